What follows belongs to an exercise in optimizing a design on an open flow for small area and a short achievable clock period; a production flow would make more cautious choices. At most, simulation tests tie the RTL to the original design; equivalence was not proved. Runs are listed by start time; runs that overlapped did not see each other's results, and the first one shown may already differ from the original design. Not every run is shown, and edits may drop behaviour that the tests do not exercise. Only the layout flow was run in run 2; the RTL was not checked for function there. Power figures rest on the tool's default switching activity, not on a simulated workload.

[flow/config.mk]
export PLATFORM = sky130hd
export DESIGN_NAME = lacc_slot
export DESIGN_NICKNAME = lacc_slot
export VERILOG_FILES = /design/flow/design.v
export SDC_FILE = /design/flow/constraint.sdc
export NUM_CORES = 4
export LEC_CHECK = 0
export CAP_MARGIN = 20
export CORE_MARGIN = 2
export CORE_UTILIZATION = 30
export PLACE_DENSITY = 0.5
export SLEW_MARGIN = 20
[flow/constraint.sdc]
create_clock -name core_clock -period 17.5 [get_ports {clk}]
set_input_delay 3.5000 -clock core_clock [delete_from_list [all_inputs] [get_ports {clk}]]
set_output_delay 3.5000 -clock core_clock [all_outputs]
set_load 0.01 [all_outputs]
[flow/design.v]
module lacc_slot (
    input  wire         clk,
    input  wire         rst,           
    input  wire         term_valid,
    input  wire [3:0]   term_fmt,      
    input  wire [335:0] term_data,
    input  wire [3:0]   term_flags,    
    input  wire         clr,
    input  wire         rd_valid,
    input  wire [2:0]   rd_dest,       
    input  wire [1:0]   rd_mode,       
    output reg          out_valid,
    output reg  [63:0]  out_data,
    output reg  [3:0]   out_flags      
);
    reg         t_sign;
    reg  [63:0] t_mag;        
    reg  [8:0]  t_shift;
    reg         t_nan, t_inf;
    reg  [7:0]  be;
    always @* begin
        t_sign  = 1'b0;
        t_mag   = 64'd0;
        t_shift = 9'd160;
        t_nan   = 1'b0;
        t_inf   = 1'b0;
        be      = 8'd0;
        case (term_fmt)
            4'd0: begin  
                t_sign = term_data[31];
                be     = term_data[30:23];
                if (be == 8'hFF) begin
                    t_nan = term_data[22:0] != 0;
                    t_inf = term_data[22:0] == 0;
                end
                t_mag   = {40'd0, (be != 0), term_data[22:0]};
                t_shift = (be == 0 ? 9'd1 : {1'b0, be}) + 9'd10;
            end
            4'd1: begin  
                t_sign = term_data[15];
                be     = term_data[14:7];
                if (be == 8'hFF) begin
                    t_nan = term_data[6:0] != 0;
                    t_inf = term_data[6:0] == 0;
                end
                t_mag   = {56'd0, (be != 0), term_data[6:0]};
                t_shift = (be == 0 ? 9'd1 : {1'b0, be}) + 9'd26;
            end
            4'd2: begin  
                t_sign = term_data[15];
                be     = {3'd0, term_data[14:10]};
                if (be == 8'h1F) begin
                    t_nan = term_data[9:0] != 0;
                    t_inf = term_data[9:0] == 0;
                end
                t_mag   = {53'd0, (be != 0), term_data[9:0]};
                t_shift = (be == 0 ? 9'd1 : {1'b0, be}) + 9'd135;
            end
            4'd3: begin  
                t_sign = term_data[7];
                be     = {4'd0, term_data[6:3]};
                t_nan  = term_data[6:0] == 7'h7F;
                t_mag   = {60'd0, (be != 0), term_data[2:0]};
                t_shift = (be == 0 ? 9'd1 : {1'b0, be}) + 9'd150;
            end
            4'd4: begin  
                t_sign = term_data[7];
                be     = {3'd0, term_data[6:2]};
                if (be == 8'h1F) begin
                    t_nan = term_data[1:0] != 0;
                    t_inf = term_data[1:0] == 0;
                end
                t_mag   = {61'd0, (be != 0), term_data[1:0]};
                t_shift = (be == 0 ? 9'd1 : {1'b0, be}) + 9'd143;
            end
            4'd5: begin  
                t_sign = term_data[7];
                t_mag  = t_sign ? {56'd0, -term_data[7:0]} : {56'd0, term_data[7:0]};
            end
            4'd6: begin  
                t_sign = term_data[31];
                t_mag  = t_sign ? {32'd0, -term_data[31:0]} : {32'd0, term_data[31:0]};
            end
            4'd7: begin  
                t_sign = term_data[63];
                t_mag  = t_sign ? -term_data[63:0] : term_data[63:0];
            end
            default: ;
        endcase
    end
    wire [335:0] t_placed = {272'd0, t_mag} << t_shift;
    wire [335:0] t_value  = t_sign ? -t_placed : t_placed;
    wire         is_raw   = term_fmt == 4'd8;
    reg [335:0] acc;
    reg         pinf, ninf, nanf, poison;
    wire [335:0] acc_base = clr ? 336'd0 : acc;
    wire         add_num  = term_valid && (is_raw || !(t_nan || t_inf));
    wire [335:0] addend   = is_raw ? term_data : t_value;
    always @(posedge clk) begin
        if (rst) begin
            acc    <= 336'd0;
            pinf   <= 1'b0;
            ninf   <= 1'b0;
            nanf   <= 1'b0;
            poison <= 1'b0;
        end else begin
            acc    <= add_num ? acc_base + addend : acc_base;
            pinf   <= (clr ? 1'b0 : pinf)   | (term_valid && (is_raw ? term_flags[0] : t_inf && !t_sign));
            ninf   <= (clr ? 1'b0 : ninf)   | (term_valid && (is_raw ? term_flags[1] : t_inf &&  t_sign));
            nanf   <= (clr ? 1'b0 : nanf)   | (term_valid && (is_raw ? term_flags[2] : t_nan));
            poison <= (clr ? 1'b0 : poison) | (term_valid &&  is_raw && term_flags[3]);
        end
    end
    reg         s1_valid;
    reg [335:0] s1_v;
    reg [3:0]   s1_fl;     
    reg [2:0]   s1_dest;
    reg [1:0]   s1_mode;
    always @(posedge clk) begin
        if (rst) s1_valid <= 1'b0;
        else     s1_valid <= rd_valid;
        s1_v    <= acc;
        s1_fl   <= {poison, nanf, ninf, pinf};
        s1_dest <= rd_dest;
        s1_mode <= rd_mode;
    end
    wire         s1_neg = s1_v[335];
    wire [335:0] s1_mag = s1_neg ? -s1_v : s1_v;
    reg [8:0] s1_lz;
    integer i;
    always @* begin
        s1_lz = 9'd336;
        for (i = 0; i < 336; i = i + 1)
            if (s1_mag[i]) s1_lz = 9'd335 - i[8:0];
    end
    reg         s2_valid;
    reg [335:0] s2_mag;
    reg         s2_neg;
    reg [8:0]   s2_lz;
    reg [3:0]   s2_fl;
    reg [2:0]   s2_dest;
    reg [1:0]   s2_mode;
    always @(posedge clk) begin
        if (rst) s2_valid <= 1'b0;
        else     s2_valid <= s1_valid;
        s2_mag  <= s1_mag;
        s2_neg  <= s1_neg;
        s2_lz   <= s1_lz;
        s2_fl   <= s1_fl;
        s2_dest <= s1_dest;
        s2_mode <= s1_mode;
    end
    reg  [4:0]  d_p;
    reg  signed [10:0] d_emin;
    reg  [7:0]  d_bias;
    wire        d_int = s2_dest >= 3'd5;
    always @* begin
        case (s2_dest)
            3'd0:    begin d_p = 5'd23; d_emin = -11'sd126; d_bias = 8'd127; end
            3'd1:    begin d_p = 5'd7;  d_emin = -11'sd126; d_bias = 8'd127; end
            3'd2:    begin d_p = 5'd10; d_emin = -11'sd14;  d_bias = 8'd15;  end
            3'd3:    begin d_p = 5'd3;  d_emin = -11'sd6;   d_bias = 8'd7;   end
            3'd4:    begin d_p = 5'd2;  d_emin = -11'sd14;  d_bias = 8'd15;  end
            default: begin d_p = 5'd0;  d_emin = 11'sd0;    d_bias = 8'd0;   end
        endcase
    end
    wire signed [10:0] ex  = 11'sd175 - $signed({2'b00, s2_lz});
    wire signed [10:0] e_f = (ex < d_emin) ? d_emin : ex;
    wire signed [10:0] rs_s = d_int ? 11'sd160 : (e_f + 11'sd160 - $signed({6'd0, d_p}));
    wire [8:0]         rs   = rs_s[8:0];
    wire [335:0] q_all   = s2_mag >> rs;
    wire [335:0] lowmask = ~({336{1'b1}} << rs);
    wire [335:0] rem     = s2_mag & lowmask;
    wire         guard   = (rs == 9'd0) ? 1'b0 : s2_mag[rs - 9'd1];
    wire [335:0] below_g = rem & ~({336'd1} << (rs - 9'd1));
    wire         sticky  = (rs == 9'd0) ? 1'b0 : (below_g != 0);
    wire         inexact = guard | sticky;
    reg round_up;
    always @* begin
        case (s2_mode)
            2'd0:    round_up = guard & (sticky | q_all[0]);
            2'd1:    round_up = 1'b0;
            2'd2:    round_up = inexact & !s2_neg;
            default: round_up = inexact &  s2_neg;
        endcase
    end
    wire [176:0] q_rnd = {1'b0, q_all[175:0]} + {176'd0, round_up};
    reg         s3_valid;
    reg [176:0] s3_q;
    reg signed [10:0] s3_e;
    reg         s3_inexact;
    reg         s3_neg;
    reg [3:0]   s3_fl;
    reg [2:0]   s3_dest;
    reg [1:0]   s3_mode;
    always @(posedge clk) begin
        if (rst) s3_valid <= 1'b0;
        else     s3_valid <= s2_valid;
        s3_q       <= q_rnd;
        s3_e       <= e_f;
        s3_inexact <= inexact;
        s3_neg     <= s2_neg;
        s3_fl      <= s2_fl;
        s3_dest    <= s2_dest;
        s3_mode    <= s2_mode;
    end
    reg  [4:0]  f_p;
    reg  [7:0]  f_bias;
    reg  [4:0]  f_ebits;
    reg  [6:0]  f_width;
    always @* begin
        case (s3_dest)
            3'd0:    begin f_p = 5'd23; f_bias = 8'd127; f_ebits = 5'd8; f_width = 7'd32; end
            3'd1:    begin f_p = 5'd7;  f_bias = 8'd127; f_ebits = 5'd8; f_width = 7'd16; end
            3'd2:    begin f_p = 5'd10; f_bias = 8'd15;  f_ebits = 5'd5; f_width = 7'd16; end
            3'd3:    begin f_p = 5'd3;  f_bias = 8'd7;   f_ebits = 5'd4; f_width = 7'd8;  end
            3'd4:    begin f_p = 5'd2;  f_bias = 8'd15;  f_ebits = 5'd5; f_width = 7'd8;  end
            3'd5:    begin f_p = 5'd0;  f_bias = 8'd0;   f_ebits = 5'd0; f_width = 7'd8;  end
            3'd6:    begin f_p = 5'd0;  f_bias = 8'd0;   f_ebits = 5'd0; f_width = 7'd32; end
            default: begin f_p = 5'd0;  f_bias = 8'd0;   f_ebits = 5'd0; f_width = 7'd64; end
        endcase
    end
    wire [63:0] width_mask = (f_width == 7'd64) ? {64{1'b1}} : ~({64{1'b1}} << f_width);
    wire [63:0] sign_bit   = 64'd1 << (f_width - 7'd1);
    wire [63:0] exp_ones   = (~({64{1'b1}} << f_ebits)) << f_p;         
    wire [63:0] f_inf      = exp_ones;
    wire [63:0] f_qnan     = exp_ones | (64'd1 << (f_p - 5'd1));
    wire        f_is_e4m3  = s3_dest == 3'd3;
    wire        f_int      = s3_dest >= 3'd5;
    wire         carry   = s3_q[f_p + 5'd1];
    wire [24:0]  n_f     = carry ? s3_q[25:1] : s3_q[24:0];
    wire signed [10:0] e_n = carry ? s3_e + 11'sd1 : s3_e;
    wire         n_norm  = n_f[f_p];
    wire [63:0]  frac    = {39'd0, n_f} & ~({64{1'b1}} << f_p);
    wire [10:0]  bexp    = e_n + $signed({3'd0, f_bias});
    wire [63:0]  f_code  = n_norm ? (({53'd0, bexp} << f_p) | frac) : {39'd0, n_f};
    wire         f_ovf   = f_is_e4m3 ? (e_n > 11'sd8 || (e_n == 11'sd8 && n_f[2:0] == 3'b111))
                                     : (e_n > $signed({3'd0, f_bias}));
    wire [63:0]  f_e4m3_max = 64'h7E;
    wire [176:0] int_max = ({177'd1} << (f_width - 7'd1)) - 177'd1;
    wire         i_ovf   = s3_neg ? (s3_q > int_max + 177'd1) : (s3_q > int_max);
    wire [63:0]  i_pos   = s3_q[63:0];
    wire [63:0]  i_code  = (s3_neg ? -i_pos : i_pos) & width_mask;
    wire [63:0]  i_max   = int_max[63:0];
    wire [63:0]  i_min   = sign_bit;
    reg [63:0] r_data;
    reg [3:0]  r_flags;    
    always @* begin
        r_data  = 64'd0;
        r_flags = 4'd0;
        if (f_int) begin
            if (s3_fl[3]) begin
                r_data = 64'd0;
            end else if (s3_fl[2] || (s3_fl[1] && s3_fl[0])) begin
                r_data  = 64'd0;
                r_flags = 4'b1000;
            end else if (s3_fl[1] || s3_fl[0]) begin
                r_data  = s3_fl[1] ? i_min : i_max;
                r_flags = 4'b0100;
            end else if (i_ovf) begin
                r_data  = s3_neg ? i_min : i_max;
                r_flags = 4'b0110;
            end else begin
                r_data  = i_code;
                r_flags = {3'b000, s3_inexact};
            end
        end else begin
            if (s3_fl[3] || s3_fl[2] || (s3_fl[1] && s3_fl[0])) begin
                r_data = f_is_e4m3 ? 64'h7F : f_qnan;
            end else if (s3_fl[1] || s3_fl[0]) begin
                if (f_is_e4m3) begin
                    r_data  = {56'd0, s3_fl[1], 7'h7E};
                    r_flags = 4'b0100;
                end else begin
                    r_data  = (s3_fl[1] ? sign_bit : 64'd0) | f_inf;
                end
            end else if (f_ovf) begin
                if (f_is_e4m3) begin
                    r_data  = {56'd0, s3_neg, 7'h7E};
                    r_flags = 4'b0110;
                end else begin
                    r_data  = (s3_neg ? sign_bit : 64'd0) | f_inf;
                    r_flags = 4'b0010;
                end
            end else begin
                r_data  = (s3_neg ? sign_bit : 64'd0) | f_code;
                r_flags = {3'b000, s3_inexact};
            end
        end
    end
    always @(posedge clk) begin
        if (rst) out_valid <= 1'b0;
        else     out_valid <= s3_valid;
        out_data  <= r_data;
        out_flags <= r_flags;
    end
endmodule
[flow/run.sh]
#!/bin/bash
# synth_recipe.tcl (not shown) runs the flow's synth.tcl, then flattens the netlist and writes it again
# the make line also repeats each setting of config.mk as NAME=value (left out here)
make -C /OpenROAD-flow-scripts/flow DESIGN_CONFIG=/design/flow/config.mk WORK_HOME=/design/flow/orfs CLKGATE_MAP_FILE= SYNTH_SCRIPT=/design/flow/synth_recipe.tcl finish
==> results.tsv, run 1 <==
metric	value	unit
core area	453000	sq um
H-tree levels	4	
vias in the first global route	144728	
Seq/Total Area, Yosys	19.2	%
Max-Cap Viols	0	
Post-Layout Cell Count	24674	
Final Max Slew Viols	0	
EDFF count, synth	0	
flop2flop setup slack	3.44	ns
Die Area	460000	sq um
RSZ-0062 raised after global routing	false	
number of buffers created by CTS	157	
dpl cells	24310	
final worst slack	1.17	ns
Final Cycle Share	93.3	%
Synth cell types	127	
reg2reg path depth	43	
share of layout cells above drive strength 1	12.2	%
Critical R2R Launch	s2_dest[1]	
Fill cells	48257	
wirelength, routed	933000	um
Cell Pwr Density	160	nW/um^2
Lkg Pwr	64.9	nW
nature of the critical path startpoint	input port	
Hold Crit Class	reg2reg	
syn_area_per_cell	7.58	sq um
worst stage delay on the critical path	0.83	ns
Clock Path Buffers	4	
final hold violations	0	
Buffers & Inverters on Critical Path	9	
Tot GR Track Use	38.8	%
Slew @ Worst Pin	1.39	ns
end-of-flow core utilization	35.0	%
Rows	247	
TritonRoute pass-1 iters	9	
Post-DP Area	152000	sq um
GPL Wtd Cong	1.17	
Post-Place Worst Slack	0.582	ns
Simple-Gate Fraction of Synth Area	24.0	%
Vias/cell	6.36	
Iter 0 DRT Violations	21622	
first-pass GRT wire length	1250000	um
Worst EP required	18.39	ns
VDD IR max	226	uV
cell count after synthesis	18013	
cts hold-fix bufs	0	
mux contribution to synthesized area	17.6	%
clock root cell	clkbuf_16	
Die Y	679	um
mapped cell area	136000	sq um
Synth Warn #	1	
Worst-Skew Late Latency	0.97	ns
CP dominant cell by count	buf_4	
# setup viols final	0	
CTS tree	done	
worst-path maximum fanout	26	
Hold Path Depth	0	
Setup Total Neg Slack	0	ns
Critical Path Slowest Stage Cell	nor4_1	
Starting Density	30.1	%
Worst Hold Path EP	s1_v[89]	
hold_sp	acc[89]	
drt wl/cell	37.8	um
critical path class	in2reg	
ANT nets after route	0	
status	complete, no violations	
crit path launch	term_fmt[0]	
compound-gate portion of the synthesized area	22.8	%
CTS sink count	1308	
area share of fa/ha/maj cells after synthesis	4.45	%
number of port buffers	422	
fin nets	19338	
DRC Markers	0	
Worst EP arrival	17.22	ns
Synth Flop Type	dfxtp_1	
Hold Slack	0.310	ns
total gr overflow	0	
Finished Cell Area	158000	sq um
total power	25.3	mW
Slew HR	7.07	%
Final Critical Period	16.33	ns
Die W	679	um
FF+latch count, synth	1308	
area grow syn2layout	16.0	%
setup bufs post-CTS	0	
via count	156899	
FFs w/ async S/R, synth	0	%
Clock Pin Slew Worst Setup and Hold Paths	0.07	ns
Top-Level Pins	423	
crit end category	flop	
f_max	61.2	MHz
Critical R2R Capture	s3_q[162]	
antenna violations before repair	139	
Post-CTS Resized	0	
Final Skew	0.110	ns
hpwl dp	763000	um
post-synthesis xor/xnor area fraction	7.27	%
largest family of logic cells by synthesized area	simple AND/OR/NAND/NOR gates	
largest net degree at the start of global routing	170	
delay-heaviest family, CP	simple AND/OR/NAND/NOR gates	
-- flip-flops by register name, summed over array words and instances, names as in the netlist, 2 cells and up --
register   flops
s3_q         177
s1_dest        3
s1_mode        2
out_flags      4
s1_fl          4
s2_mag       336
s2_lz          9
out_data      64
s2_fl          4
s3_e          10
s1_v         336
s2_mode        2
s3_fl          4
acc          336
s3_dest        3
s2_dest        3
-- worst register-to-register path, delay by kind of cell, from the launching register on --
family	cells	cell delay [ns]
compound gates	12	2.81
buf+inv	6	1.35
simple gates	17	6.44
flops	1	0.39
xor+xnor	1	0.28
fa+ha+maj	7	2.67
-- kinds of logic after synthesis --
family          Yosys count
mux                    1812
compound gates         4848
other cells               1
buf+inv                1560
simple gates           6868
flops                  1308
xor+xnor               1132
fa+ha+maj               484
-- report_power, final --
part	total, mW	switching [mW]	internal (mW)
Clock	3.54	1.47	2.07
Sequential	4.02	0.669	3.35
Combinational	17.8	12.5	5.28
-- per-layer routing --
metal / wire length, um / vias up / global-route usage, %
li1: - / 67793 / -
met1: 366000 / 76685 / 48.2
met2: 383000 / 9906 / 56.5
met3: 90400 / 2457 / 9.93
met4: 93700 / 58 / 31.5
met5: 397 / - / 0
-- synthesized netlist by cell type, drive strengths merged (110+ instances only) --
master	count	area share, %
nand2	2415	6.6
nor2	1485	4.1
a21oi	1480	5.4
dfxtp	1308	19
mux2i	1306	9.6
o21ai	1039	3.8
clkbuf	786	2.2
xnor2	745	4.8
nand3	521	1.9
ha	478	4.4
nor3	467	1.8
mux4	463	7.6
buf	418	1.6
nor2b	415	1.9
xor2	387	2.5
inv	352	0.97
a21o	312	1.7
nand4	278	1.3
nor4	229	1.1
or3	208	0.95
o31ai	200	1.1
a31oi	198	0.91
nand2b	167	0.77
a211oi	162	0.90
o22ai	158	0.72
o221ai	145	0.94
o211ai	138	0.76
o21bai	137	0.75
and3	133	0.61
or2	129	0.59
or4	124	0.70
and2	110	0.50
-- layout by cell type, fill, tap and decap left out, types with 118 or more instances in the layout --
cell type        instances
a211oi_1               155
a21o_1                 312
a21oi_1               1453
a31oi_1                193
and3_1                 131
buf_4                 1073
clkbuf_16              157
clkdlybuf4s50_1        420
dfxtp_1               1306
ha_1                   476
inv_1                  347
mux2i_1               1286
mux4_2                 463
nand2_1               2408
nand2b_1               165
nand3_1                519
nand4_1                276
nor2_1                1458
nor2b_1                414
nor3_1                 452
nor4_1                 213
o211ai_1               137
o21ai_0                991
o21bai_1               136
o221ai_1               144
o22ai_1                156
o31ai_1                198
or2_2                  118
or3_1                  207
or4_1                  119
xnor2_1                739
xor2_1                 387
-- how the worst max path moves through the flow --
stage	end	slack, ns	cells past startpoint
after floorplan	acc[322]	3.95	43
after global placement	acc[322]	0.29	47
after detailed placement	acc[326]	0.58	45
after CTS	acc[326]	1.55	48
after global routing	acc[326]	0.66	48
final	acc[326]	1.17	46
-- final cells by class --
type	instances	area [sq um]	share of cell area, %
antenna	76	190	0.120
multi-input combinational	15147	105000	66.1
inverter	356	1350	0.855
clock inverter	86	1250	0.792
tap	5976	7480	4.72
sequential	1308	26200	16.5
clock buffer	192	4220	2.66
timing repair buffer	1533	13000	8.20
==> inputs of run 2 (changes only) <==
==> flow/design.v (replaced) <==
module lacc_slot (
    input  wire         clk,
    input  wire         rst,           
    input  wire         term_valid,
    input  wire [3:0]   term_fmt,      
    input  wire [335:0] term_data,
    input  wire [3:0]   term_flags,    
    input  wire         clr,
    input  wire         rd_valid,
    input  wire [2:0]   rd_dest,       
    input  wire [1:0]   rd_mode,       
    output reg          out_valid,
    output reg  [63:0]  out_data,
    output reg  [3:0]   out_flags      
);
    integer i, j;
    reg         f_sgn;        
    reg  [7:0]  f_be;         
    reg  [22:0] f_frac;       
    reg  [8:0]  f_off;        
    reg         f_nan, f_inf;
    reg         is_fp, is_int, is_raw;
    reg  [63:0] i_val;        
    always @* begin
        f_sgn  = 1'b0;
        f_be   = 8'd0;
        f_frac = 23'd0;
        f_off  = 9'd10;
        f_nan  = 1'b0;
        f_inf  = 1'b0;
        is_fp  = 1'b0;
        is_int = 1'b0;
        is_raw = 1'b0;
        i_val  = 64'd0;
        case (term_fmt)
            4'd0: begin  
                is_fp  = 1'b1;
                f_sgn  = term_data[31];
                f_be   = term_data[30:23];
                f_frac = term_data[22:0];
                f_off  = 9'd10;
                f_nan  = (term_data[30:23] == 8'hFF) && (term_data[22:0] != 0);
                f_inf  = (term_data[30:23] == 8'hFF) && (term_data[22:0] == 0);
            end
            4'd1: begin  
                is_fp  = 1'b1;
                f_sgn  = term_data[15];
                f_be   = term_data[14:7];
                f_frac = {term_data[6:0], 16'd0};
                f_off  = 9'd10;
                f_nan  = (term_data[14:7] == 8'hFF) && (term_data[6:0] != 0);
                f_inf  = (term_data[14:7] == 8'hFF) && (term_data[6:0] == 0);
            end
            4'd2: begin  
                is_fp  = 1'b1;
                f_sgn  = term_data[15];
                f_be   = {3'd0, term_data[14:10]};
                f_frac = {term_data[9:0], 13'd0};
                f_off  = 9'd122;
                f_nan  = (term_data[14:10] == 5'h1F) && (term_data[9:0] != 0);
                f_inf  = (term_data[14:10] == 5'h1F) && (term_data[9:0] == 0);
            end
            4'd3: begin  
                is_fp  = 1'b1;
                f_sgn  = term_data[7];
                f_be   = {4'd0, term_data[6:3]};
                f_frac = {term_data[2:0], 20'd0};
                f_off  = 9'd130;
                f_nan  = term_data[6:0] == 7'h7F;
            end
            4'd4: begin  
                is_fp  = 1'b1;
                f_sgn  = term_data[7];
                f_be   = {3'd0, term_data[6:2]};
                f_frac = {term_data[1:0], 21'd0};
                f_off  = 9'd122;
                f_nan  = (term_data[6:2] == 5'h1F) && (term_data[1:0] != 0);
                f_inf  = (term_data[6:2] == 5'h1F) && (term_data[1:0] == 0);
            end
            4'd5: begin is_int = 1'b1; i_val = {{56{term_data[7]}},  term_data[7:0]};  end
            4'd6: begin is_int = 1'b1; i_val = {{32{term_data[31]}}, term_data[31:0]}; end
            4'd7: begin is_int = 1'b1; i_val = term_data[63:0];                       end
            4'd8: is_raw = 1'b1;
            default: ;
        endcase
    end
    wire        f_hid  = f_be != 8'd0;
    wire [8:0]  f_s    = {1'b0, f_be | {7'd0, ~f_hid}} + f_off;    
    wire [4:0]  f_r    = f_s[4:0];
    wire [3:0]  f_q    = f_s[8:5];
    wire [24:0] f_m    = {1'b0, f_hid, f_frac};
    wire [24:0] f_ms   = f_sgn ? (~f_m + 25'd1) : f_m;             
    wire        f_fill = f_ms[24];
    wire [55:0] f_y    = {{31{f_fill}}, f_ms} << f_r;
    wire        tv     = term_valid & ~rst;
    wire        sel_fp = tv & is_fp & ~f_nan & ~f_inf;
    wire        sel_in = tv & is_int;
    wire        sel_rw = tv & is_raw;
    reg  [8:0]  q_eq;       
    reg  [8:0]  q_fill;     
    always @* begin
        for (i = 0; i < 9; i = i + 1)
            q_eq[i] = sel_fp & (f_q == i);
        q_fill[0] = 1'b0;
        q_fill[1] = 1'b0;
        for (i = 2; i < 9; i = i + 1)
            q_fill[i] = sel_fp & f_fill & (f_q < i - 1);
    end
    wire        q_fill_hi = sel_fp & f_fill;
    reg [335:0] x_next;
    reg         xb;
    integer     qi, bi;
    always @* begin
        for (i = 0; i < 336; i = i + 1) begin
            qi = i / 32;
            bi = i % 32;
            xb = sel_rw & term_data[i];
            if (qi <= 8)
                xb = xb | (q_eq[qi] & f_y[bi]);
            if (qi >= 1 && qi <= 9)
                xb = xb | (q_eq[qi-1] & ((bi + 32 <= 55) ? f_y[(bi + 32 <= 55) ? bi + 32 : 55] : f_fill));
            if (qi >= 2 && qi <= 8)
                xb = xb | q_fill[qi];
            if (qi >= 9)
                xb = xb | (q_fill_hi & (f_q < qi - 1));
            if (i >= 160 && i < 224)
                xb = xb | (sel_in & i_val[i - 160]);
            if (i >= 224)
                xb = xb | (sel_in & i_val[63]);
            x_next[i] = xb;
        end
    end
    reg [335:0] x_r;
    reg  [3:0]  fl_r;      
    reg         clr_r;
    reg         rd_r;
    reg  [2:0]  rdd_r;
    reg  [1:0]  rdm_r;
    always @(posedge clk) begin
        x_r   <= x_next;
        fl_r  <= {sel_rw & term_flags[3],
                  (sel_rw & term_flags[2]) | (tv & is_fp & f_nan),
                  (sel_rw & term_flags[1]) | (tv & is_fp & f_inf &  f_sgn),
                  (sel_rw & term_flags[0]) | (tv & is_fp & f_inf & ~f_sgn)};
        clr_r <= clr | rst;
        rd_r  <= rd_valid & ~rst;
        rdd_r <= rd_dest;
        rdm_r <= rd_mode;
    end
    reg [335:0] s_q;       
    reg [40:0]  c_q;       
    reg  [3:0]  flg;       
    reg [335:0] s_n;
    reg [40:0]  c_n;
    reg         cy, ab, xx;
    always @* begin
        for (j = 0; j < 42; j = j + 1) begin
            cy = (j == 0) ? 1'b0 : (c_q[(j == 0) ? 0 : j - 1] & ~clr_r);
            for (i = 0; i < 8; i = i + 1) begin
                ab = s_q[8*j+i] & ~clr_r;
                xx = x_r[8*j+i];
                s_n[8*j+i] = ab ^ xx ^ cy;
                cy = (ab & xx) | (cy & (ab ^ xx));
            end
            if (j < 41) c_n[j] = cy;
        end
    end
    always @(posedge clk) begin
        s_q <= s_n;
        c_q <= c_n;
        flg <= (clr_r ? 4'd0 : flg) | fl_r;
    end
    reg [41:0]  rc;        
    reg         a_all, b_fe;
    reg [335:0] v;         
    reg [1:0]   u;
    always @* begin
        rc[0] = 1'b0;
        for (j = 0; j < 41; j = j + 1) begin
            a_all = &s_q[8*j +: 8];
            b_fe  = s_q[8*j +: 8] == 8'hFE;
            if (j == 0)
                rc[j+1] = 1'b0;
            else
                rc[j+1] = (c_q[j-1] & a_all) | (rc[j] & (a_all | (b_fe & c_q[j-1])));
        end
        for (j = 0; j < 42; j = j + 1) begin
            u = (j == 0) ? 2'd0 : ({1'b0, c_q[(j == 0) ? 0 : j - 1]} + {1'b0, rc[j]});
            v[8*j +: 8] = s_q[8*j +: 8] + {6'd0, u};
        end
    end
    wire        v_sgn = v[335];
    reg  [10:0] ns;        
    reg  [10:0] nz;        
    always @* begin
        for (j = 0; j < 10; j = j + 1) begin
            nz[j] = |v[32*j +: 32];
            ns[j] = v_sgn ? ~&v[32*j +: 32] : nz[j];
        end
        nz[10] = |v[335:320];
        ns[10] = v_sgn ? ~&v[335:320] : nz[10];
    end
    reg [3:0] lc;
    always @* begin
        lc = 4'd0;
        for (j = 1; j < 9; j = j + 1)
            if (ns[j]) lc = j;
    end
    wire        fp_big = ns[9] | ns[10];
    wire        d_int1 = rdd_r[2] & (rdd_r[1] | rdd_r[0]);    
    wire [367:0] vp = {v, 32'd0};
    reg  [8:0]  nzlo;      
    always @* begin
        nzlo[0] = nz[0];
        for (j = 1; j < 9; j = j + 1) nzlo[j] = nzlo[j-1] | nz[j];
    end
    reg  [64:0] win;
    reg         stk1;
    always @* begin
        win = 65'd0;
        if (d_int1) win = v[223:159];
        else begin
            for (j = 0; j < 9; j = j + 1)
                if (lc == j) win = vp[32*j +: 65];
        end
        stk1 = 1'b0;
        if (d_int1) stk1 = (|nz[3:0]) | (|v[158:128]);
        else begin
            for (j = 2; j < 9; j = j + 1)
                if (lc == j) stk1 = nzlo[j-2];
        end
    end
    wire        u192 = ~|ns[10:6];
    wire        u224 = ~|ns[10:7];
    wire        ok8  = u192 & (v_sgn ? &v[191:167] : ~|v[191:167]);
    wire        ok32 = u192 & (v[191] == v_sgn);
    wire        ok64 = u224 & (v[223] == v_sgn);
    wire        okr  = (rdd_r == 3'd5) ? ok8 : (rdd_r == 3'd6) ? ok32 : ok64;
    reg         r1_v;
    reg  [64:0] r1_w;
    reg  [3:0]  r1_lc;
    reg         r1_sgn, r1_big, r1_stk, r1_ok;
    reg  [3:0]  r1_fl;
    reg  [2:0]  r1_dest;
    reg  [1:0]  r1_mode;
    always @(posedge clk) begin
        r1_v    <= rd_r & ~rst;
        r1_w    <= win;
        r1_lc   <= lc;
        r1_sgn  <= v_sgn;
        r1_big  <= fp_big;
        r1_stk  <= stk1;
        r1_ok   <= okr;
        r1_fl   <= flg;
        r1_dest <= rdd_r;
        r1_mode <= rdm_r;
    end
    reg  [4:0]  p_p;                  
    reg  signed [9:0] p_emin;
    always @* begin
        case (r1_dest)
            3'd0:    begin p_p = 5'd23; p_emin = -10'sd126; end
            3'd1:    begin p_p = 5'd7;  p_emin = -10'sd126; end
            3'd2:    begin p_p = 5'd10; p_emin = -10'sd14;  end
            3'd3:    begin p_p = 5'd3;  p_emin = -10'sd6;   end
            default: begin p_p = 5'd2;  p_emin = -10'sd14;  end
        endcase
    end
    wire        d_int2 = r1_dest[2] & (r1_dest[1] | r1_dest[0]);
    wire [31:0] fz = r1_w[63:32] ^ {32{r1_sgn}};
    reg  [4:0]  fpos;
    always @* begin
        fpos = 5'd0;
        for (i = 0; i < 32; i = i + 1)
            if (fz[i]) fpos = i;
    end
    wire        fnone = ~|fz;
    wire signed [9:0] e_l    = $signed({1'b0, r1_lc, fpos}) - 10'sd160;
    wire        normal = ~fnone & (e_l >= p_emin);
    wire signed [9:0] e_f    = normal ? e_l : p_emin;
    wire signed [10:0] o_n  = $signed({6'd0, fpos}) + 11'sd32 - $signed({6'd0, p_p});
    wire signed [10:0] o_s  = $signed({p_emin[9], p_emin}) - $signed({6'd0, p_p}) + 11'sd160
                              - $signed({2'd0, r1_lc, 5'd0}) + 11'sd32;
    wire signed [10:0] o_a  = normal ? o_n : o_s;
    wire [5:0]  sh = (o_a > 11'sd66) ? 6'd57 : o_a[5:0] - 6'd9;
    wire [90:0] wext = {{26{r1_sgn}}, r1_w};
    wire [82:0] wsh  = wext[90:8] >> sh;
    wire [25:0] qg   = wsh[25:0];           
    reg         stk_w;
    always @* begin
        stk_w = |r1_w[7:0];
        for (i = 8; i < 65; i = i + 1)
            if ({1'b0, sh} > i - 8) stk_w = stk_w | r1_w[i];
    end
    reg         r2_v;
    reg  [63:0] r2_q;        
    reg         r2_g, r2_s, r2_q0;
    reg  signed [9:0] r2_e;
    reg         r2_sgn, r2_big, r2_ok;
    reg  [3:0]  r2_fl;
    reg  [2:0]  r2_dest;
    reg  [1:0]  r2_mode;
    always @(posedge clk) begin
        r2_v    <= r1_v & ~rst;
        r2_q    <= d_int2 ? r1_w[64:1] : {39'd0, qg[25:1] ^ {25{r1_sgn}}};
        r2_q0   <= d_int2 ? r1_w[1] : qg[1];
        r2_g    <= d_int2 ? r1_w[0] : qg[0];
        r2_s    <= d_int2 ? r1_stk : (r1_stk | stk_w);
        r2_e    <= e_f;
        r2_sgn  <= r1_sgn;
        r2_big  <= r1_big;
        r2_ok   <= r1_ok;
        r2_fl   <= r1_fl;
        r2_dest <= r1_dest;
        r2_mode <= r1_mode;
    end
    wire        d_int3 = r2_dest[2] & (r2_dest[1] | r2_dest[0]);
    wire        inexact = r2_g | r2_s;
    reg         inc;
    always @* begin
        case (r2_mode)
            2'd0:    inc = r2_g & (r2_s | r2_q0);
            2'd1:    inc = r2_sgn & inexact;
            2'd2:    inc = inexact;
            default: inc = 1'b0;
        endcase
    end
    wire        ci    = d_int3 ? inc : (inc ^ r2_sgn);
    wire [63:0] qsum  = r2_q + {63'd0, ci};
    reg  [63:0] i_wmask, i_max, i_min;
    reg         i_top;
    always @* begin
        case (r2_dest)
            3'd5:    begin i_wmask = 64'hFF;       i_top = qsum[7];  end
            3'd6:    begin i_wmask = 64'hFFFFFFFF; i_top = qsum[31]; end
            default: begin i_wmask = {64{1'b1}};   i_top = qsum[63]; end
        endcase
        i_max = i_wmask >> 1;
        i_min = i_wmask & ~i_max;
    end
    wire        i_ovf = ~r2_ok | (~r2_sgn & i_top);
    reg  [4:0]  g_p;
    reg  [7:0]  g_bias;
    always @* begin
        case (r2_dest)
            3'd0:    begin g_p = 5'd23; g_bias = 8'd127; end
            3'd1:    begin g_p = 5'd7;  g_bias = 8'd127; end
            3'd2:    begin g_p = 5'd10; g_bias = 8'd15;  end
            3'd3:    begin g_p = 5'd3;  g_bias = 8'd7;   end
            default: begin g_p = 5'd2;  g_bias = 8'd15;  end
        endcase
    end
    wire [24:0] mag   = qsum[24:0];
    wire        carry = mag[g_p + 5'd1];
    wire [23:0] mant  = carry ? mag[24:1] : mag[23:0];
    wire signed [9:0] e_n = r2_e + (carry ? 10'sd1 : 10'sd0);
    wire        n_norm = mant[g_p];
    wire [22:0] frac  = mant[22:0] & ~({23{1'b1}} << g_p);
    wire [9:0]  bexp  = e_n + $signed({2'b00, g_bias});
    wire        f_ovf = r2_big | ((r2_dest == 3'd3) ? (e_n > 10'sd8 || (e_n == 10'sd8 && mant[2:0] == 3'b111))
                                                     : (e_n > $signed({2'b00, g_bias})));
    reg  [63:0] f_code, f_inf_c, f_nan_c;
    always @* begin
        case (r2_dest)
            3'd0: begin
                f_code  = {32'd0, r2_sgn, (n_norm ? bexp[7:0] : 8'd0), frac[22:0]};
                f_inf_c = 64'h7F800000;
                f_nan_c = 64'h7FC00000;
            end
            3'd1: begin
                f_code  = {48'd0, r2_sgn, (n_norm ? bexp[7:0] : 8'd0), frac[6:0]};
                f_inf_c = 64'h7F80;
                f_nan_c = 64'h7FC0;
            end
            3'd2: begin
                f_code  = {48'd0, r2_sgn, (n_norm ? bexp[4:0] : 5'd0), frac[9:0]};
                f_inf_c = 64'h7C00;
                f_nan_c = 64'h7E00;
            end
            3'd3: begin
                f_code  = {56'd0, r2_sgn, (n_norm ? bexp[3:0] : 4'd0), frac[2:0]};
                f_inf_c = 64'h7E;
                f_nan_c = 64'h7F;
            end
            default: begin
                f_code  = {56'd0, r2_sgn, (n_norm ? bexp[4:0] : 5'd0), frac[1:0]};
                f_inf_c = 64'h7C;
                f_nan_c = 64'h7E;
            end
        endcase
    end
    wire        f_e4m3 = r2_dest == 3'd3;
    wire [63:0] f_sgnb = (r2_dest == 3'd0) ? 64'h80000000 :
                         (r2_dest[2] | (r2_dest == 3'd3)) ? 64'h80 : 64'h8000;
    reg [63:0] r_data;
    reg [3:0]  r_flags;    
    always @* begin
        r_data  = 64'd0;
        r_flags = 4'd0;
        if (d_int3) begin
            if (r2_fl[3]) begin
                r_data = 64'd0;
            end else if (r2_fl[2] || (r2_fl[1] && r2_fl[0])) begin
                r_flags = 4'b1000;
            end else if (r2_fl[1] || r2_fl[0]) begin
                r_data  = r2_fl[1] ? i_min : i_max;
                r_flags = 4'b0100;
            end else if (i_ovf) begin
                r_data  = r2_sgn ? i_min : i_max;
                r_flags = 4'b0110;
            end else begin
                r_data  = qsum & i_wmask;
                r_flags = {3'b000, inexact};
            end
        end else begin
            if (r2_fl[3] || r2_fl[2] || (r2_fl[1] && r2_fl[0])) begin
                r_data = f_nan_c;
            end else if (r2_fl[1] || r2_fl[0]) begin
                r_data  = (r2_fl[1] ? f_sgnb : 64'd0) | f_inf_c;
                r_flags = f_e4m3 ? 4'b0100 : 4'b0000;
            end else if (f_ovf) begin
                r_data  = (r2_sgn ? f_sgnb : 64'd0) | f_inf_c;
                r_flags = f_e4m3 ? 4'b0110 : 4'b0010;
            end else begin
                r_data  = f_code;
                r_flags = {3'b000, inexact};
            end
        end
    end
    always @(posedge clk) begin
        out_valid <= r2_v & ~rst;
        out_data  <= r_data;
        out_flags <= r_flags;
    end
endmodule
==> run 2 against run 1 <==
Global-route usage fell by 7.0 points. Final cell count decreased by 56%. Power down 46%. Die area is 52% lower. Sequential power down 33%. Clock-buffer cell count fell by 40. Clock skew decreased by 0.027 ns. Synthesized area shrank 52%. Utilization grew 0.41 points. Flip-flop and latch count down 338. Still clean. First-iteration DRC count shrank 57%. Critical path depth down 12.
==> results.tsv, run 2 <==
metric	value	unit	change
Rows	171		-31%
first-pass GRT wire length	504000	um	-60%
Post-synth top cells	dfxtp_1, nand2_1, nor2_1, inv_1, o21ai_0		
worst stage delay on the critical path	0.95	ns	+0.12 ns
EDFF count, synth	0		unchanged
Final Cycle Share	63.9	%	-29 points
Hold Slack	0.293	ns	-0.0172 ns
GPL Wtd Cong	1.04		-11%
ANT nets after route	0		unchanged
FF+latch count, synth	970		-26%
FFs w/ async S/R, synth	0	%	unchanged
f_max	89.4	MHz	+46%
Die Area	221000	sq um	-52%
H-tree levels	3		-1
critical path class	reg2reg		
synth top area cells	dfxtp_1, fa_1, nand2_1		
Die W	470	um	-31%
Slew HR	10.3	%	+3.2 points
commonest non-fill, non-tap cell in the layout	dfxtp_1		
cts hold-fix bufs	0		unchanged
CTS sink count	970		-26%
Synth cell types	127		unchanged
Tot GR Track Use	31.8	%	-7.0 points
# setup viols final	0		unchanged
nature of the critical path startpoint	flop		
via count	66159		-58%
total gr overflow	0		unchanged
core area	217000	sq um	-52%
wirelength, routed	364000	um	-61%
CP dominant cell by count	buf_4		
hpwl dp	287000	um	-62%
CTS tree	done		
status	complete, no violations		
cell count after synthesis	7747		-57%
most frequent cells in the layout	dfxtp_1, nand2_1, inv_1		
Top-Level Pins	423		unchanged
Setup Total Neg Slack	0	ns	unchanged
drt wl/cell	33.4	um	-12%
syn_area_per_cell	8.42	sq um	+11%
Seq/Total Area, Yosys	29.8	%	+11 points
cell taking the most area after synthesis	dfxtp_1		
clock root cell	clkbuf_16		
most common cell in the synthesized netlist	dfxtp_1		
Final Skew	0.0829	ns	-0.0270 ns
Synth Warn #	1		unchanged
Post-CTS Resized	0		unchanged
share of layout cells above drive strength 1	7.60	%	-4.6 points
RSZ-0062 raised after global routing	false		
Critical Path Slowest Stage Cell	nor4_1		
worst-path maximum fanout	37		+42%
Vias/cell	6.07		-4.6%
mapped cell area	65200	sq um	-52%
Lkg Pwr	29.6	nW	-54%
Worst EP arrival	11.90	ns	-5.32 ns
Worst-Skew Late Latency	0.84	ns	-0.13 ns
Iter 0 DRT Violations	9254		-57%
vias in the first global route	62596		-57%
area grow syn2layout	17.6	%	
Starting Density	30.1	%	-0.049 points
Clock Path Buffers	3		-1
fin nets	8769		-55%
biggest regs	s_q: 336 flops, x_r: 336 flops, r1_w: 65 flops		
number of port buffers	422		unchanged
largest net degree at the start of global routing	143		-16%
Final Critical Period	11.19	ns	-5.14 ns
Cell Pwr Density	178	nW/um^2	+11%
Worst EP required	18.21	ns	-0.18 ns
antenna violations before repair	22		-84%
final hold violations	0		unchanged
TritonRoute pass-1 iters	8		-1
Hold Crit Class	reg2reg		
crit end category	flop		
Synth Flop Type	dfxtp_1		
Slew @ Worst Pin	1.35	ns	-0.0422 ns
Final Max Slew Viols	0		unchanged
Die Y	470	um	-31%
number of buffers created by CTS	110		-30%
Max-Cap Viols	0		unchanged
VDD IR max	373	uV	+65%
top-area cell type share of the netlist area	29.8	%	+11 points
DRC Markers	0		unchanged
setup bufs post-CTS	0		unchanged
Clock Pin Slew Worst Setup and Hold Paths	0.07	ns	about the same
## run 2: critical path: cells and delay by family (launching register included)
family,cells,cell delay [ns]
buffers and inverters,5,1.65
DFF,1,0.42
and+or+nand+nor,13,4.86
adders and majority gates,2,0.60
AOI/OAI and AO/OA,14,3.46
## run 2: worst paths after layout
check                           slack, ns  cells past startpoint        to  startpoint
worst max-delay path                 6.31                     34  r1_w[16]     s_q[99]
worst min-delay path                 0.29                      0     r2_ok       r1_ok
worst max register to register       6.31                     34  r1_w[16]     s_q[99]
worst min register to register       0.29                      0     r2_ok       r1_ok
## run 2: per-layer routing
metal | wire [um] | global-route usage (%) | part of all wire [%]
met5 | 66 | 0 | 0.018
met3 | 34800 | 6.86 | 9.5
met4 | 24400 | 17.8 | 6.7
met1 | 154000 | 43.0 | 42
met2 | 151000 | 46.7 | 42
## run 2: power by group
| group | switching (mW) | internal (mW) |
|---|---|---|
| registers | 0.290 | 2.39 |
| clock network | 1.07 | 1.43 |
| logic | 5.85 | 2.60 |
| total | 7.20 | 6.41 |
## run 2: layout make-up
cell class	count	area [sq um]
inverters	495	1860
repair buffers	606	5610
clock inverters	55	769
well taps	2854	3570
diodes	13	32.5
fillers	22370	140000
flip-flops and latches	970	19400
multi-input cells	5762	42300
clock buffers	152	3160
## run 2: cell families (layout without fill, tap and decap cells)
logic type / count (synthesis) / count (layout) / share of synthesized area, %
simple gates: 2652 / 2652 / 20.6
mux: 205 / 205 / 3.35
xor+xnor: 355 / 355 / 4.80
flops: 970 / 970 / 29.8
other cells: 0 / 13 / 0
compound gates: 2064 / 2064 / 21.7
buf+inv: 1015 / 1308 / 6.20
fa+ha+maj: 486 / 486 / 13.6
## run 2: per-stage QoR
step           setup slack, ns  power (mW)  std cells  util [%]  area [sq um]
2_1_floorplan             9.89        7.85       7747         -         65200
3_3_place_gp              6.80        10.8      10684      33.5         72600
3_5_place_dp              6.86        10.8      10685      33.5         72700
4_1_cts                   6.90        13.3      10892      35.4         76600
5_1_grt                   6.12        14.0      10895      35.4         76700
6_report                  6.31        13.6      10907      35.4         76700
==> inputs of run 3 (changes only) <==
==> flow/design.v (replaced) <==
module lacc_slot (
    input  wire         clk,
    input  wire         rst,           
    input  wire         term_valid,
    input  wire [3:0]   term_fmt,      
    input  wire [335:0] term_data,
    input  wire [3:0]   term_flags,    
    input  wire         clr,
    input  wire         rd_valid,
    input  wire [2:0]   rd_dest,       
    input  wire [1:0]   rd_mode,       
    output reg          out_valid,
    output reg  [63:0]  out_data,
    output reg  [3:0]   out_flags      
);
    integer i, j, k;
    wire [335:0] d = term_data;
    wire f32 = term_fmt == 4'd0;
    wire fbf = term_fmt == 4'd1;
    wire f16 = term_fmt == 4'd2;
    wire f43 = term_fmt == 4'd3;
    wire f52 = term_fmt == 4'd4;
    wire fi8 = term_fmt == 4'd5;
    wire fi32 = term_fmt == 4'd6;
    wire fi64 = term_fmt == 4'd7;
    wire frw = term_fmt == 4'd8;
    wire is_fp  = f32 | fbf | f16 | f43 | f52;
    wire is_int = fi8 | fi32 | fi64;
    wire [7:0] be32 = d[30:23];
    wire [7:0] bebf = d[14:7];
    wire [4:0] be16 = d[14:10];
    wire [3:0] be43 = d[6:3];
    wire [4:0] be52 = d[6:2];
    function [4:0] add5;
        input [4:0] x;
        input [4:0] c;
        reg   [5:0] t;
        begin
            t = {1'b0, x} + {1'b0, c};
            add5 = t[4:0];
        end
    endfunction
    function [4:0] r10;  input [4:0] x; r10 = add5(x, 5'd10); endfunction
    function [4:0] r26;  input [4:0] x; r26 = add5(x, 5'd26); endfunction
    wire [7:0] be32m = be32 | {7'd0, ~|be32};
    wire [7:0] bebfm = bebf | {7'd0, ~|bebf};
    wire [4:0] be16m = be16 | {4'd0, ~|be16};
    wire [3:0] be43m = be43 | {3'd0, ~|be43};
    wire [4:0] be52m = be52 | {4'd0, ~|be52};
    reg  [4:0] r32, rbf, r16, r52;
    reg  [3:0] q32, qbf;
    always @* begin
        case (be32m[4:0])
            5'd0:  r32 = r10(5'd0);  5'd1:  r32 = r10(5'd1);  5'd2:  r32 = r10(5'd2);  5'd3:  r32 = r10(5'd3);
            5'd4:  r32 = r10(5'd4);  5'd5:  r32 = r10(5'd5);  5'd6:  r32 = r10(5'd6);  5'd7:  r32 = r10(5'd7);
            5'd8:  r32 = r10(5'd8);  5'd9:  r32 = r10(5'd9);  5'd10: r32 = r10(5'd10); 5'd11: r32 = r10(5'd11);
            5'd12: r32 = r10(5'd12); 5'd13: r32 = r10(5'd13); 5'd14: r32 = r10(5'd14); 5'd15: r32 = r10(5'd15);
            5'd16: r32 = r10(5'd16); 5'd17: r32 = r10(5'd17); 5'd18: r32 = r10(5'd18); 5'd19: r32 = r10(5'd19);
            5'd20: r32 = r10(5'd20); 5'd21: r32 = r10(5'd21); 5'd22: r32 = r10(5'd22); 5'd23: r32 = r10(5'd23);
            5'd24: r32 = r10(5'd24); 5'd25: r32 = r10(5'd25); 5'd26: r32 = r10(5'd26); 5'd27: r32 = r10(5'd27);
            5'd28: r32 = r10(5'd28); 5'd29: r32 = r10(5'd29); 5'd30: r32 = r10(5'd30); default: r32 = r10(5'd31);
        endcase
        case (bebfm[4:0])
            5'd0:  rbf = r10(5'd0);  5'd1:  rbf = r10(5'd1);  5'd2:  rbf = r10(5'd2);  5'd3:  rbf = r10(5'd3);
            5'd4:  rbf = r10(5'd4);  5'd5:  rbf = r10(5'd5);  5'd6:  rbf = r10(5'd6);  5'd7:  rbf = r10(5'd7);
            5'd8:  rbf = r10(5'd8);  5'd9:  rbf = r10(5'd9);  5'd10: rbf = r10(5'd10); 5'd11: rbf = r10(5'd11);
            5'd12: rbf = r10(5'd12); 5'd13: rbf = r10(5'd13); 5'd14: rbf = r10(5'd14); 5'd15: rbf = r10(5'd15);
            5'd16: rbf = r10(5'd16); 5'd17: rbf = r10(5'd17); 5'd18: rbf = r10(5'd18); 5'd19: rbf = r10(5'd19);
            5'd20: rbf = r10(5'd20); 5'd21: rbf = r10(5'd21); 5'd22: rbf = r10(5'd22); 5'd23: rbf = r10(5'd23);
            5'd24: rbf = r10(5'd24); 5'd25: rbf = r10(5'd25); 5'd26: rbf = r10(5'd26); 5'd27: rbf = r10(5'd27);
            5'd28: rbf = r10(5'd28); 5'd29: rbf = r10(5'd29); 5'd30: rbf = r10(5'd30); default: rbf = r10(5'd31);
        endcase
        case (be16m)
            5'd0:  r16 = r26(5'd0);  5'd1:  r16 = r26(5'd1);  5'd2:  r16 = r26(5'd2);  5'd3:  r16 = r26(5'd3);
            5'd4:  r16 = r26(5'd4);  5'd5:  r16 = r26(5'd5);  5'd6:  r16 = r26(5'd6);  5'd7:  r16 = r26(5'd7);
            5'd8:  r16 = r26(5'd8);  5'd9:  r16 = r26(5'd9);  5'd10: r16 = r26(5'd10); 5'd11: r16 = r26(5'd11);
            5'd12: r16 = r26(5'd12); 5'd13: r16 = r26(5'd13); 5'd14: r16 = r26(5'd14); 5'd15: r16 = r26(5'd15);
            5'd16: r16 = r26(5'd16); 5'd17: r16 = r26(5'd17); 5'd18: r16 = r26(5'd18); 5'd19: r16 = r26(5'd19);
            5'd20: r16 = r26(5'd20); 5'd21: r16 = r26(5'd21); 5'd22: r16 = r26(5'd22); 5'd23: r16 = r26(5'd23);
            5'd24: r16 = r26(5'd24); 5'd25: r16 = r26(5'd25); 5'd26: r16 = r26(5'd26); 5'd27: r16 = r26(5'd27);
            5'd28: r16 = r26(5'd28); 5'd29: r16 = r26(5'd29); 5'd30: r16 = r26(5'd30); default: r16 = r26(5'd31);
        endcase
        case (be52m)
            5'd0:  r52 = r26(5'd0);  5'd1:  r52 = r26(5'd1);  5'd2:  r52 = r26(5'd2);  5'd3:  r52 = r26(5'd3);
            5'd4:  r52 = r26(5'd4);  5'd5:  r52 = r26(5'd5);  5'd6:  r52 = r26(5'd6);  5'd7:  r52 = r26(5'd7);
            5'd8:  r52 = r26(5'd8);  5'd9:  r52 = r26(5'd9);  5'd10: r52 = r26(5'd10); 5'd11: r52 = r26(5'd11);
            5'd12: r52 = r26(5'd12); 5'd13: r52 = r26(5'd13); 5'd14: r52 = r26(5'd14); 5'd15: r52 = r26(5'd15);
            5'd16: r52 = r26(5'd16); 5'd17: r52 = r26(5'd17); 5'd18: r52 = r26(5'd18); 5'd19: r52 = r26(5'd19);
            5'd20: r52 = r26(5'd20); 5'd21: r52 = r26(5'd21); 5'd22: r52 = r26(5'd22); 5'd23: r52 = r26(5'd23);
            5'd24: r52 = r26(5'd24); 5'd25: r52 = r26(5'd25); 5'd26: r52 = r26(5'd26); 5'd27: r52 = r26(5'd27);
            5'd28: r52 = r26(5'd28); 5'd29: r52 = r26(5'd29); 5'd30: r52 = r26(5'd30); default: r52 = r26(5'd31);
        endcase
        case ({be32m[7:5], be32m[4:0] >= 5'd22})
            4'b0000: q32 = 4'd0; 4'b0001: q32 = 4'd1; 4'b0010: q32 = 4'd1; 4'b0011: q32 = 4'd2;
            4'b0100: q32 = 4'd2; 4'b0101: q32 = 4'd3; 4'b0110: q32 = 4'd3; 4'b0111: q32 = 4'd4;
            4'b1000: q32 = 4'd4; 4'b1001: q32 = 4'd5; 4'b1010: q32 = 4'd5; 4'b1011: q32 = 4'd6;
            4'b1100: q32 = 4'd6; 4'b1101: q32 = 4'd7; 4'b1110: q32 = 4'd7; default: q32 = 4'd8;
        endcase
        case ({bebfm[7:5], bebfm[4:0] >= 5'd22})
            4'b0000: qbf = 4'd0; 4'b0001: qbf = 4'd1; 4'b0010: qbf = 4'd1; 4'b0011: qbf = 4'd2;
            4'b0100: qbf = 4'd2; 4'b0101: qbf = 4'd3; 4'b0110: qbf = 4'd3; 4'b0111: qbf = 4'd4;
            4'b1000: qbf = 4'd4; 4'b1001: qbf = 4'd5; 4'b1010: qbf = 4'd5; 4'b1011: qbf = 4'd6;
            4'b1100: qbf = 4'd6; 4'b1101: qbf = 4'd7; 4'b1110: qbf = 4'd7; default: qbf = 4'd8;
        endcase
    end
    wire [3:0] q16 = (be16m >= 5'd6) ? 4'd4 : 4'd3;
    wire [3:0] q52 = (be52m >= 5'd6) ? 4'd4 : 4'd3;
    reg  [4:0] r43;
    always @* begin
        case (be43m)
            4'd0:  r43 = 5'd2;  4'd1:  r43 = 5'd3;  4'd2:  r43 = 5'd4;  4'd3:  r43 = 5'd5;
            4'd4:  r43 = 5'd6;  4'd5:  r43 = 5'd7;  4'd6:  r43 = 5'd8;  4'd7:  r43 = 5'd9;
            4'd8:  r43 = 5'd10; 4'd9:  r43 = 5'd11; 4'd10: r43 = 5'd12; 4'd11: r43 = 5'd13;
            4'd12: r43 = 5'd14; 4'd13: r43 = 5'd15; 4'd14: r43 = 5'd16; default: r43 = 5'd17;
        endcase
    end
    wire [4:0] f_r = ({5{f32}} & r32) | ({5{fbf}} & rbf) | ({5{f16}} & r16) |
                     ({5{f43}} & r43) | ({5{f52}} & r52);
    wire [3:0] f_q = ({4{f32}} & q32) | ({4{fbf}} & qbf) | ({4{f16}} & q16) |
                     ({4{f43}} & 4'd4) | ({4{f52}} & q52);
    wire f_sgn = (f32 & d[31]) | ((fbf | f16) & d[15]) | ((f43 | f52) & d[7]);
    wire [23:0] f_m = ({24{f32}} & {|be32, d[22:0]}) |
                      ({24{fbf}} & {|bebf, d[6:0], 16'd0}) |
                      ({24{f16}} & {|be16, d[9:0], 13'd0}) |
                      ({24{f43}} & {|be43, d[2:0], 20'd0}) |
                      ({24{f52}} & {|be52, d[1:0], 21'd0});
    wire f_nan = (f32 & (&be32) & (|d[22:0])) | (fbf & (&bebf) & (|d[6:0])) |
                 (f16 & (&be16) & (|d[9:0]))  | (f43 & (d[6:0] == 7'h7F)) |
                 (f52 & (&be52) & (|d[1:0]));
    wire f_inf = (f32 & (&be32) & ~|d[22:0]) | (fbf & (&bebf) & ~|d[6:0]) |
                 (f16 & (&be16) & ~|d[9:0])  | (f52 & (&be52) & ~|d[1:0]);
    wire        f_neg = f_sgn;
    wire [55:0] y0 = {{32{f_neg}}, f_m ^ {24{f_neg}}};
    wire [55:0] y1 = f_r[4] ? {y0[39:0], {16{f_neg}}} : y0;
    wire [55:0] y2 = f_r[3] ? {y1[47:0], {8{f_neg}}}  : y1;
    wire [55:0] y5 = f_r[2] ? {y2[51:0], {4{f_neg}}}  : y2;
    wire [63:0] i_val = ({64{fi8}}  & {{56{d[7]}},  d[7:0]}) |
                        ({64{fi32}} & {{32{d[31]}}, d[31:0]}) |
                        ({64{fi64 | frw}} & d[63:0]);
    wire tv = term_valid & ~rst;
    reg [335:0] t_r;       
    reg         k_raw, k_int, k_fp, k_neg;
    reg  [3:0]  k_q;
    reg  [1:0]  k_r;
    reg  [3:0]  fl_r;      
    reg         clr_r;
    reg         rd_r;
    reg  [2:0]  rdd_r;
    reg  [1:0]  rdm_r;
    always @(posedge clk) begin
        t_r[335:64] <= d[335:64];
        t_r[63:56]  <= i_val[63:56];
        t_r[55:0]   <= is_fp ? y5 : i_val[55:0];
        k_raw <= tv & frw;
        k_int <= tv & is_int;
        k_fp  <= tv & is_fp & ~f_nan & ~f_inf;
        k_neg <= f_neg;
        k_q   <= f_q;
        k_r   <= f_r[1:0];
        fl_r  <= {tv & frw & term_flags[3],
                  tv & ((frw & term_flags[2]) | f_nan),
                  tv & ((frw & term_flags[1]) | (f_inf &  f_sgn)),
                  tv & ((frw & term_flags[0]) | (f_inf & ~f_sgn))};
        clr_r <= clr | rst;
        rd_r  <= rd_valid & ~rst;
        rdd_r <= rd_dest;
        rdm_r <= rd_mode;
    end
    reg  [10:0] qe;        
    reg  [10:0] qf;        
    always @* begin
        for (k = 0; k < 11; k = k + 1) begin
            qe[k] = k_fp & (k_q == k);
            qf[k] = k_fp & k_neg & (k_q != k) & ((k == 0) || (k_q != k - 1));
        end
    end
    wire [55:0] ya = k_r[1] ? {t_r[53:0], {2{k_neg}}} : t_r[55:0];
    wire [55:0] yb = k_r[0] ? {ya[54:0], k_neg}       : ya;
    reg [335:0] x;
    integer qi, bi;
    always @* begin
        for (i = 0; i < 336; i = i + 1) begin
            qi = i / 32;
            bi = i % 32;
            x[i] = (k_raw & t_r[i]) | (qe[qi] & yb[bi]) | qf[qi];
            if (qi >= 1)
                x[i] = x[i] | (qe[qi-1] & ((bi + 32 <= 55) ? yb[(bi + 32 <= 55) ? bi + 32 : 0] : k_neg));
            if (i >= 160 && i < 224)
                x[i] = x[i] | (k_int & t_r[(i >= 160 && i < 224) ? i - 160 : 0]);
            if (i >= 224)
                x[i] = x[i] | (k_int & t_r[63]);
        end
    end
    wire cin0 = k_fp & k_neg;
    reg [335:0] s_q;       
    reg [40:0]  c_q;       
    reg  [3:0]  flg;       
    reg [335:0] s_n;
    reg [40:0]  c_n;
    reg         cy, ab, xx;
    always @* begin
        for (j = 0; j < 42; j = j + 1) begin
            cy = (j == 0) ? cin0 : (c_q[(j == 0) ? 0 : j - 1] & ~clr_r);
            for (i = 0; i < 8; i = i + 1) begin
                ab = s_q[8*j+i] & ~clr_r;
                xx = x[8*j+i];
                s_n[8*j+i] = ab ^ xx ^ cy;
                cy = (ab & xx) | (cy & (ab ^ xx));
            end
            if (j < 41) c_n[j] = cy;
        end
    end
    always @(posedge clk) begin
        s_q <= s_n;
        c_q <= c_n;
        flg <= (clr_r ? 4'd0 : flg) | fl_r;
    end
    wire [41:0] g6;
    lacc_carry u_carry (.s(s_q), .c(c_q), .g(g6));
    reg  [83:0] uu;        
    reg  [7:0]  sc;
    always @* begin
        uu[1:0] = 2'd0;
        for (j = 1; j < 42; j = j + 1)
            uu[2*j +: 2] = {c_q[j-1] & g6[j-1], c_q[j-1] ^ g6[j-1]};
    end
    function t1of;
        input [1:0] u;
        input       s0;
        t1of = u[1] | (s0 & u[0]);
    endfunction
    wire        v_sgn = s_q[335] ^ (t1of(uu[83:82], s_q[328]) & (&s_q[334:329]));
    wire        v159  = s_q[159] ^ (t1of(uu[39:38], s_q[152]) & (&s_q[158:153]));
    wire        nz152 = ~((s_q[158:152] == 7'h00 & uu[39:38] == 2'd0) |
                          (s_q[158:152] == 7'h7F & uu[38]) |
                          (s_q[158:152] == 7'h7E & uu[39]));
    reg  [41:0] cz, co;
    reg         e00, eff, efe, efd, w0, w1, w2;
    always @* begin
        for (j = 0; j < 42; j = j + 1) begin
            sc  = s_q[8*j +: 8];
            e00 = sc == 8'h00;
            eff = sc == 8'hFF;
            efe = sc == 8'hFE;
            efd = sc == 8'hFD;
            if (j == 0) begin
                w0 = 1'b1; w1 = 1'b0; w2 = 1'b0;
            end else begin
                w0 = ~c_q[j-1] & ~g6[j-1];
                w1 = c_q[j-1] ^ g6[j-1];
                w2 = c_q[j-1] & g6[j-1];
            end
            cz[j] = (e00 & w0) | (eff & w1) | (efe & w2);
            co[j] = (eff & w0) | (efe & w1) | (efd & w2);
        end
    end
    reg  [10:0] ns;        
    reg  [10:0] nz;        
    always @* begin
        for (j = 0; j < 10; j = j + 1) begin
            nz[j] = ~&cz[4*j +: 4];
            ns[j] = v_sgn ? ~&co[4*j +: 4] : nz[j];
        end
        nz[10] = ~&cz[41:40];
        ns[10] = v_sgn ? ~&co[41:40] : nz[10];
    end
    reg  [8:0] lc_oh;
    reg        above;
    always @* begin
        above = 1'b0;
        for (j = 8; j >= 1; j = j - 1) begin
            lc_oh[j] = ns[j] & ~above;
            above = above | ns[j];
        end
        lc_oh[0] = ~above;
    end
    wire [3:0] lc = {lc_oh[8], |lc_oh[7:4], lc_oh[7] | lc_oh[6] | lc_oh[3] | lc_oh[2],
                     lc_oh[7] | lc_oh[5] | lc_oh[3] | lc_oh[1]};
    wire       fp_big = ns[9] | ns[10];
    wire        d_int1 = rdd_r[2] & (rdd_r[1] | rdd_r[0]);    
    reg  [287:0] v;
    reg  [7:0]   vc;
    reg          vt1;
    always @* begin
        for (j = 0; j < 36; j = j + 1) begin
            vc  = s_q[8*j +: 8];
            v[8*j] = vc[0] ^ uu[2*j];
            vt1 = uu[2*j+1] | (vc[0] & uu[2*j]);
            for (i = 1; i < 8; i = i + 1)
                v[8*j+i] = vc[i] ^ (vt1 & ((i == 1) ? 1'b1 : &(vc[7:1] | ~(7'h7F >> (8 - i)))));
        end
    end
    wire [319:0] sp = {v, 32'd0};
    reg  [8:0]  nzlo;      
    always @* begin
        nzlo[0] = nz[0];
        for (j = 1; j < 9; j = j + 1) nzlo[j] = nzlo[j-1] | nz[j];
    end
    reg  [63:0] win;
    reg         stk1;
    always @* begin
        win  = {64{d_int1}} & v[223:160];
        stk1 = d_int1 & ((|nz[3:0]) | ~&cz[18:16] | nz152);
        for (j = 0; j < 9; j = j + 1) begin
            win = win | ({64{lc_oh[j] & ~d_int1}} & sp[32*j +: 64]);
            if (j >= 2)
                stk1 = stk1 | (lc_oh[j] & ~d_int1 & nzlo[(j >= 2) ? j - 2 : 0]);
        end
    end
    wire        u192 = ~|ns[10:6];
    wire        u224 = ~|ns[10:7];
    wire        ok8  = u192 & (v_sgn ? &co[23:21] : &cz[23:21]);
    wire        okr  = (rdd_r == 3'd5) ? ok8 : (rdd_r == 3'd6) ? u192 : u224;
    reg         r1_v;
    reg  [63:0] r1_s;
    reg         r1_x0;
    reg         r1_int;
    reg  [3:0]  r1_lc;
    reg         r1_sgn, r1_big, r1_stk, r1_ok;
    reg  [3:0]  r1_fl;
    reg  [2:0]  r1_dest;
    reg  [1:0]  r1_mode;
    always @(posedge clk) begin
        r1_v    <= rd_r & ~rst;
        r1_s    <= win;
        r1_x0   <= v159;
        r1_int  <= d_int1;
        r1_lc   <= lc;
        r1_sgn  <= v_sgn;
        r1_big  <= fp_big;
        r1_stk  <= stk1;
        r1_ok   <= okr;
        r1_fl   <= flg;
        r1_dest <= rdd_r;
        r1_mode <= rdm_r;
    end
    wire [63:0] rsv = r1_s;
    wire [65:0] r1_w = {r1_sgn, r1_sgn, rsv};
    wire [31:0] fz = r1_w[63:32] ^ {32{r1_sgn}};
    reg  [3:0]  gany;
    reg  [2:0]  gpos [0:3];
    always @* begin
        for (k = 0; k < 4; k = k + 1) begin
            gany[k] = |fz[8*k +: 8];
            gpos[k] = 3'd0;
            for (i = 0; i < 8; i = i + 1)
                if (fz[8*k+i]) gpos[k] = i;
        end
    end
    wire [1:0]  gsel = gany[3] ? 2'd3 : gany[2] ? 2'd2 : gany[1] ? 2'd1 : 2'd0;
    wire [4:0]  fpos = {gsel, gpos[gsel]};
    wire        fnone = ~|gany;
    wire [8:0]  lpos = {r1_lc, fpos};            
    reg  [4:0]  p_sp;      
    reg  [8:0]  p_lmin;    
    reg  [8:0]  p_ebo;     
    reg  [8:0]  p_ksub;    
    always @* begin
        case (r1_dest)
            3'd0:    begin p_sp = 5'd0;  p_lmin = 9'd34;  p_ebo = 9'd33;  p_ksub = 9'd34;  end
            3'd1:    begin p_sp = 5'd16; p_lmin = 9'd34;  p_ebo = 9'd33;  p_ksub = 9'd50;  end
            3'd2:    begin p_sp = 5'd13; p_lmin = 9'd146; p_ebo = 9'd145; p_ksub = 9'd159; end
            3'd3:    begin p_sp = 5'd20; p_lmin = 9'd154; p_ebo = 9'd153; p_ksub = 9'd174; end
            default: begin p_sp = 5'd21; p_lmin = 9'd146; p_ebo = 9'd145; p_ksub = 9'd167; end
        endcase
    end
    wire        normal = ~fnone & (lpos >= p_lmin);
    wire [8:0]  eb = normal ? lpos - p_ebo : 9'd1;
    reg  [5:0]  sh_n;
    always @* begin
        sh_n = 6'd0;
        for (i = 0; i < 32; i = i + 1)
            if (fpos == i)
                case (r1_dest)
                    3'd0:    sh_n = i;
                    3'd1:    sh_n = i + 16;
                    3'd2:    sh_n = i + 13;
                    3'd3:    sh_n = i + 20;
                    default: sh_n = i + 21;
                endcase
    end
    wire [9:0]  sh_s0 = {1'b0, p_ksub} - {1'b0, r1_lc, 5'd0};
    wire [5:0]  sh_s = (sh_s0 > 10'd57) ? 6'd57 : sh_s0[5:0];
    wire [5:0]  sh = normal ? sh_n : sh_s;
    wire [96:0] wext = {{31{r1_sgn}}, r1_w};
    wire [56:0] z5 = sh[5] ? wext[96:40] : wext[64:8];       
    wire [40:0] z4 = sh[4] ? z5[56:16]   : z5[40:0];
    wire [32:0] z3 = sh[3] ? z4[40:8]    : z4[32:0];
    wire [28:0] z2 = sh[2] ? z3[32:4]    : z3[28:0];
    wire [26:0] z1 = sh[1] ? z2[28:2]    : z2[26:0];
    wire [25:0] qg = sh[0] ? z1[26:1]    : z1[25:0];        
    reg         stk_w;
    always @* begin
        stk_w = |r1_w[7:0];
        for (i = 8; i < 66; i = i + 1)
            if ({1'b0, sh} > i - 8) stk_w = stk_w | r1_w[i];
    end
    reg         r2_v;
    reg  [64:0] r2_q;        
    reg         r2_g, r2_s, r2_q0;
    reg  [8:0]  r2_eb;
    reg         r2_sgn, r2_big, r2_ok;
    reg  [3:0]  r2_fl;
    reg  [2:0]  r2_dest;
    reg  [1:0]  r2_mode;
    always @(posedge clk) begin
        r2_v    <= r1_v & ~rst;
        r2_q    <= r1_int ? {r1_sgn, rsv} : {40'd0, qg[25:1] ^ {25{r1_sgn}}};
        r2_q0   <= r1_int ? rsv[0] : qg[1];
        r2_g    <= r1_int ? r1_x0 : qg[0];
        r2_s    <= r1_stk | (~r1_int & stk_w);
        r2_eb   <= eb;
        r2_sgn  <= r1_sgn;
        r2_big  <= r1_big;
        r2_ok   <= r1_ok;
        r2_fl   <= r1_fl;
        r2_dest <= r1_dest;
        r2_mode <= r1_mode;
    end
    wire        d_int3 = r2_dest[2] & (r2_dest[1] | r2_dest[0]);
    wire        inexact = r2_g | r2_s;
    reg         inc;
    always @* begin
        case (r2_mode)
            2'd0:    inc = r2_g & (r2_s | r2_q0);
            2'd1:    inc = r2_sgn & inexact;
            2'd2:    inc = inexact;
            default: inc = 1'b0;
        endcase
    end
    wire        ci = d_int3 ? inc : (inc ^ r2_sgn);
    reg  [64:0] qsum;
    reg  [8:0]  blk1;      
    reg  [8:0]  bcin;      
    reg  [7:0]  qb;
    always @* begin
        for (k = 0; k < 8; k = k + 1) blk1[k] = &r2_q[8*k +: 8];
        blk1[8] = r2_q[64];
        bcin[0] = ci;
        for (k = 1; k < 9; k = k + 1) bcin[k] = ci & (&(blk1[7:0] | ~(8'hFF >> (8 - k))));
        for (i = 0; i < 65; i = i + 1) begin
            qb = r2_q[8*(i/8) +: 8];
            qsum[i] = r2_q[i] ^ (bcin[i/8] & ((i % 8 == 0) ? 1'b1 : &(qb | ~(8'hFF >> (8 - (i % 8))))));
        end
    end
    reg  [63:0] i_wmask;
    reg         i_top;
    always @* begin
        case (r2_dest)
            3'd5:    begin i_wmask = 64'hFF;       i_top = (qsum[8] != qsum[7])   | (qsum[64] != qsum[8]);  end
            3'd6:    begin i_wmask = 64'hFFFFFFFF; i_top = (qsum[32] != qsum[31]) | (qsum[64] != qsum[32]); end
            default: begin i_wmask = {64{1'b1}};   i_top = qsum[64] != qsum[63]; end
        endcase
    end
    wire [63:0] i_max = {1'b0, i_wmask[63:1]};
    wire [63:0] i_min = i_wmask & ~i_max;
    wire        i_ovf = ~r2_ok | i_top;
    wire [24:0] mag = qsum[24:0];
    reg         carry;
    reg  [8:0]  f_emax2;   
    always @* begin
        case (r2_dest)
            3'd0:    begin carry = mag[24]; f_emax2 = 9'd254; end
            3'd1:    begin carry = mag[8];  f_emax2 = 9'd254; end
            3'd2:    begin carry = mag[11]; f_emax2 = 9'd30;  end
            3'd3:    begin carry = mag[4];  f_emax2 = 9'd15;  end
            default: begin carry = mag[3];  f_emax2 = 9'd30;  end
        endcase
    end
    wire [23:0] mant  = carry ? mag[24:1] : mag[23:0];
    wire [8:0]  eb1   = r2_eb + 9'd1;
    wire [8:0]  ebn   = carry ? eb1 : r2_eb;
    wire        f_e4m3 = r2_dest == 3'd3;
    wire        ov0   = r2_eb > f_emax2;
    wire        ov1   = r2_eb >= f_emax2;
    wire        e15_0 = r2_eb == 9'd15;
    wire        e15_1 = r2_eb == 9'd14;
    wire        f_ovf = r2_big | (carry ? ov1 : ov0) | (f_e4m3 & (carry ? e15_1 : e15_0) & (&mant[2:0]));
    reg  [63:0] f_code, f_inf_c, f_nan_c, f_sgnb;
    always @* begin
        case (r2_dest)
            3'd0: begin
                f_code  = {32'd0, r2_sgn, (mant[23] ? ebn[7:0] : 8'd0), mant[22:0]};
                f_inf_c = 64'h7F800000;
                f_nan_c = 64'h7FC00000;
                f_sgnb  = 64'h80000000;
            end
            3'd1: begin
                f_code  = {48'd0, r2_sgn, (mant[7] ? ebn[7:0] : 8'd0), mant[6:0]};
                f_inf_c = 64'h7F80;
                f_nan_c = 64'h7FC0;
                f_sgnb  = 64'h8000;
            end
            3'd2: begin
                f_code  = {48'd0, r2_sgn, (mant[10] ? ebn[4:0] : 5'd0), mant[9:0]};
                f_inf_c = 64'h7C00;
                f_nan_c = 64'h7E00;
                f_sgnb  = 64'h8000;
            end
            3'd3: begin
                f_code  = {56'd0, r2_sgn, (mant[3] ? ebn[3:0] : 4'd0), mant[2:0]};
                f_inf_c = 64'h7E;
                f_nan_c = 64'h7F;
                f_sgnb  = 64'h80;
            end
            default: begin
                f_code  = {56'd0, r2_sgn, (mant[2] ? ebn[4:0] : 5'd0), mant[1:0]};
                f_inf_c = 64'h7C;
                f_nan_c = 64'h7E;
                f_sgnb  = 64'h80;
            end
        endcase
    end
    reg [63:0] r_data;
    reg [3:0]  r_flags;    
    always @* begin
        r_data  = 64'd0;
        r_flags = 4'd0;
        if (d_int3) begin
            if (r2_fl[3]) begin
                r_data = 64'd0;
            end else if (r2_fl[2] || (r2_fl[1] && r2_fl[0])) begin
                r_flags = 4'b1000;
            end else if (r2_fl[1] || r2_fl[0]) begin
                r_data  = r2_fl[1] ? i_min : i_max;
                r_flags = 4'b0100;
            end else if (i_ovf) begin
                r_data  = r2_sgn ? i_min : i_max;
                r_flags = 4'b0110;
            end else begin
                r_data  = qsum[63:0] & i_wmask;
                r_flags = {3'b000, inexact};
            end
        end else begin
            if (r2_fl[3] || r2_fl[2] || (r2_fl[1] && r2_fl[0])) begin
                r_data = f_nan_c;
            end else if (r2_fl[1] || r2_fl[0]) begin
                r_data  = (r2_fl[1] ? f_sgnb : 64'd0) | f_inf_c;
                r_flags = f_e4m3 ? 4'b0100 : 4'b0000;
            end else if (f_ovf) begin
                r_data  = (r2_sgn ? f_sgnb : 64'd0) | f_inf_c;
                r_flags = f_e4m3 ? 4'b0110 : 4'b0010;
            end else begin
                r_data  = f_code;
                r_flags = {3'b000, inexact};
            end
        end
    end
    always @(posedge clk) begin
        out_valid <= r2_v & ~rst;
        out_data  <= r_data;
        out_flags <= r_flags;
    end
endmodule
module lacc_carry (
    input  wire [335:0] s,
    input  wire [40:0]  c,
    output wire [41:0]  g
);
    integer j;
    reg [41:0] pg, pp;     
    always @* begin
        pg[0] = 1'b0;
        pp[0] = 1'b0;
        for (j = 1; j < 42; j = j + 1) begin
            pg[j] = c[j-1] & (&s[8*j +: 8]);
            pp[j] = (&s[8*j +: 8]) | (c[j-1] & (s[8*j +: 8] == 8'hFE));
        end
    end
    reg [41:0] g0, p0, g1, p1, g2, p2, g3, p3, g4, p4, g5, p5, g6;
    always @* begin
        g0 = pg; p0 = pp;
        for (j = 0; j < 42; j = j + 1) begin
            g1[j] = (j >= 1)  ? g0[j] | (p0[j] & g0[(j >= 1)  ? j - 1  : 0]) : g0[j];
            p1[j] = (j >= 1)  ? p0[j] & p0[(j >= 1)  ? j - 1  : 0]            : p0[j];
        end
        for (j = 0; j < 42; j = j + 1) begin
            g2[j] = (j >= 2)  ? g1[j] | (p1[j] & g1[(j >= 2)  ? j - 2  : 0]) : g1[j];
            p2[j] = (j >= 2)  ? p1[j] & p1[(j >= 2)  ? j - 2  : 0]            : p1[j];
        end
        for (j = 0; j < 42; j = j + 1) begin
            g3[j] = (j >= 4)  ? g2[j] | (p2[j] & g2[(j >= 4)  ? j - 4  : 0]) : g2[j];
            p3[j] = (j >= 4)  ? p2[j] & p2[(j >= 4)  ? j - 4  : 0]            : p2[j];
        end
        for (j = 0; j < 42; j = j + 1) begin
            g4[j] = (j >= 8)  ? g3[j] | (p3[j] & g3[(j >= 8)  ? j - 8  : 0]) : g3[j];
            p4[j] = (j >= 8)  ? p3[j] & p3[(j >= 8)  ? j - 8  : 0]            : p3[j];
        end
        for (j = 0; j < 42; j = j + 1) begin
            g5[j] = (j >= 16) ? g4[j] | (p4[j] & g4[(j >= 16) ? j - 16 : 0]) : g4[j];
            p5[j] = (j >= 16) ? p4[j] & p4[(j >= 16) ? j - 16 : 0]            : p4[j];
        end
        for (j = 0; j < 42; j = j + 1)
            g6[j] = (j >= 32) ? g5[j] | (p5[j] & g5[(j >= 32) ? j - 32 : 0]) : g5[j];
    end
    assign g = g6;
endmodule
==> flow/flow/run.sh (new file) <==
#!/bin/bash
# The standard layout (standard.sh), with timing repair aimed at a
# tighter setup-slack target. The clock period and constraints are unchanged.
export SETUP_SLACK_MARGIN=11
bash standard.sh > standard_run.log 2>&1
==> flow/standard.sh (new file) <==
#!/bin/bash
# synth_recipe.tcl (not shown) runs the flow's synth.tcl, then flattens the netlist and writes it again
# the make line also repeats each setting of config.mk as NAME=value (left out here)
make -C /OpenROAD-flow-scripts/flow DESIGN_CONFIG=/design/flow/config.mk WORK_HOME=/design/flow/orfs CLKGATE_MAP_FILE= SYNTH_SCRIPT=/design/flow/synth_recipe.tcl "${@:-finish}"
--- a/flow/config.mk
+++ b/flow/config.mk
@@ -7,6 +7,8 @@
 export LEC_CHECK = 0
 export CAP_MARGIN = 20
 export CORE_MARGIN = 2
-export CORE_UTILIZATION = 30
-export PLACE_DENSITY = 0.5
+export CORE_UTILIZATION = 45
+export PLACE_DENSITY = 0.6
 export SLEW_MARGIN = 20
+export SYNTH_HIERARCHICAL = 1
+export TNS_END_PERCENT = 30
removed: flow/run.sh
==> run 3 against run 2 <==
Sequential share of layout area fell by 0.55 points. Global-route usage up 14 points. Design area up 4.3%. Worst hold slack better by 0.025 ns. Critical path type unchanged. Utilization is 19 points higher. Critical path depth down 13. Clock-buffer cell count shrank 15. Largest power group unchanged. Flip-flop and latch count up 11. First-iteration DRC count up 31%. Clock skew shrank 0.013 ns. Via count rose by 6.2%.
==> results.tsv, run 3 <==
metric	value	unit	change
Critical R2R Capture	r2_q[12]		
CTS tree	done		
fin nets	9096		+3.7%
Final Max Slew Viols	0		unchanged
Rows	140		-18%
Die W	388	um	-18%
Final Cycle Share	37.4	%	-27 points
f_max	153	MHz	+71%
clock root cell	clkbuf_16		
hold_sp	r1_fl[1]		
Die Area	151000	sq um	-32%
Synth Warn #	10		+9
syn_area_per_cell	8.42	sq um	about the same
reg2reg path depth	21		-38%
Met1 Wirelength	137000	um	-11%
final worst slack	10.96	ns	+4.65 ns
TritonRoute pass-1 iters	9		+1
Clock Path Buffers	3		unchanged
Setup Total Neg Slack	0	ns	unchanged
antenna violations before repair	27		+23%
Critical R2R Launch	r1_s[57]		
CTS sink count	981		+1.1%
largest net degree at the start of global routing	127		-11%
number of buffers created by CTS	110		unchanged
Hold Slack	0.319	ns	+0.0254 ns
number of port buffers	422		unchanged
Lkg Pwr	30.7	nW	+3.6%
commonest non-fill, non-tap cell in the layout	nand2_1		
DRC Markers	0		unchanged
hpwl dp	276000	um	-3.7%
Max-Cap Viols	0		unchanged
Final Critical Period	6.54	ns	-4.65 ns
share of layout cells above drive strength 1	13.5	%	+5.9 points
Clock Pin Slew Worst Setup and Hold Paths	0.07	ns	about the same
# setup viols final	0		unchanged
H-tree levels	3		unchanged
Worst Hold Path EP	r2_fl[1]		
wirelength, routed	362000	um	-0.68%
Slew HR	6.57	%	-3.7 points
first-pass GRT wire length	496000	um	-1.5%
crit end category	flop		
routed length on met2	143000	um	-5.8%
max layer used	met5		
status	complete, no violations		
Met3 Wirelength	52000	um	+50%
Worst EP required	18.18	ns	-0.03 ns
most frequent cells in the layout	nand2_1, dfxtp_1, inv_1		
Cell Pwr Density	125	nW/um^2	-30%
Worst EP arrival	7.22	ns	-4.68 ns
Final Skew	0.0703	ns	-0.0126 ns
drt wl/cell	35.3	um	+5.7%
total gr overflow	0		unchanged
core area	146000	sq um	-33%
GPL Wtd Cong	1.10		+5.9%
vias in the first global route	64890		+3.7%
flop2flop setup slack	10.96	ns	+4.65 ns
Worst-Skew Late Latency	0.79	ns	-0.05 ns
via count	70292		+6.2%
Hold Path Depth	0		unchanged
Hold Crit Class	reg2reg		
VDD IR max	235	uV	-37%
Tot GR Track Use	46.1	%	+14 points
Vias/cell	6.86		+13%
final hold violations	0		unchanged
critical path class	reg2reg		
Top-Level Pins	423		unchanged
Post-Place Worst Slack	8.08	ns	+1.22 ns
cell count after synthesis	7881		+1.7%
ANT nets after route	0		unchanged
RSZ-0062 raised after global routing	true		
nature of the critical path startpoint	flop		
Fill cells	13504		-40%
biggest regs	s_q: 336 flops, t_r: 336 flops, r2_q: 65 flops		
area grow syn2layout	20.5	%	
Slew @ Worst Pin	1.40	ns	+0.0562 ns
Die Y	388	um	-18%
Iter 0 DRT Violations	12106		+31%
mapped cell area	66400	sq um	+1.7%
worst-path maximum fanout	31		-16%
Starting Density	45.4	%	+15 points
[run 3: cell count changes in the layout (fill, tap and decap cells not counted), moves of 67 or more]
cell      change
dfxtp_1      -91
a221oi_1    +122
o21ai_0     -170
nand2_1     +262
dfxtp_2      +87
mux2i_1      -67
a221o_1      +97
nor2b_1     -171
[run 3: area by class of cell]
class                           instances  area, sq um  share of cell area [%]
Tap cell                             1917         2400                    3.00
Clock inverter                         71          903                    1.13
Multi-Input combinational cell       5844        44700                    55.9
Timing Repair Buffer                  722         6980                    8.73
Inverter                              552         2100                    2.63
Clock buffer                          137         3050                    3.81
Sequential cell                       981        19800                    24.8
Antenna cell                           21         52.6                  0.0657
[run 3: worst max-delay path, cell delays in order, from the launching register on]
cell and delay, ns:
dfxtp_2 0.43, or2_4 0.31, o32a_4 0.39, nor4_4 0.36
nand2_2 0.13, a21oi_1 0.17, a21oi_2 0.10, ha_2 0.24
buf_6 0.19, or4_1 0.59, nand2_1 0.12, a2111oi_2 0.06
a31o_1 0.24, a311o_2 0.53, nand4_2 0.42, nand3_1 0.22
a311oi_1 0.58, a221oi_1 0.15, a21oi_1 0.50, mux2i_1 0.20
a222oi_1 0.26, nor4b_2 0.24
[run 3: per-stage QoR]
stage | util (%) | cell area, sq um | std cells | power (mW)
4_1_cts | 53.6 | 78300 | 10148 | 9.41
6_report | 54.7 | 80000 | 10245 | 9.98
2_1_floorplan | - | 66400 | 7881 | 5.05
3_5_place_dp | 49.5 | 72300 | 9847 | 6.67
5_1_grt | 54.7 | 79900 | 10229 | 10.2
3_3_place_gp | 49.5 | 72300 | 9845 | 6.70
[run 3: power by group]
group | internal (mW) | total [mW] | switching (mW)
clock network | 1.43 | 2.53 | 1.10
logic | 1.54 | 4.79 | 3.25
registers | 2.40 | 2.66 | 0.263
[run 3: per-layer routing]
layer	global-route usage [%]	up-vias
met5	0.128	-
met3	16.6	1439
met4	29.3	14
met1	60.0	34034
li1	-	29065
met2	64.3	5740
[run 3: timing repair]
action	in CTS	in global routing
resized for setup	293	246
cloned	13	7
setup buffers	80	65
endpoints found under the setup margin	181	176
pin swaps	53	67
hold buffers	0	0
[run 3: how the worst max path moves through the flow]
| stage | startpoint | slack, ns | depth (start not counted) | endpoint |
|---|---|---|---|---|
| floorplan | term_fmt[1] | 11.02 | 10 | t_r[4] |
| global placement | s_q[261] | 8.23 | 27 | r1_s[34] |
| detailed placement | s_q[249] | 8.08 | 27 | r1_s[34] |
| CTS | term_fmt[3] | 10.90 | 14 | t_r[31] |
| global route | s_q[100] | 10.90 | 30 | r1_s[42] |
| finish | r1_s[57] | 10.96 | 21 | r2_q[12] |
==> inputs of run 4 (changes only) <==
==> flow/run.sh (new file) <==
#!/bin/bash
# synth_recipe.tcl (not shown) runs the flow's synth.tcl, then flattens the netlist and writes it again
# the make line also repeats each setting of config.mk as NAME=value (left out here)
make -C /OpenROAD-flow-scripts/flow DESIGN_CONFIG=/design/flow/config.mk WORK_HOME=/design/flow/orfs CLKGATE_MAP_FILE= SYNTH_SCRIPT=/design/flow/synth_recipe.tcl finish
--- a/flow/config.mk
+++ b/flow/config.mk
@@ -7,8 +7,7 @@
 export LEC_CHECK = 0
 export CAP_MARGIN = 20
 export CORE_MARGIN = 2
-export CORE_UTILIZATION = 45
-export PLACE_DENSITY = 0.6
+export CORE_UTILIZATION = 35
+export PLACE_DENSITY = 0.5
 export SLEW_MARGIN = 20
 export SYNTH_HIERARCHICAL = 1
-export TNS_END_PERCENT = 30
removed: flow/flow/run.sh
removed: flow/standard.sh
==> run 4 against run 3 <==
Flip-flop and latch count stayed put. Final cell count is 4.0% higher. Design area is 3.5% lower. Sequential share of layout area is 0.69 points higher. Largest cell class unchanged. Clock skew is 0.012 ns higher. Utilization is 14 points lower. Wire length is 1.9% lower. Clock-buffer cell count is 10 higher. Setup slack worse by 3.6 ns. Critical path depth is 6 higher. Highest routed layer unchanged. Register-to-register slack worse by 3.6 ns. First-iteration DRC count is 25% lower. Largest power group unchanged.
==> results.tsv, run 4 <==
metric	value	unit	change
Worst-Skew Late Latency	0.84	ns	+0.05 ns
antenna violations before repair	32		+19%
CTS tree	done		
vias in the first global route	63077		-2.8%
Final Max Slew Viols	0		unchanged
Finished Cell Area	77200	sq um	-3.5%
Lkg Pwr	29.2	nW	-5.0%
Post-Place Worst Slack	7.92	ns	-0.159 ns
max layer used	met5		
biggest regs	s_q: 336 flops, t_r: 336 flops, r2_q: 65 flops		
via count	66725		-5.1%
cts hold-fix bufs	0		unchanged
number of buffers created by CTS	114		+3.6%
Post-Layout Cell Count	10655		+4.0%
first-pass GRT wire length	490000	um	-1.2%
final worst slack	7.40	ns	-3.55 ns
Clock Pin Slew Worst Setup and Hold Paths	0.07	ns	about the same
Top-Level Pins	423		unchanged
RSZ-0062 raised after global routing	false		
Post-CTS Resized	0		-100%
area grow syn2layout	16.3	%	
GPL Wtd Cong	1.04		-5.1%
Buffers & Inverters on Critical Path	3		+2
CP dominant cell by count	nand3_1		
reg2reg path depth	27		+29%
Slew HR	15.0	%	+8.4 points
Final Cycle Share	57.7	%	+20 points
nature of the critical path startpoint	flop		
Synth Warn #	10		unchanged
delay-heaviest family, CP	simple AND/OR/NAND/NOR gates		
CTS sink count	981		unchanged
TritonRoute pass-1 iters	8		-1
hold_sp	r1_fl[1]		
most frequent cells in the layout	nand2_1, dfxtp_1, nor2_1		
Setup Total Neg Slack	0	ns	unchanged
worst stage delay on the critical path	1.02	ns	+0.43 ns
Critical Path Slowest Stage Cell	nor4b_1		
total gr overflow	0		unchanged
ANT nets after route	0		unchanged
final hold violations	0		unchanged
fin nets	8931		-1.8%
# setup viols final	0		unchanged
H-tree levels	3		unchanged
Max-Cap Viols	0		unchanged
Met1 Wirelength	138000	um	+0.61%
syn_area_per_cell	8.42	sq um	unchanged
Worst EP required	18.19	ns	about the same
Worst EP arrival	10.79	ns	+3.57 ns
Tot GR Track Use	35.7	%	-10 points
Slew @ Worst Pin	1.27	ns	-0.136 ns
Clock Path Buffers	3		unchanged
routed length on met2	152000	um	+6.5%
Cell Pwr Density	122	nW/um^2	-2.6%
worst-path maximum fanout	20		-35%
cell count after synthesis	7881		unchanged
clock root cell	clkbuf_16		
VDD IR max	145	uV	-38%
critical path class	reg2reg		
Die Area	193000	sq um	+28%
Critical R2R Launch	s_q[249]		
Vias/cell	6.26		-8.7%
end-of-flow core utilization	41.1	%	-14 points
Starting Density	35.3	%	-10 points
crit end category	flop		
critical path depth	27		+29%
Rows	159		+14%
Final Critical Period	10.10	ns	+3.55 ns
Iter 0 DRT Violations	9029		-25%
crit path launch	s_q[249]		
share of layout cells above drive strength 1	7.80	%	-5.7 points
f_max	99.0	MHz	-35%
DRC Markers	0		unchanged
hpwl dp	277000	um	+0.44%
largest net degree at the start of global routing	147		+16%
Final Skew	0.0821	ns	+0.0118 ns
number of port buffers	422		unchanged
Hold Path Depth	0		unchanged
Post-DP Area	73100	sq um	+1.0%
dpl cells	10424		+5.9%
status	complete, no violations		
mapped cell area	66400	sq um	unchanged
wirelength, routed	355000	um	-1.9%
Met3 Wirelength	36100	um	-30%
setup bufs post-CTS	0		-100%
Die Y	439	um	+13%
drt wl/cell	33.3	um	-5.7%
Die W	439	um	+13%
core area	188000	sq um	+29%
commonest non-fill, non-tap cell in the layout	nand2_1		
Hold Crit Class	reg2reg		
[run 4: metrics by stage]
step | total power [mW] | hold WS (ns)
after global placement | 6.65 | 0.315
after floorplan | 5.05 | 0.310
after detailed placement | 6.63 | 0.314
after global routing | 9.66 | 0.331
final | 9.39 | 0.323
after CTS | 9.25 | 0.325
[run 4: power by group]
group / total (mW) / internal, mW / leakage [nW] / switching, mW
clock network: 2.63 / 1.51 / 1.98 / 1.12
registers: 2.65 / 2.40 / 8.08 / 0.253
logic: 4.11 / 1.25 / 19.1 / 2.86
total: 9.39 / 5.15 / 29.2 / 4.24
[run 4: area by class of cell]
class	count	area [sq um]
diodes	14	35.0
clock buffers	147	3220
clock inverters	69	885
fillers	18902	111000
inverters	552	2080
multi-input cells	5834	42900
flip-flops and latches	981	19700
well taps	2495	3120
repair buffers	563	5300
[run 4: path summary, 6_finish.rpt]
check / end / slack (ns)
setup reg to reg: r1_s[13] / 7.40
hold / removal: r2_fl[1] / 0.32
hold reg to reg: r2_fl[1] / 0.32
setup / recovery: r1_s[13] / 7.40
[run 4: metal layers]
layer	vias up	global-route usage, %
met1	32669	45.0
met5	-	0
li1	28742	-
met3	1087	9.21
met4	14	23.9
met2	4213	53.5
[run 4: worst reg2reg max path, delay by kind of cell (launching register included)]
kind,cells,cell delay [ns]
simple gates,13,5.74
compound gates,9,2.14
buf+inv,3,1.18
flops,1,0.51
fa+ha+maj,1,0.30
xor+xnor,1,0.13
==> inputs of run 5 (changes only) <==
==> flow/flow/run.sh (new file) <==
#!/bin/bash
# The standard layout (standard.sh) with two changes to how it is made:
# timing repair aims at a tighter setup-slack target, and the port buffers
# are plain buffers instead of delay cells. The clock period and all
# constraints are unchanged; every port still gets its buffer.
export SETUP_SLACK_MARGIN=11
export BUFFER_PORTS_ARGS="-buffer_cell sky130_fd_sc_hd__buf_1"
bash standard.sh > standard_run.log 2>&1
==> flow/standard.sh (new file) <==
#!/bin/bash
# synth_recipe.tcl (not shown) runs the flow's synth.tcl, then flattens the netlist and writes it again
# the make line also repeats each setting of config.mk as NAME=value (left out here)
make -C /OpenROAD-flow-scripts/flow DESIGN_CONFIG=/design/flow/config.mk WORK_HOME=/design/flow/orfs CLKGATE_MAP_FILE= SYNTH_SCRIPT=/design/flow/synth_recipe.tcl "${@:-finish}"
--- a/flow/config.mk
+++ b/flow/config.mk
@@ -7,7 +7,8 @@
 export LEC_CHECK = 0
 export CAP_MARGIN = 20
 export CORE_MARGIN = 2
-export CORE_UTILIZATION = 35
-export PLACE_DENSITY = 0.5
+export CORE_UTILIZATION = 40
+export PLACE_DENSITY = 0.55
 export SLEW_MARGIN = 20
 export SYNTH_HIERARCHICAL = 1
+export TNS_END_PERCENT = 30
removed: flow/run.sh
==> run 5 against run 4 <==
Die area is 12% lower. Synthesized area did not move. Design area rose by 0.64%. Critical path depth decreased by 4.
==> results.tsv, run 5 <==
metric	value	unit	change
# setup viols final	0		unchanged
core area	165000	sq um	-12%
H-tree levels	3		unchanged
most frequent cells in the layout	nand2_1, dfxtp_1, inv_1		
ANT nets after route	0		unchanged
Final Critical Period	6.71	ns	-3.39 ns
crit end category	flop		
biggest regs	s_q: 336 flops, t_r: 336 flops, r2_q: 65 flops		
Worst EP arrival	7.42	ns	-3.37 ns
clock root cell	clkbuf_16		
Clock Pin Slew Worst Setup and Hold Paths	0.07	ns	about the same
dpl cells	10141		-2.7%
area grow syn2layout	17.1	%	
vias in the first global route	63759		+1.1%
VDD IR max	230	uV	+59%
Vias/cell	6.53		+4.3%
TritonRoute pass-1 iters	10		+2
Max-Cap Viols	0		unchanged
worst stage delay on the critical path	0.59	ns	-0.43 ns
final hold violations	0		unchanged
Slew HR	13.2	%	-1.8 points
Rows	149		-6.3%
Worst EP required	18.21	ns	+0.02 ns
Hold Crit Class	reg2reg		
Worst-Skew Late Latency	0.82	ns	-0.02 ns
Buffers & Inverters on Critical Path	4		+1
Synth Warn #	10		unchanged
fin nets	9110		+2.0%
Starting Density	40.3	%	+5.0 points
worst-path maximum fanout	7		-65%
Final Skew	0.0622	ns	-0.0199 ns
via count	68734		+3.0%
total gr overflow	0		unchanged
commonest non-fill, non-tap cell in the layout	nand2_1		
f_max	149	MHz	+51%
first-pass GRT wire length	502000	um	+2.4%
antenna violations before repair	23		-28%
syn_area_per_cell	8.42	sq um	unchanged
Iter 0 DRT Violations	10537		+17%
Final Cycle Share	38.3	%	-19 points
Die W	411	um	-6.4%
status	complete, no violations		
delay-heaviest family, CP	compound AO/OA/AOI/OAI gates		
nature of the critical path startpoint	flop		
CTS sink count	981		unchanged
number of port buffers	422		unchanged
total power	9.82	mW	+4.6%
Clock Path Buffers	3		unchanged
RSZ-0062 raised after global routing	true		
Die Y	411	um	-6.4%
hpwl dp	283000	um	+2.0%
Top-Level Pins	423		unchanged
number of buffers created by CTS	115		+0.88%
largest net degree at the start of global routing	148		+0.68%
Tot GR Track Use	41.9	%	+6.2 points
Critical Path Slowest Stage Cell	or4b_2		
Post-Layout Cell Count	10521		-1.3%
Hold Slack	0.321	ns	-0.00259 ns
Final Max Slew Viols	0		unchanged
Cell Pwr Density	126	nW/um^2	+4.0%
Slew @ Worst Pin	1.29	ns	+0.0270 ns
cell count after synthesis	7881		unchanged
CP dominant cell by count	buf_4		
Lkg Pwr	29.7	nW	+1.7%
wirelength, routed	366000	um	+3.2%
DRC Markers	0		unchanged
Setup Total Neg Slack	0	ns	unchanged
end-of-flow core utilization	47.1	%	+6.1 points
Die Area	169000	sq um	-12%
critical-path cell list	and2_0, o2111a_1, nor2_1, o21ai_2, a211oi_2, o211ai_2, buf_4, a21oi_4, o31ai_4, buf_4, buf_4, a311oi_2, o32ai_1, o311a_1, inv_1, ha_1, or4b_2, nor3_1, a31oi_1, nor4_2, a41oi_4, a21oi_1, and3_1		
critical path class	reg2reg		
CTS tree	done		
GPL Wtd Cong	1.09		+4.2%
drt wl/cell	34.8	um	+4.5%
share of layout cells above drive strength 1	13.4	%	+5.6 points
mapped cell area	66400	sq um	unchanged
-- run 5: power breakdown --
| group | internal (mW) | total, mW | switching, mW |
|---|---|---|---|
| Clock | 1.53 | 2.63 | 1.10 |
| Combinational | 1.38 | 4.55 | 3.17 |
| Sequential | 2.40 | 2.65 | 0.251 |
-- run 5: final timing paths --
path	startpoint	endpoint	slack (ns)	cells after the start
worst max-delay path	s_q[10]	r1_ok	10.79	23
worst min-delay path	r1_big	r2_big	0.32	0
worst max register to register	s_q[10]	r1_ok	10.79	23
worst min register to register	r1_big	r2_big	0.32	0
-- run 5: per-stage QoR --
step	setup WS, ns	instance area [sq um]
after floorplan	11.02	66400
after CTS	10.72	76200
after global placement	7.86	70100
after detailed placement	7.91	70200
after global routing	10.85	77700
final	10.79	77700
-- run 5: final cells by class --
cell class | instances | area (sq um)
inverter | 552 | 2120
timing repair buffer | 735 | 4470
sequential | 981 | 19800
antenna | 12 | 30.0
tap | 2189 | 2740
fill | 16192 | 87100
clock buffer | 149 | 3230
clock inverter | 63 | 856
multi-input combinational | 5840 | 44400
-- run 5: worst register-to-register path, delay by kind of cell, from the launching register on --
kind | cells | cell delay [ns]
compound gates | 12 | 3.70
simple gates | 6 | 1.86
buf+inv | 4 | 0.53
flops | 1 | 0.37
fa+ha+maj | 1 | 0.15
-- run 5: layer usage --
| metal | track usage, % | vias up | routed length, um |
|---|---|---|---|
| li1 | - | 29096 | - |
| met1 | 55.9 | 33597 | 148000 |
| met2 | 58.8 | 4758 | 146000 |
| met3 | 13.5 | 1255 | 44900 |
| met4 | 24.4 | 28 | 27700 |
| met5 | 0.396 | - | 286 |
-- run 5: what timing repair did --
action | 4_1_cts | 5_1_grt
gates cloned | 12 | 6
pin swaps | 51 | 73
resized for setup | 276 | 247
setup buffers | 75 | 61
hold buffers | 0 | 0
setup endpoints to repair | 139 | 200
==> inputs of run 6 (changes only) <==
==> flow/flow/run.sh (replaced) <==
#!/bin/bash
# The standard layout (standard.sh) with two changes to how it is made:
# timing repair aims at a tighter setup-slack target, and the port buffers
# are plain buffers instead of delay cells. The clock period and all
# constraints are unchanged; every port still gets its buffer.
export SETUP_SLACK_MARGIN=11.8
export BUFFER_PORTS_ARGS="-buffer_cell sky130_fd_sc_hd__buf_1"
bash standard.sh > standard_run.log 2>&1
--- a/flow/config.mk
+++ b/flow/config.mk
@@ -8,6 +8,7 @@
 export CAP_MARGIN = 20
 export CORE_MARGIN = 2
 export CORE_UTILIZATION = 40
+export CTS_BUF_LIST = sky130_fd_sc_hd__clkbuf_8
 export PLACE_DENSITY = 0.55
 export SLEW_MARGIN = 20
 export SYNTH_HIERARCHICAL = 1
==> run 6 against run 5 <==
Still clean. Global-route usage decreased by 0.73 points. Critical path depth decreased by 2. Utilization up 1.9 points. First-iteration DRC count grew 8.4%. Power increased by 7.4%. Design area is 4.1% higher. Flip-flop and latch count did not move.
==> results.tsv, run 6 <==
metric	value	unit	change
f_max	154	MHz	+3.4%
biggest regs	s_q: 336 flops, t_r: 336 flops, r2_q: 65 flops		
vias in the first global route	65592		+2.9%
RSZ-0062 raised after global routing	true		
number of buffers created by CTS	175		+52%
first-pass GRT wire length	498000	um	-0.92%
Iter 0 DRT Violations	11425		+8.4%
via count	70613		+2.7%
Worst EP required	18.41	ns	+0.20 ns
final hold violations	0		unchanged
Fill cells	15978		-1.3%
met2 Use GR	58.1	%	-0.73 points
Die W	411	um	unchanged
Top-Level Pins	423		unchanged
critical path class	reg2reg		
area grow syn2layout	21.9	%	
largest net degree at the start of global routing	161		+8.8%
mapped cell area	66400	sq um	unchanged
antenna violations before repair	22		-4.3%
core area	165000	sq um	unchanged
Max-Cap Viols	0		unchanged
Worst EP arrival	7.40	ns	-0.02 ns
syn_area_per_cell	8.42	sq um	unchanged
H-tree levels	4		+1
flop2flop setup slack	11.02	ns	+0.22 ns
Setup Total Neg Slack	0	ns	unchanged
nature of the critical path startpoint	flop		
DRC Markers	0		unchanged
Clock Pin Slew Worst Setup and Hold Paths	0.07	ns	about the same
Die Area	169000	sq um	unchanged
Final Skew	0.142	ns	+0.0796 ns
CTS tree	done		
Starting Density	40.3	%	unchanged
Rows	149		unchanged
ANT nets after route	0		unchanged
Final Critical Period	6.48	ns	-0.221 ns
Slew @ Worst Pin	1.37	ns	+0.0725 ns
drt wl/cell	33.6	um	-3.6%
Vias/cell	6.55		+0.30%
share of layout cells above drive strength 1	18.2	%	+4.8 points
Synth Warn #	10		unchanged
number of port buffers	422		unchanged
Hold Crit Class	reg2reg		
end-of-flow core utilization	49.1	%	+1.9 points
VDD IR max	148	uV	-36%
Final Cycle Share	37.1	%	-1.3 points
cell count after synthesis	7881		unchanged
status	complete, no violations		
TritonRoute pass-1 iters	10		unchanged
Clock Path Buffers	3		unchanged
most frequent cells in the layout	nand2_1, dfxtp_1, inv_1		
wirelength, routed	362000	um	-1.2%
hpwl dp	270000	um	-4.4%
met3 Usage GRT	13.6	%	+0.11 points
crit end category	flop		
Critical Path Slowest Stage Cell	a311oi_2		
commonest non-fill, non-tap cell in the layout	nand2_1		
worst-path maximum fanout	10		+3
CTS sink count	981		unchanged
Slew HR	8.96	%	-4.2 points
worst stage delay on the critical path	0.65	ns	+0.06 ns
Buffers & Inverters on Critical Path	2		-2
fin nets	9300		+2.1%
total gr overflow	0		unchanged
Tot GR Track Use	41.2	%	-0.73 points
delay-heaviest family, CP	compound AO/OA/AOI/OAI gates		
clock root cell	clkbuf_8		
Worst-Skew Late Latency	1.06	ns	+0.24 ns
Final Max Slew Viols	0		unchanged
GPL Wtd Cong	1.10		+1.4%
# setup viols final	0		unchanged
critical-path cell list	nor2_1, nor3_4, nand3_2, nor3_2, a211oi_4, o211ai_4, a21oi_4, o31ai_4, buf_4, a311oi_2, o32ai_1, o311a_1, inv_1, ha_1, or4b_2, nor3_1, a31oi_1, nor4_1, a41oi_4, a21oi_1, and3_1		
met1 GRT Util	53.5	%	-2.4 points
GR peak layer	met2		
Lkg Pwr	31.5	nW	+6.1%
Cell Pwr Density	130	nW/um^2	+3.2%
Die Y	411	um	unchanged
run 6: worst paths after layout:
kind | startpoint | endpoint | depth (start not counted)
worst max-delay path | s_q[64] | r1_ok | 21
worst min-delay path | r1_big | r2_big | 0
worst max register to register | s_q[64] | r1_ok | 21
worst min register to register | r1_big | r2_big | 0
run 6: repair_timing:
| item | 4_1_cts | 5_1_grt |
|---|---|---|
| gates cloned | 28 | 14 |
| endpoints found under the setup margin | 273 | 294 |
| pin swaps | 138 | 112 |
| hold endpoints to repair | 0 | 0 |
| gates resized for setup | 646 | 310 |
| setup buffers | 182 | 89 |
| hold buffers | 0 | 0 |
run 6: stage by stage:
step           area, sq um  cells  power [mW]  hold WS [ns]  worst slack, ns
2_1_floorplan        66500   7881        5.06         0.310            11.75
3_3_place_gp         70000  10112        6.55         0.318             8.56
3_5_place_dp         70000  10114        6.52         0.312             8.69
4_1_cts              78600  10650        10.1         0.327            11.31
5_1_grt              80800  10758        10.8         0.331            11.04
6_report             80900  10776        10.5         0.325            11.02
run 6: worst register-to-register path, cell delays in order (launching register included):
cell and delay [ns]:
dfxtp_2 0.39, nor2_1 0.37, nor3_4 0.12, nand3_2 0.19
nor3_2 0.09, a211oi_4 0.36, o211ai_4 0.19, a21oi_4 0.34
o31ai_4 0.13, buf_4 0.16, a311oi_2 0.65, o32ai_1 0.33
o311a_1 0.39, inv_1 0.07, ha_1 0.15, or4b_2 0.59
nor3_1 0.21, a31oi_1 0.11, nor4_1 0.39, a41oi_4 0.44
a21oi_1 0.49, and3_1 0.21
run 6: power by group:
part / switching, mW / internal (mW) / leakage [nW]
clock network: 1.15 / 1.38 / 2.25
logic: 3.45 / 1.91 / 21.1
registers: 0.259 / 2.40 / 8.16
total: 4.86 / 5.69 / 31.5
run 6: per-layer routing:
metal,vias up,wire (um)
met5,-,104
met4,16,29400
met3,1389,46400
met2,5345,146000
met1,34300,140000
li1,29563,-
run 6: final cells by class:
type	count	area (sq um)	area share [%]
Sequential cell	981	19900	24.6
Multi-Input combinational cell	5853	46000	56.9
Timing Repair Buffer	851	5890	7.28
Clock inverter	117	1230	1.52
Timing Repair inverter	1	11.3	0.0139
Inverter	552	2130	2.64
Clock buffer	209	2880	3.56
Tap cell	2189	2740	3.39
Antenna cell	23	57.6	0.0712
==> inputs of run 7 (changes only) <==
--- a/flow/design.v
+++ b/flow/design.v
@@ -278,31 +278,23 @@
                      lc_oh[7] | lc_oh[5] | lc_oh[3] | lc_oh[1]};
     wire       fp_big = ns[9] | ns[10];
     wire        d_int1 = rdd_r[2] & (rdd_r[1] | rdd_r[0]);    
-    reg  [287:0] v;
-    reg  [7:0]   vc;
-    reg          vt1;
-    always @* begin
-        for (j = 0; j < 36; j = j + 1) begin
-            vc  = s_q[8*j +: 8];
-            v[8*j] = vc[0] ^ uu[2*j];
-            vt1 = uu[2*j+1] | (vc[0] & uu[2*j]);
-            for (i = 1; i < 8; i = i + 1)
-                v[8*j+i] = vc[i] ^ (vt1 & ((i == 1) ? 1'b1 : &(vc[7:1] | ~(7'h7F >> (8 - i)))));
-        end
-    end
-    wire [319:0] sp = {v, 32'd0};
+    wire [367:0] sp = {s_q, 32'd0};
+    wire [91:0]  up = {uu, 8'd0};
     reg  [8:0]  nzlo;      
     always @* begin
         nzlo[0] = nz[0];
         for (j = 1; j < 9; j = j + 1) nzlo[j] = nzlo[j-1] | nz[j];
     end
     reg  [63:0] win;
+    reg  [15:0] wu;
     reg         stk1;
     always @* begin
-        win  = {64{d_int1}} & v[223:160];
+        win  = {64{d_int1}} & s_q[223:160];
+        wu   = {16{d_int1}} & uu[55:40];
         stk1 = d_int1 & ((|nz[3:0]) | ~&cz[18:16] | nz152);
         for (j = 0; j < 9; j = j + 1) begin
             win = win | ({64{lc_oh[j] & ~d_int1}} & sp[32*j +: 64]);
+            wu  = wu  | ({16{lc_oh[j] & ~d_int1}} & up[8*j +: 16]);
             if (j >= 2)
                 stk1 = stk1 | (lc_oh[j] & ~d_int1 & nzlo[(j >= 2) ? j - 2 : 0]);
         end
@@ -313,6 +305,7 @@
     wire        okr  = (rdd_r == 3'd5) ? ok8 : (rdd_r == 3'd6) ? u192 : u224;
     reg         r1_v;
     reg  [63:0] r1_s;
+    reg  [15:0] r1_u;
     reg         r1_x0;
     reg         r1_int;
     reg  [3:0]  r1_lc;
@@ -323,6 +316,7 @@
     always @(posedge clk) begin
         r1_v    <= rd_r & ~rst;
         r1_s    <= win;
+        r1_u    <= wu;
         r1_x0   <= v159;
         r1_int  <= d_int1;
         r1_lc   <= lc;
@@ -334,7 +328,18 @@
         r1_dest <= rdd_r;
         r1_mode <= rdm_r;
     end
-    wire [63:0] rsv = r1_s;
+    reg  [63:0] rsv;
+    reg  [7:0]  wc;
+    reg         wt1;
+    always @* begin
+        for (k = 0; k < 8; k = k + 1) begin
+            wc  = r1_s[8*k +: 8];
+            rsv[8*k] = wc[0] ^ r1_u[2*k];
+            wt1 = r1_u[2*k+1] | (wc[0] & r1_u[2*k]);
+            for (i = 1; i < 8; i = i + 1)
+                rsv[8*k+i] = wc[i] ^ (wt1 & ((i == 1) ? 1'b1 : &(wc[7:1] | ~(7'h7F >> (8 - i)))));
+        end
+    end
     wire [65:0] r1_w = {r1_sgn, r1_sgn, rsv};
     wire [31:0] fz = r1_w[63:32] ^ {32{r1_sgn}};
     reg  [3:0]  gany;
==> flow/flow/run.sh (replaced) <==
#!/bin/bash
# The standard layout (standard.sh) with two changes to how it is made:
# timing repair aims at a tighter setup-slack target, and the port buffers
# are plain buffers instead of delay cells. The clock period and all
# constraints are unchanged; every port still gets its buffer.
export SETUP_SLACK_MARGIN=11
export BUFFER_PORTS_ARGS="-buffer_cell sky130_fd_sc_hd__buf_1"
bash standard.sh > standard_run.log 2>&1
--- a/flow/config.mk
+++ b/flow/config.mk
@@ -7,8 +7,7 @@
 export LEC_CHECK = 0
 export CAP_MARGIN = 20
 export CORE_MARGIN = 2
-export CORE_UTILIZATION = 40
-export CTS_BUF_LIST = sky130_fd_sc_hd__clkbuf_8
+export CORE_UTILIZATION = 38
 export PLACE_DENSITY = 0.55
 export SLEW_MARGIN = 20
 export SYNTH_HIERARCHICAL = 1
==> run 7 against run 6 <==
Non-clock buffer count decreased by 68. Clock power increased by 4%. Final cell count is 2.5% lower. First-iteration DRC count is 9.4% lower. Power down 4.0%. Clock skew is 0.057 ns lower. Critical path depth grew 8. Utilization down 3.1 points. Register-to-register slack got worse by 0.62 ns. Global-route usage about the same. Synthesized cell count is 1.3% lower. Synthesized area decreased by 4.1%. Largest power group unchanged.
==> results.tsv, run 7 <==
metric	value	unit	change
status	complete, no violations		
Lkg Pwr	29.4	nW	-6.7%
Cell Pwr Density	132	nW/um^2	+1.4%
VDD IR max	168	uV	+13%
share of layout cells above drive strength 1	14.0	%	-4.2 points
drt wl/cell	35.0	um	+4.1%
mapped cell area	63600	sq um	-4.1%
CTS sink count	997		+1.6%
Critical Path Slowest Stage Cell	dfxtp_1		
most frequent cells in the layout	nand2_1, dfxtp_1, a21oi_1		
DRC Markers	0		unchanged
hpwl dp	276000	um	+2.3%
fin nets	9021		-3.0%
worst-path maximum fanout	7		-3
clock root cell	clkbuf_16		
Tot GR Track Use	41.2	%	about the same
Top-Level Pins	423		unchanged
Die Area	171000	sq um	+0.94%
Final Skew	0.0851	ns	-0.0567 ns
Rows	150		+0.67%
dpl cells	10084		-0.30%
number of buffers created by CTS	113		-35%
Slew HR	13.1	%	+4.2 points
Fill cells	16675		+4.4%
H-tree levels	3		-1
area grow syn2layout	20.3	%	
commonest non-fill, non-tap cell in the layout	nand2_1		
ANT nets after route	0		unchanged
critical path class	reg2reg		
total gr overflow	0		unchanged
vias in the first global route	62032		-5.4%
CP dominant cell by count	buf_12		
nature of the critical path startpoint	flop		
Worst EP required	18.21	ns	-0.20 ns
first-pass GRT wire length	495000	um	-0.56%
Final Max Slew Viols	0		unchanged
largest net degree at the start of global routing	146		-9.3%
core area	167000	sq um	+1.1%
Clock Pin Slew Worst Setup and Hold Paths	0.06	ns	about the same
# setup viols final	0		unchanged
CTS tree	done		
worst stage delay on the critical path	0.65	ns	about the same
Slew @ Worst Pin	1.30	ns	-0.0625 ns
Die Y	413	um	+0.47%
Clock Path Buffers	3		unchanged
end-of-flow core utilization	45.9	%	-3.1 points
Die W	413	um	+0.47%
via count	68218		-3.4%
cts hold-fix bufs	0		unchanged
syn_area_per_cell	8.18	sq um	-2.8%
Synth Warn #	10		unchanged
wirelength, routed	367000	um	+1.5%
crit end category	flop		
Final Critical Period	7.10	ns	+0.617 ns
final hold violations	0		unchanged
Iter 0 DRT Violations	10348		-9.4%
antenna violations before repair	29		+32%
Max-Cap Viols	0		unchanged
biggest regs	s_q: 336 flops, t_r: 336 flops, r2_q: 65 flops		
Vias/cell	6.49		-0.91%
GPL Wtd Cong	1.08		-1.7%
Hold Crit Class	reg2reg		
Post-Layout Cell Count	10506		-2.5%
RSZ-0062 raised after global routing	true		
Post-Place Worst Slack	8.21	ns	-0.484 ns
final worst slack	10.40	ns	-0.617 ns
Worst EP arrival	7.81	ns	+0.41 ns
f_max	141	MHz	-8.7%
Worst-Skew Late Latency	0.85	ns	-0.21 ns
Starting Density	38.2	%	-2.1 points
cell count after synthesis	7775		-1.3%
number of port buffers	422		unchanged
TritonRoute pass-1 iters	9		-1
Final Cycle Share	40.6	%	+3.5 points
Setup Total Neg Slack	0	ns	unchanged
==> run 7: cell count changes in the layout (fill, tap and decap cells not counted), sizes merged, moves of 70 or more <==
cell | previous run | this run
a21oi | 465 | 616
nand2 | 1057 | 1171
inv | 598 | 510
nor2 | 566 | 485
xnor2 | 206 | 128
mux2i | 82 | 152
==> run 7: layer usage <==
metal | up-vias | part of all wire, % | GRT usage, %
li1 | 28674 | - | -
met1 | 33711 | 41 | 57.0
met2 | 4898 | 39 | 56.6
met3 | 921 | 13 | 14.0
met4 | 14 | 5.8 | 19.8
met5 | - | 0.031 | 0
==> run 7: worst paths after layout <==
check	from	to	slack, ns	depth (start not counted)
hold / removal	r1_mode[0]	r2_mode[0]	0.33	0
setup reg to reg	s_q[82]	r1_u[7]	10.40	29
hold reg to reg	r1_mode[0]	r2_mode[0]	0.33	0
setup / recovery	s_q[82]	r1_u[7]	10.40	29
==> run 7: per-stage QoR <==
stage | power [mW] | hold slack, ns | area, sq um
6_report | 10.1 | 0.326 | 76600
3_3_place_gp | 6.36 | 0.310 | 67700
2_1_floorplan | 4.93 | 0.310 | 63600
4_1_cts | 9.65 | 0.327 | 75000
5_1_grt | 10.3 | 0.329 | 76500
3_5_place_dp | 6.33 | 0.312 | 67800
==> run 7: what timing repair did <==
item	in CTS	in global routing
pin swaps	81	69
setup endpoints to repair	116	140
gates cloned	27	19
setup buffers	94	52
resized for setup	426	168
==> run 7: layout make-up <==
| cell class | count | area (sq um) | share of cell area, % |
|---|---|---|---|
| antenna | 17 | 42.5 | 0.0556 |
| clock inverter | 66 | 978 | 1.28 |
| inverter | 511 | 1940 | 2.53 |
| multi-input combinational | 5784 | 42200 | 55.2 |
| tap | 2204 | 2760 | 3.60 |
| clock buffer | 144 | 3150 | 4.11 |
| sequential | 997 | 20100 | 26.3 |
| timing repair buffer | 783 | 5340 | 6.97 |
==> run 7: power by group <==
group | internal (mW) | switching, mW
clock | 1.55 | 1.10
sequential | 2.44 | 0.264
combinational | 1.65 | 3.13
total | 5.64 | 4.49
==> run 7: worst max-delay path, delay by kind of cell, from the launching register on <==
kind	cells	cell delay [ns]
DFF	1	0.65
AOI/OAI and AO/OA	6	1.47
xor gates and xnor gates	1	0.10
buffers and inverters	6	0.81
and+or+nand+nor	15	3.67
adders and majority gates	1	0.27
==> inputs of run 8 (changes only) <==
==> flow/flow/run.sh (replaced) <==
#!/bin/bash
# The standard layout (standard.sh) with two changes to how it is made:
# timing repair aims at a tighter setup-slack target, and the port buffers
# are plain buffers instead of delay cells. The clock period and all
# constraints are unchanged; every port still gets its buffer.
export SETUP_SLACK_MARGIN=11.5
export BUFFER_PORTS_ARGS="-buffer_cell sky130_fd_sc_hd__buf_1"
bash standard.sh > standard_run.log 2>&1
--- a/flow/config.mk
+++ b/flow/config.mk
@@ -8,6 +8,7 @@
 export CAP_MARGIN = 20
 export CORE_MARGIN = 2
 export CORE_UTILIZATION = 38
+export CTS_BUF_LIST = sky130_fd_sc_hd__clkbuf_8
 export PLACE_DENSITY = 0.55
 export SLEW_MARGIN = 20
 export SYNTH_HIERARCHICAL = 1
==> run 8 against run 7 <==
Critical endpoint is now r1_s[38]. Register-to-register slack better by 0.22 ns. Setup slack better by 0.22 ns. Combinational power is 12% higher. Via count is 2.6% higher. Largest cell class unchanged. Critical path type unchanged. Global-route usage is 0.86 points higher. Fmax is 3.3% higher. First-iteration DRC count is 8.1% higher. Highest routed layer unchanged. Die area stayed put. Design area is 2.1% higher. Clock-buffer cell count is 88 higher.
==> results.tsv, run 8 <==
metric	value	unit	change
status	complete, no violations		
Iter 0 DRT Violations	11185		+8.1%
share of layout cells above drive strength 1	16.5	%	+2.5 points
Multi-input gate area	42600	sq um	+0.92%
Hold Crit Class	reg2reg		
Cell Pwr Density	136	nW/um^2	+2.9%
Synth Warn #	10		unchanged
total power	10.6	mW	+5.1%
met2 Use GR	58.0	%	+1.3 points
Slew @ Worst Pin	1.33	ns	+0.0238 ns
most frequent cells in the layout	nand2_1, dfxtp_1, a21oi_1		
met1 GRT Util	55.4	%	-1.6 points
Worst EP arrival	7.78	ns	-0.03 ns
NetSw	4.72	mW	+5.1%
vias in the first global route	64671		+4.3%
Max-Cap Viols	0		unchanged
Die W	413	um	unchanged
GPL Wtd Cong	1.07		-1.2%
core area	167000	sq um	unchanged
via count	70020		+2.6%
worst-path maximum fanout	10		+3
Fill cells	16454		-1.3%
RSZ-0062 raised after global routing	true		
Rows	150		unchanged
cell count after synthesis	7775		unchanged
Setup Total Neg Slack	0	ns	unchanged
switching part of the total	44.3	%	about the same
combinational fraction of design power	50.3	%	+3.2 points
Tot GR Track Use	42.0	%	+0.86 points
Worst EP required	18.40	ns	+0.19 ns
CP dominant cell by count	buf_12		
worst stage delay on the critical path	0.70	ns	+0.05 ns
register area	20200	sq um	+0.26%
Final Cycle Share	39.3	%	-1.3 points
Buffers & Inverters on Critical Path	9		+3
mapped cell area	63600	sq um	unchanged
Slew HR	10.9	%	-2.2 points
nature of the critical path startpoint	flop		
DRC Markers	0		unchanged
H-tree levels	4		+1
CTS tree	done		
delay-heaviest family, CP	simple AND/OR/NAND/NOR gates		
Vias/cell	6.54		+0.69%
CTS sink count	997		unchanged
hpwl dp	274000	um	-0.76%
# setup viols final	0		unchanged
total gr overflow	0		unchanged
area grow syn2layout	22.9	%	
critical path class	reg2reg		
antenna violations before repair	37		+28%
crit end category	flop		
Hold Path Depth	0		unchanged
Worst-Skew Late Latency	0.98	ns	+0.13 ns
Clock Path Buffers	3		unchanged
first-pass GRT wire length	506000	um	+2.2%
critical path depth	30		+3.4%
biggest regs	s_q: 336 flops, t_r: 336 flops, r2_q: 65 flops		
Final Skew	0.0858	ns	+0.000696 ns
TritonRoute pass-1 iters	8		-1
fin nets	9174		+1.7%
Lkg Pwr	30.4	nW	+3.4%
drt wl/cell	34.9	um	-0.22%
final hold violations	0		unchanged
Die Area	171000	sq um	unchanged
wirelength, routed	374000	um	+1.7%
clock root cell	clkbuf_8		
number of port buffers	422		unchanged
number of buffers created by CTS	180		+59%
P_int	5.93	mW	+5.1%
largest net degree at the start of global routing	151		+3.4%
reg2reg path depth	30		+3.4%
cts hold-fix bufs	0		unchanged
Final Critical Period	6.88	ns	-0.224 ns
Final Max Slew Viols	0		unchanged
Critical Path Slowest Stage Cell	or4b_2		
GR peak layer	met2		
ANT nets after route	0		unchanged
Starting Density	38.2	%	unchanged
VDD IR max	180	uV	+7.7%
met3 Usage GRT	14.6	%	+0.60 points
Die Y	413	um	unchanged
syn_area_per_cell	8.18	sq um	unchanged
commonest non-fill, non-tap cell in the layout	nand2_1		
Top-Level Pins	423		unchanged
Clock Pin Slew Worst Setup and Hold Paths	0.07	ns	about the same
Flop pwr share	25.5	%	-1.2 points
Clk pwr share	24.2	%	-2.0 points
f_max	145	MHz	+3.3%
## run 8: worst paths after layout
path | from | end | slack, ns
worst min register to register | r1_mode[0] | r2_mode[0] | 0.32
worst min-delay path | r1_mode[0] | r2_mode[0] | 0.32
worst max-delay path | s_q[120] | r1_s[38] | 10.62
worst max register to register | s_q[120] | r1_s[38] | 10.62
## run 8: power by group through the flow
stage	Combinational, mW	Sequential (mW)	Clock, mW
global route	5.45	2.71	2.69
floorplan	2.40	2.59	0
detailed placement	3.62	2.73	0
CTS	5.04	2.69	2.59
finish	5.36	2.71	2.58
global placement	3.65	2.74	0
## run 8: layout make-up
class                      instances  share of cell area [%]
sequential                       997                    25.8
timing repair buffer             865                    8.30
clock buffer                     232                    4.08
inverter                         511                    2.48
clock inverter                    86                    1.19
multi-input combinational       5788                    54.5
tap                             2204                    3.53
antenna                           27                  0.0864
## run 8: routing by layer
metal	share of wire [%]	up-vias
li1	-	29084
met3	13	1328
met1	40	34254
met2	39	5324
met4	7.8	30
met5	0.058	-
## run 8: repair_timing
| action | CTS | global route |
|---|---|---|
| setup buffers | 190 | 33 |
| cloned | 53 | 19 |
| setup endpoints to repair | 176 | 284 |
| resized for setup | 538 | 149 |
| pin swaps | 133 | 66 |
## run 8: metrics by stage
stage | setup slack (ns) | util, % | cell area (sq um) | hold WS (ns) | cells
after floorplan | 11.43 | - | 63900 | 0.310 | 7775
after global placement | 9.15 | 40.7 | 67900 | 0.311 | 10068
after detailed placement | 9.17 | 40.7 | 67900 | 0.314 | 10068
after CTS | 10.89 | 46.2 | 77000 | 0.326 | 10629
after global routing | 10.55 | 46.9 | 78100 | 0.329 | 10691
final | 10.62 | 46.9 | 78200 | 0.325 | 10710
## run 8: worst register-to-register path: cells and delay by family, from the launching register on
family	cells	cell delay (ns)
AND/OR/NAND/NOR	11	2.59
AO/OA/AOI/OAI	8	1.77
buffers and inverters	9	1.40
flip-flops	1	0.65
adder cells (fa/ha/maj)	1	0.27
XOR/XNOR	1	0.15
==> inputs of run 9 (changes only) <==
==> flow/design.v: back to that of run 3 <==
==> flow/flow/run.sh (replaced) <==
#!/bin/bash
# The standard layout (standard.sh) with two changes to how it is made:
# timing repair aims at a tighter setup-slack target, and the port buffers
# are plain buffers instead of delay cells. The clock period and all
# constraints are unchanged; every port still gets its buffer.
export SETUP_SLACK_MARGIN=11.8
export BUFFER_PORTS_ARGS="-buffer_cell sky130_fd_sc_hd__buf_1"
bash standard.sh > standard_run.log 2>&1
--- a/flow/config.mk
+++ b/flow/config.mk
@@ -12,4 +12,4 @@
 export PLACE_DENSITY = 0.55
 export SLEW_MARGIN = 20
 export SYNTH_HIERARCHICAL = 1
-export TNS_END_PERCENT = 30
+export TNS_END_PERCENT = 10
==> run 9 against run 8 <==
Largest power group unchanged. Still clean on timing, DRC and antenna. Sequential power is 2% lower. Combinational power is 2% higher. Critical endpoint is now r1_ok. Worst hold slack better by 0.0050 ns.
==> results.tsv, run 9 <==
metric	value	unit	change
Worst EP required	18.43	ns	+0.03 ns
total gr overflow	0		unchanged
nature of the critical path startpoint	flop		
Lkg Pwr	30.9	nW	+1.6%
critical path class	reg2reg		
first-pass GRT wire length	499000	um	-1.3%
crit end category	flop		
core area	174000	sq um	+4.2%
area grow syn2layout	20.5	%	
share of layout cells above drive strength 1	16.4	%	-0.083 points
Slew @ Worst Pin	1.29	ns	-0.0352 ns
Iter 0 DRT Violations	9681		-13%
RSZ-0062 raised after global routing	true		
worst-path maximum fanout	8		-2
Clock Path Buffers	3		unchanged
mapped cell area	66400	sq um	+4.3%
total power	10.6	mW	-0.34%
Die W	422	um	+2.1%
DRC Markers	0		unchanged
status	complete, no violations		
Rows	153		+2.0%
CTS sink count	981		-1.6%
wirelength, routed	367000	um	-1.8%
final hold violations	0		unchanged
number of buffers created by CTS	177		-1.7%
NetSw	4.89	mW	+3.5%
Cell Pwr Density	133	nW/um^2	-2.5%
clock root cell	clkbuf_8		
dpl cells	10245		+1.8%
largest net degree at the start of global routing	140		-7.3%
Setup Total Neg Slack	0	ns	unchanged
Clk pwr share	23.4	%	-0.8 points
antenna violations before repair	27		-27%
Tot GR Track Use	39.2	%	-2.8 points
Final Skew	0.0542	ns	-0.0316 ns
ANT nets after route	0		unchanged
Final Max Slew Viols	0		unchanged
Hold Crit Class	reg2reg		
Top-Level Pins	423		unchanged
fin nets	9293		+1.3%
Post-Layout Cell Count	10897		+1.7%
GPL Wtd Cong	1.08		+1.1%
biggest regs	s_q: 336 flops, t_r: 336 flops, r2_q: 65 flops		
Worst-Skew Late Latency	1.04	ns	+0.06 ns
Starting Density	38.2	%	about the same
Vias/cell	6.40		-2.1%
H-tree levels	4		unchanged
via count	69771		-0.36%
f_max	149	MHz	+2.6%
cell count after synthesis	7881		+1.4%
Slew HR	13.6	%	+2.7 points
most frequent cells in the layout	nand2_1, dfxtp_1, inv_1		
TritonRoute pass-1 iters	8		unchanged
P_int	5.72	mW	-3.4%
switching part of the total	46.0	%	+1.7 points
Flop pwr share	25.1	%	-0.4 points
VDD IR max	170	uV	-5.8%
# setup viols final	0		unchanged
Synth Warn #	10		unchanged
vias in the first global route	64996		+0.50%
Final Cycle Share	38.3	%	-0.98 points
Worst EP arrival	7.64	ns	-0.14 ns
number of port buffers	422		unchanged
hpwl dp	275000	um	+0.14%
final worst slack	10.79	ns	+0.172 ns
combinational fraction of design power	51.5	%	+1.2 points
syn_area_per_cell	8.42	sq um	+2.9%
Clock Pin Slew Worst Setup and Hold Paths	0.06	ns	about the same
drt wl/cell	33.7	um	-3.5%
Final Critical Period	6.71	ns	-0.172 ns
Max-Cap Viols	0		unchanged
CTS tree	done		
Die Area	178000	sq um	+4.2%
commonest non-fill, non-tap cell in the layout	nand2_1		
Post-Place Worst Slack	8.55	ns	-0.617 ns
Die Y	422	um	+2.1%
run 9: worst paths after layout:
kind,slack [ns],cells after the start,endpoint,startpoint
worst min-delay path,0.33,0,r2_big,r1_big
worst min register to register,0.33,0,r2_big,r1_big
worst max-delay path,10.79,23,r1_ok,s_q[88]
worst max register to register,10.79,23,r1_ok,s_q[88]
run 9: per-stage QoR:
| step | area [sq um] | hold slack (ns) | utilization, % |
|---|---|---|---|
| after detailed placement | 70200 | 0.313 | 40.4 |
| after floorplan | 66500 | 0.310 | - |
| after global routing | 79900 | 0.336 | 46.0 |
| after global placement | 70200 | 0.313 | 40.4 |
| final | 79900 | 0.330 | 46.0 |
| after CTS | 76600 | 0.329 | 44.1 |
run 9: power groups by stage:
stage / clock (mW) / combinational, mW / sequential (mW)
after floorplan: 0 / 2.50 / 2.56
after global placement: 0 / 3.90 / 2.69
after detailed placement: 0 / 3.87 / 2.69
after CTS: 2.51 / 4.18 / 2.64
after global routing: 2.61 / 5.58 / 2.66
final: 2.49 / 5.46 / 2.66
run 9: what timing repair did:
action / CTS / global route
hold buffers: 0 / 0
pin swaps: 85 / 109
gates cloned: 11 / 16
setup endpoints to repair: 273 / 308
setup buffers: 117 / 165
resized for setup: 356 / 375
run 9: critical path, cell delays in order (launching register included):
cell and delay, ns:
dfxtp_2 0.36, o211ai_1 0.33, buf_4 0.18, nor4_1 0.04
o21ai_1 0.32, o41ai_4 0.14, buf_4 0.18, nand3b_1 0.13
o211ai_4 0.16, a21oi_4 0.31, o31ai_4 0.13, buf_4 0.17
a311oi_1 0.75, o32ai_1 0.35, o311a_1 0.41, inv_1 0.07
ha_1 0.16, or4b_2 0.58, nor3_1 0.21, a31oi_1 0.10
nor4_1 0.53, a41oi_4 0.53, a21oi_1 0.25, and3_1 0.21
run 9: layout make-up:
class	instances	area (sq um)
Inverter	552	2150
Timing Repair Buffer	849	5620
Multi-Input combinational cell	5847	45400
Sequential cell	981	19800
Clock inverter	108	1030
Fill cell	17017	93700
Clock buffer	215	2960
Antenna cell	20	50.0
Tap cell	2325	2910
run 9: layer usage:
layer | vias up | part of all wire, % | wire length [um] | GRT usage, %
li1 | 29546 | - | - | -
met5 | - | 0.042 | 153 | 0
met4 | 24 | 8.7 | 32100 | 27.8
met1 | 34055 | 38 | 139000 | 48.6
met2 | 4773 | 43 | 157000 | 59.2
met3 | 1373 | 10 | 38300 | 10.1

-- static timing again, ports no longer ideal --
The flow's constraints put no driver on any port. The routed layouts listed below were extracted and timed again, unchanged, in two steps.
Step 1 (the two cells are an assumption about what drives the block):
set clk [get_ports {clk}]
set_driving_cell -lib_cell sky130_fd_sc_hd__clkbuf_16 $clk
set_driving_cell -lib_cell sky130_fd_sc_hd__buf_2 [delete_from_list [all_inputs] $clk]
Step 2 adds t to the input delays and takes it off the output delays; t is the mean of the earliest and latest rising clock arrival at the registers after step 1. Input paths then give back, and output paths get back, about the clock's delay inside the block.
a / b / c = no drivers / after step 1 / after step 2; a / b = the first two.
run | shift t [ns] | slack for setup (ns) | worst hold slack (ns) | worst register clock-pin slew, ns
run 1 | 1.030 | 1.170 / 1.254 / 0.223 | 0.310 / 0.310 / 0.310 | 0.07 / 0.07
run 2 | 0.883 | 6.309 / 6.309 / 6.309 | 0.293 / 0.293 / 0.293 | 0.07 / 0.07
run 3 | 0.843 | 10.957 / 10.957 / 10.272 | 0.319 / 0.319 / 0.319 | 0.07 / 0.07
run 4 | 0.890 | 7.404 / 7.404 / 7.404 | 0.323 / 0.323 / 0.323 | 0.07 / 0.07
run 5 | 0.879 | 10.795 / 10.795 / 10.420 | 0.321 / 0.321 / 0.321 | 0.07 / 0.07
run 6 | 1.083 | 11.016 / 11.016 / 10.691 | 0.325 / 0.325 / 0.325 | 0.08 / 0.08
run 7 | 0.901 | 10.399 / 10.399 / 10.086 | 0.326 / 0.326 / 0.326 | 0.07 / 0.07
run 8 | 1.028 | 10.623 / 10.623 / 9.985 | 0.325 / 0.325 / 0.325 | 0.08 / 0.08
run 9 | 1.095 | 10.794 / 10.794 / 10.177 | 0.330 / 0.330 / 0.330 | 0.09 / 0.09
After both steps every run listed still meets setup and hold. For run 1, which loses most, drivers alone change the setup slack by +0.084 ns; drivers and shift together by -0.947 ns.
